This design comes from an exercise in tuning for small area, a short achievable clock period and few clock cycles on the open sky130 flow, not from production work. Only simulation tests tie the RTL to the original design; equivalence was not proved. Runs are listed by start time; runs that overlapped did not see each other's results, and the first one shown may already differ from the original design. The series may have gaps, and a smaller design here may also do less where the tests do not look. Power and IR drop assume default switching activity.

<file path="run.sh">
#!/bin/bash
# synth_recipe.tcl (not shown) runs the flow's synth.tcl, then flattens the netlist and writes it again
# the make line also repeats each setting of config.mk as NAME=value (left out here)
make -C /OpenROAD-flow-scripts/flow DESIGN_CONFIG=/design/flow/config.mk WORK_HOME=/design/flow/orfs CLKGATE_MAP_FILE= SYNTH_SCRIPT=/design/flow/synth_recipe.tcl finish
</file>
<file path="config.mk">
export PLATFORM = sky130hd
export DESIGN_NAME = pleat_segdec
export DESIGN_NICKNAME = pleat_segdec
export VERILOG_FILES = /design/flow/design.v
export SDC_FILE = /design/flow/constraint.sdc
export NUM_CORES = 4
export LEC_CHECK = 0
export CAP_MARGIN = 20
export CORE_MARGIN = 2
export CORE_UTILIZATION = 40
export SLEW_MARGIN = 20
</file>
<file path="constraint.sdc">
create_clock -name core_clock -period 12.0 [get_ports {clk}]
set_input_delay 2.4000 -clock core_clock [delete_from_list [all_inputs] [get_ports {clk}]]
set_output_delay 2.4000 -clock core_clock [all_outputs]
set_load 0.01 [all_outputs]
</file>
<file path="design.v">
module pleat_segdec (
    input  wire        clk,
    input  wire        rst,
    input  wire        start,
    input  wire [8:0]  span,        
    output wire        ready,
    input  wire        in_valid,
    input  wire [63:0] in_data,
    output wire        in_ready,
    output reg         out_valid,
    output reg  [63:0] out_data,
    output reg         done,
    output reg  [3:0]  err
);
    localparam [3:0] E_OK        = 4'h0;
    localparam [3:0] E_ILLEGAL   = 4'h1;
    localparam [3:0] E_DIST      = 4'h2;
    localparam [3:0] E_OVERRUN   = 4'h3;
    localparam [3:0] E_INPUT_END = 4'h6;
    localparam [3:0] S_IDLE   = 4'd0;
    localparam [3:0] S_HDR    = 4'd1;
    localparam [3:0] S_SYM    = 4'd2;
    localparam [3:0] S_LITSYM = 4'd3;
    localparam [3:0] S_EXTRA  = 4'd4;
    localparam [3:0] S_REP    = 4'd5;
    localparam [3:0] S_COPY   = 4'd6;
    localparam [3:0] S_STORED = 4'd7;
    localparam [3:0] S_ZERO   = 4'd8;
    reg [3:0]   state;
    reg [3:0]   pred;
    reg         lit;         
    reg [6:0]   cls;         
    reg [6:0]   widx;        
    reg [5:0]   rep_dist;        
    reg [6:0]   cnt_left;    
    reg [8:0]   words_left;  
    reg [127:0] bbuf;
    reg [7:0]   bcnt;
    reg [63:0]  w [0:63];
    wire [11:0] pk = {bbuf[0], bbuf[1], bbuf[2],  bbuf[3],
                      bbuf[4], bbuf[5], bbuf[6],  bbuf[7],
                      bbuf[8], bbuf[9], bbuf[10], bbuf[11]};
    reg [6:0] sym;
    reg [3:0] sym_len;
    always @(*) begin
        if (pk[11:10] == 2'b00) begin
            sym = 7'd0;  sym_len = 4'd2;
        end else if (pk[11:9] == 3'b010) begin
            sym = 7'd1;  sym_len = 4'd3;
        end else if (pk[11:9] == 3'b011) begin
            sym = 7'd2;  sym_len = 4'd3;
        end else if (pk[11:9] == 3'b100) begin
            sym = 7'd66; sym_len = 4'd3;
        end else if (pk[11:8] <= 4'b1101) begin
            sym = {3'd0, pk[11:8]} - 7'd7;  sym_len = 4'd4;    
        end else if (pk[11:8] == 4'b1110) begin
            sym = pk[7] ? 7'd8 : 7'd7;      sym_len = 4'd5;
        end else if (pk[11:7] == 5'b11110) begin
            sym = pk[6] ? 7'd10 : 7'd9;     sym_len = 4'd6;
        end else if (pk[11:6] == 6'b111110) begin
            sym = pk[5] ? 7'd12 : 7'd11;    sym_len = 4'd7;
        end else if (pk[11:5] == 7'b1111110 && pk[4:1] <= 4'd9) begin
            sym = 7'd13 + {3'd0, pk[4:1]};  sym_len = 4'd11;
        end else if (pk == 12'hFFE) begin
            sym = 7'd65; sym_len = 4'd12;
        end else if (pk == 12'hFFF) begin
            sym = 7'd67; sym_len = 4'd12;
        end else begin
            sym = pk[6:0] - 7'h54 + 7'd23;  sym_len = 4'd12;   
        end
    end
    wire [5:0]  ext_n    = cls[5:0] - 6'd1;           
    wire [63:0] ext_mask = (64'd1 << ext_n) - 64'd1;
    wire [63:0] ext_val  = (bbuf[63:0] & ext_mask) | (64'd1 << ext_n);
    reg  [6:0]  k;
    always @(*) begin
        case (pred)
            4'd1, 4'd2: k = 7'd1;
            4'd3:       k = 7'd2;
            4'd4:       k = 7'd4;
            default:    k = 7'd8;
        endcase
    end
    wire [6:0]  rd_idx  = (state == S_COPY) ? (widx - {1'b0, rep_dist}) : (widx - k);
    wire        rd_ok   = (state == S_COPY) ? 1'b1 : (widx >= k);
    wire [63:0] rd_word = rd_ok ? w[rd_idx[5:0]] : 64'd0;
    function [63:0] rebuild(input [3:0] p, input [63:0] h, input [63:0] v);
        begin
            if (p == 4'd0)
                rebuild = v;
            else if (p == 4'd1)
                rebuild = h + ({64{v[0]}} ^ {1'b0, v[63:1]});
            else
                rebuild = h ^ v;
        end
    endfunction
    reg  [6:0]  need;
    always @(*) begin
        case (state)
            S_HDR:             need = 7'd8;
            S_SYM, S_LITSYM:   need = {3'd0, sym_len};
            S_EXTRA:           need = {1'b0, ext_n};
            S_REP:             need = 7'd12;
            S_STORED:          need = 7'd64;
            default:           need = 7'd0;
        endcase
    end
    wire active    = (state != S_IDLE);
    wire have_bits = ({1'b0, need} <= bcnt);
    wire starved   = !have_bits && (words_left == 9'd0);
    assign ready    = (state == S_IDLE);
    assign in_ready = active && (bcnt <= 8'd64) && (words_left != 9'd0);
    wire        take = in_ready && in_valid;
    reg  [6:0]  used;        
    reg         wr_en;
    reg  [63:0] wr_data;
    always @(*) begin
        used    = 7'd0;
        wr_en   = 1'b0;
        wr_data = 64'd0;
        if (have_bits) begin
            used = need;
        end
        case (state)
            S_SYM: if (have_bits && sym <= 7'd1) begin
                wr_en   = 1'b1;
                wr_data = rebuild(pred, rd_word, {63'd0, sym[0]});
            end
            S_LITSYM: if (have_bits && sym <= 7'd1) begin
                wr_en   = 1'b1;
                wr_data = {63'd0, sym[0]};
            end
            S_EXTRA: if (have_bits) begin
                wr_en   = 1'b1;
                wr_data = lit ? ext_val : rebuild(pred, rd_word, ext_val);
            end
            S_STORED: if (have_bits) begin
                wr_en   = 1'b1;
                wr_data = bbuf[63:0];
            end
            S_COPY: begin
                wr_en   = 1'b1;
                wr_data = rd_word;
            end
            S_ZERO: begin
                wr_en   = 1'b1;
                wr_data = 64'd0;
            end
            default: ;
        endcase
    end
    wire [127:0] bshift = bbuf >> used;
    wire [7:0]   bleft  = bcnt - {1'b0, used};
    wire [5:0] rep_d = bbuf[5:0];
    wire [6:0] rep_n = {1'b0, bbuf[11:6]} + 7'd1;
    always @(posedge clk) begin
        if (wr_en)
            w[widx[5:0]] <= wr_data;
    end
    always @(posedge clk) begin
        if (rst) begin
            state      <= S_IDLE;
            pred       <= 4'd0;
            lit        <= 1'b0;
            cls        <= 7'd0;
            widx       <= 7'd0;
            rep_dist       <= 6'd0;
            cnt_left   <= 7'd0;
            words_left <= 9'd0;
            bbuf       <= 128'd0;
            bcnt       <= 8'd0;
            out_valid  <= 1'b0;
            out_data   <= 64'd0;
            done       <= 1'b0;
            err        <= E_OK;
        end else begin
            out_valid <= wr_en;
            if (wr_en)
                out_data <= wr_data;
            done <= 1'b0;
            if (state == S_IDLE) begin
                if (start) begin
                    state      <= S_HDR;
                    widx       <= 7'd0;
                    words_left <= span;
                    bbuf       <= 128'd0;
                    bcnt       <= 8'd0;
                end
            end else begin
                bbuf <= take ? (bshift | ({64'd0, in_data} << bleft)) : bshift;
                bcnt <= take ? (bleft + 8'd64) : bleft;
                if (take)
                    words_left <= words_left - 9'd1;
                if (wr_en)
                    widx <= widx + 7'd1;
                if (starved) begin
                    state <= S_IDLE;
                    done  <= 1'b1;
                    err   <= E_INPUT_END;
                end else begin
                    case (state)
                        S_HDR: if (have_bits) begin
                            pred <= bbuf[3:0];
                            if (bbuf[7:4] != 4'd0 || bbuf[3] == 1'b1) begin
                                state <= S_IDLE;
                                done  <= 1'b1;
                                err   <= E_ILLEGAL;
                            end else if (bbuf[2:0] == 3'd7)
                                state <= S_ZERO;
                            else if (bbuf[2:0] == 3'd6)
                                state <= S_STORED;
                            else
                                state <= S_SYM;
                        end
                        S_SYM: if (have_bits) begin
                            lit <= 1'b0;
                            cls <= sym;
                            if (sym <= 7'd1) begin
                                if (widx == 7'd63) begin
                                    state <= S_IDLE;
                                    done  <= 1'b1;
                                    err   <= E_OK;
                                end
                            end else if (sym <= 7'd64)
                                state <= S_EXTRA;
                            else if (sym == 7'd65)
                                state <= S_LITSYM;
                            else if (sym == 7'd66)
                                state <= S_REP;
                            else begin
                                state <= S_IDLE;
                                done  <= 1'b1;
                                err   <= E_ILLEGAL;
                            end
                        end
                        S_LITSYM: if (have_bits) begin
                            lit <= 1'b1;
                            cls <= sym;
                            if (sym <= 7'd1) begin
                                if (widx == 7'd63) begin
                                    state <= S_IDLE;
                                    done  <= 1'b1;
                                    err   <= E_OK;
                                end else
                                    state <= S_SYM;
                            end else if (sym <= 7'd64)
                                state <= S_EXTRA;
                            else begin
                                state <= S_IDLE;
                                done  <= 1'b1;
                                err   <= E_ILLEGAL;
                            end
                        end
                        S_EXTRA: if (have_bits) begin
                            if (widx == 7'd63) begin
                                state <= S_IDLE;
                                done  <= 1'b1;
                                err   <= E_OK;
                            end else
                                state <= S_SYM;
                        end
                        S_REP: if (have_bits) begin
                            rep_dist     <= rep_d;
                            cnt_left <= rep_n;
                            if (rep_d == 6'd0) begin
                                state <= S_IDLE;
                                done  <= 1'b1;
                                err   <= E_ILLEGAL;
                            end else if ({1'b0, rep_d} > widx) begin
                                state <= S_IDLE;
                                done  <= 1'b1;
                                err   <= E_DIST;
                            end else if (widx + rep_n > 7'd64) begin
                                state <= S_IDLE;
                                done  <= 1'b1;
                                err   <= E_OVERRUN;
                            end else
                                state <= S_COPY;
                        end
                        S_COPY: begin
                            cnt_left <= cnt_left - 7'd1;
                            if (widx == 7'd63) begin
                                state <= S_IDLE;
                                done  <= 1'b1;
                                err   <= E_OK;
                            end else if (cnt_left == 7'd1)
                                state <= S_SYM;
                        end
                        S_STORED, S_ZERO: if (wr_en && widx == 7'd63) begin
                            state <= S_IDLE;
                            done  <= 1'b1;
                            err   <= E_OK;
                        end
                        default: state <= S_IDLE;
                    endcase
                end
            end
        end
    end
endmodule
</file>
==> metrics.md, run 1 <==
| Metric | Value |
|---|---|
| Status | timing/DRC/antenna clean |
| Core ar. | 0.4862 mm^2 |
| Most common cell after layout, fill and taps aside | edfxtp_1 |
| Clk_skew | 0.1197 ns |
| GRT Total Usage | 0.3030 |
| DIE HEIGHT | 702.8 um |
| Vias in the first global route | 119,002 |
| Final setup viols | 0 |
| Syn Area/Cell | 16.68 um^2 |
| Top post-synthesis cells by area | edfxtp_1 (63%), mux4_2 (16%), dfxtp_1 (2.6%) |
| Cell mode on critical path | buf_4 |
| CTS tree | built |
| Routability cong. | 1.009 |
| CTS resizes | 0 |
| DR iter-0 viols | 20,358 |
| Yosys top cell area share | 0.6296 |
| Max_cap viols | 0 |
| IO Pins | 149 |
| Final ANT Viol Nets | 0 |
| Minimum clock period | 11.56 ns |
| Detail Placement HPWL | 448.4 mm |
| Yosys warns | 1 |
| RSZ-0062 raised after global routing | false |
| Residual DRC count | 0 |
| CTS Root Cell | clkbuf_16 |
| Startpoint type of the worst setup path | register |
| Vias per inst | 6.564 |
| Syn nets | 11,979 |
| Post-synth top area cell | edfxtp_1 |
| Leakage | 63.80 nW |
| Initial core utilization | 0.4018 |
| Slowest stage cell, crit path | fa_4 |
| Area Overhead vs Synth | 13.86% |
| Yosys reg bits | 4,346 |
| Synthesized instance count | 11,711 |
| Worst-path maximum fanout | 64 |
| Pin count of the biggest net entering global routing | 141 |
| Critical path arrival | 12.25 ns |
| Critical Path Sink Type | register |
| Grt ovf | 0 |
| Pre-CTS setup slack | 0.7144 ns |
| Hold_ws | 0.4654 ns |
| Share of layout cells above drive strength 1 | 0.2259 |
| Synthesized area | 0.1954 mm^2 |
| Slew Viols, Final | 0 |
| Die X-Extent | 702.8 um |
| Final Hold Vio Count | 0 |
| Clk sink count | 4,346 |
| I/O Buffers | 148 |
| Relative slew slack | 0.09082 |
| Crit path largest cell delay | 0.95 ns |
| Sequential area share after synthesis | 0.6552 |
| DR WL/cell | 40.40 um |
| Clock H-tree levels | 5 |
| Power per cell area | 198.2 mW/mm^2 |
| Maximum vdd drop | 317.5 uV |
| HP Class | reg2reg |
| Initial antenna violation count | 65 |
| Leading cell types in the layout, fill and taps excluded | edfxtp_1 (4,096), mux4_2 (1,345), nand2_1 (877) |
| Worst-path clk slew | 0.06 ns |
| Fmax | 0.08653 GHz |
| First-pass GRT wire length | 1026 mm |
| Final WS setup | 0.4436 ns |
| Setup Buffers After CTS | 0 |
| Primary FF master, synth | edfxtp_1 |
| Setup Crit Path Kind | reg2reg |
| Skew-Pair Late Insertion Delay | 1.05 ns |
| Fin crit share | 0.9630 |
| Drt pass-1 iters | 9 |
| Critical path required time | 12.70 ns |
| Synth async-reset ratio | 0 |
| Routed WL | 764.2 mm |
| Nets | 12,318 |
| TritonCTS buffer count | 442 |
| Worst Tran Pin Value | 1.364 ns |
| Clock Tree Buf Depth | 4 |
| Hold_buf cts | 0 |
| Vias | 124,180 |
| Post-synth cell types | 132 |
| Number of flops mapped to enable cells by yosys | 4,096 |
| DIE AREA | 0.4940 mm^2 |
| FP Rows | 256 |
synth_stat cells, types with 20 or more instances:
master	number
edfxtp_1	4096
mux4_2	1345
nand2_1	894
a21oi_1	569
nor2_1	525
mux2i_1	471
o21ai_0	464
clkbuf_1	404
dfxtp_1	250
buf_2	197
ha_1	186
nand3_1	156
inv_1	136
a22oi_1	133
xnor2_1	121
nor3_1	114
a31oi_1	93
xor2_1	91
a211oi_1	87
a21o_1	86
o22ai_1	75
buf_1	74
mux2_2	72
o211ai_1	66
and2_1	65
buf_4	63
a221oi_1	56
a22o_1	46
nand4_1	38
nor2b_1	36
and3_1	34
a311oi_1	32
o21a_1	32
o221ai_1	32
o31ai_1	32
nand2b_1	31
a222oi_1	30
o21bai_1	30
a32oi_1	27
or3_1	26
buf_6	23
a221o_1	22
or2_2	20
sequential cells by signal, indices dropped and copies added (netlist names), 4 cells and up:
register and cells:
err 4, widx 7, rep_dist 6, bbuf 128, cls 6, w 4096
pred 4, words_left 9, cnt_left 7, bcnt 8, state 4, out_data 64
worst paths after layout:
| path | slack (ns) | startpoint | depth (start not counted) | endpoint |
|---|---|---|---|---|
| worst max-delay path | 0.44 | state[3]$_SDFFE_PP0P_ | 33 | w[56][53]$_DFFE_PP_ |
| worst min register to register | 0.47 | out_data[6]$_SDFFE_PP0P_ | 2 | out_data[6]$_SDFFE_PP0P_ |
| worst min-delay path | 0.47 | out_data[6]$_SDFFE_PP0P_ | 2 | out_data[6]$_SDFFE_PP0P_ |
| worst max register to register | 0.44 | state[3]$_SDFFE_PP0P_ | 33 | w[56][53]$_DFFE_PP_ |
cell families (layout without fill, tap and decap cells):
group | after synthesis | after routing | share of synthesized area
adders and majority gates | 193 | 193 | 0.01253
other | 0 | 41 | 0
muxes | 1889 | 1889 | 0.1834
buffers and inverters | 914 | 1629 | 0.02120
AOI/OAI and AO/OA | 2127 | 2127 | 0.07183
DFF | 4346 | 4346 | 0.6552
and+or+nand+nor | 2028 | 2028 | 0.04608
xor gates and xnor gates | 214 | 214 | 0.009729
layout make-up:
cell class	instances	area (um^2)
fill	41367	263800
sequential	4346	128000
multi-input combinational	6451	64400
clock buffer	557	11610
tap	6450	8070
timing repair buffer	666	6858
clock inverter	263	2844
inverter	143	553.0
antenna	41	102.6
layer usage:
metal  up-vias  GRT usage  routed length (um)
met5         -          0                 104
met4        14     0.1422               42010
met3      1523    0.06471               83560
met2      8420     0.4720              350600
met1     65694     0.4077              287900
li1      48529          -                   -
report_power, final:
| group | switching (mW) | internal, mW | total, mW |
|---|---|---|---|
| Sequential | 0.213 | 16.5 | 16.7 |
| Clock | 6.07 | 7.76 | 13.8 |
| Combinational | 9.52 | 4.05 | 13.6 |
| Total | 15.8 | 28.3 | 44.1 |
metrics by stage:
step | power [mW] | area, um^2 | utilization | TNS (ns) | cells
floorplan | 24.79 | 195400 | - | 0 | 11711
finish | 44.09 | 222400 | 0.4575 | 0 | 18917
CTS | 43.81 | 222200 | 0.4571 | 0 | 18873
global placement | 30.15 | 207600 | 0.4270 | -0.1428 | 18046
global route | 45.15 | 222400 | 0.4574 | 0 | 18896
detailed placement | 30.13 | 207800 | 0.4273 | 0 | 18053
worst max-delay path, delay by kind of cell (launching register included):
kind                       cells  cell delay [ns]
adders and majority gates      3             1.59
buffers and inverters         11             3.00
DFF                            1             0.68
and+or+nand+nor                6             1.54
AOI/OAI and AO/OA              9             2.80
muxes                          3             1.29
xor gates and xnor gates       1             0.19
Testbench counts, summed over its fixed seeds: cycles 222,390.
==> run 2: changes to the inputs <==
==> design.v (replaced) <==
module pleat_segdec (
    input  wire        clk,
    input  wire        rst,
    input  wire        start,
    input  wire [8:0]  span,        
    output wire        ready,
    input  wire        in_valid,
    input  wire [63:0] in_data,
    output wire        in_ready,
    output wire        out_valid,
    output wire [63:0] out_data,
    output reg         done,
    output reg  [3:0]  err
);
    localparam [3:0] E_OK        = 4'h0;
    localparam [3:0] E_ILLEGAL   = 4'h1;
    localparam [3:0] E_DIST      = 4'h2;
    localparam [3:0] E_OVERRUN   = 4'h3;
    localparam [3:0] E_INPUT_END = 4'h6;
    localparam [1:0] M_NORM   = 2'd0;    
    localparam [1:0] M_LIT    = 2'd1;    
    localparam [1:0] M_STORED = 2'd2;    
    localparam [1:0] M_ZERO   = 2'd3;    
    localparam [1:0] K_LIT = 2'd0;       
    localparam [1:0] K_VAL = 2'd1;       
    localparam [1:0] K_REP = 2'd2;       
    reg         inflight;
    reg         need_hdr;        
    reg  [8:0]  wl;              
    reg         a_fin;           
    reg         err_pend;        
    reg  [3:0]  err_code;
    reg  [63:0] inq;
    reg         inq_v;
    reg  [143:0] bbuf;
    reg  [7:0]   cnt;
    reg  [1:0]  amode;
    reg  [2:0]  pred;
    reg  [6:0]  aidx;            
    reg         tok_v;
    reg         tok_last;        
    reg  [1:0]  tok_kind;
    reg  [63:0] tok_val;
    reg  [5:0]  tok_dm1;         
    reg  [6:0]  tok_rem;         
    reg  [6:0]  bidx;            
    reg         out_v;
    reg  [63:0] hist [0:62];
    assign ready     = !inflight;
    assign out_valid = out_v;
    assign out_data  = hist[0];
    wire wl_nz    = (wl != 9'd0);
    wire cnt_le80 = (cnt <= 8'd80);
    wire cnt_ge12 = (cnt >= 8'd12);
    assign in_ready = inflight && wl_nz && (need_hdr || !inq_v || cnt_le80);
    wire   take     = in_ready && in_valid;
    wire   merge    = inq_v && cnt_le80 && !need_hdr;
    wire [7:0]   cnt_m = merge ? (cnt + 8'd64) : cnt;
    wire [143:0] ins   = {80'd0, inq} << cnt[6:0];
    wire [143:0] buf_m = merge ? (bbuf | ins) : bbuf;
    wire [11:0] pk = {bbuf[0], bbuf[1], bbuf[2],  bbuf[3],
                      bbuf[4], bbuf[5], bbuf[6],  bbuf[7],
                      bbuf[8], bbuf[9], bbuf[10], bbuf[11]};
    reg [6:0] dn;        
    reg [3:0] dc;        
    reg [6:0] dl;        
    reg       dcls, dlitp, drep, dend;
    always @(*) begin
        dn = 7'd0; dc = 4'd2; dl = 7'd2;
        dcls = 1'b1; dlitp = 1'b0; drep = 1'b0; dend = 1'b0;
        if (pk[11:10] == 2'b00) begin
            dn = 7'd0;  dc = 4'd2; dl = 7'd2;
        end else if (pk[11:9] == 3'b010) begin
            dn = 7'd1;  dc = 4'd3; dl = 7'd3;
        end else if (pk[11:9] == 3'b011) begin
            dn = 7'd2;  dc = 4'd3; dl = 7'd4;
        end else if (pk[11:9] == 3'b100) begin
            dcls = 1'b0; drep = 1'b1; dc = 4'd3; dl = 7'd15;
        end else if (pk[11:8] <= 4'b1101) begin
            dn = {3'd0, pk[11:8]} - 7'd7; dc = 4'd4; dl = {3'd0, pk[11:8]} - 7'd4;
        end else if (pk[11:8] == 4'b1110) begin
            dn = 7'd7 + {6'd0, pk[7]};  dc = 4'd5; dl = 7'd11 + {6'd0, pk[7]};
        end else if (pk[11:7] == 5'b11110) begin
            dn = 7'd9 + {6'd0, pk[6]};  dc = 4'd6; dl = 7'd14 + {6'd0, pk[6]};
        end else if (pk[11:6] == 6'b111110) begin
            dn = 7'd11 + {6'd0, pk[5]}; dc = 4'd7; dl = 7'd17 + {6'd0, pk[5]};
        end else if (pk[11:5] == 7'b1111110 && pk[4:1] <= 4'd9) begin
            dn = 7'd13 + {3'd0, pk[4:1]}; dc = 4'd11; dl = 7'd23 + {3'd0, pk[4:1]};
        end else if (pk == 12'hFFE) begin
            dcls = 1'b0; dlitp = 1'b1; dc = 4'd12; dl = 7'd12;
        end else if (pk == 12'hFFF) begin
            dcls = 1'b0; dend = 1'b1; dc = 4'd12; dl = 7'd12;
        end else begin
            dn = pk[6:0] - 7'd61;  dc = 4'd12; dl = pk[6:0] - 7'd50;    
        end
    end
    reg [6:0] alen;
    always @(*) begin
        case (amode)
            M_NORM:   alen = dl;
            M_LIT:    alen = drep ? 7'd3 : dl;
            M_STORED: alen = 7'd64;
            default:  alen = 7'd0;
        endcase
    end
    wire bits_ok  = (amode == M_ZERO) ||
                    ((cnt_ge12 || amode == M_STORED) ? ({1'b0, alen} <= cnt_m)
                                                     : ({1'b0, alen} <= cnt));
    wire starved  = !wl_nz && !inq_v;
    wire a_active = inflight && !need_hdr && !a_fin && !err_pend;
    wire tok_free = !tok_v || tok_last;
    wire [5:0] rep_d = buf_m[8:3];
    wire [5:0] rep_m = buf_m[14:9];
    wire [7:0] rep_end = {1'b0, aidx} + {2'd0, rep_m} + 8'd1;
    reg        is_err;
    reg [3:0]  e_code;
    reg        emits;
    always @(*) begin
        is_err = 1'b0;
        e_code = E_ILLEGAL;
        emits  = 1'b0;
        case (amode)
            M_NORM: begin
                if (dcls)
                    emits = 1'b1;
                else if (drep) begin
                    if (rep_d == 6'd0)
                        is_err = 1'b1;
                    else if ({1'b0, rep_d} > aidx) begin
                        is_err = 1'b1; e_code = E_DIST;
                    end else if (rep_end > 8'd64) begin
                        is_err = 1'b1; e_code = E_OVERRUN;
                    end else
                        emits = 1'b1;
                end else if (dend)
                    is_err = 1'b1;
            end
            M_LIT: begin
                if (dcls) emits = 1'b1;
                else      is_err = 1'b1;
            end
            default: emits = 1'b1;
        endcase
    end
    wire cons   = a_active && bits_ok && tok_free;
    wire a_emit = cons && emits;
    wire a_err  = a_active && bits_ok && is_err;
    wire a_end  = a_active && !bits_ok && starved;
    reg [63:0] ext;
    always @(*) begin
        case (dc)
            4'd3:    ext = buf_m[66:3];
            4'd4:    ext = buf_m[67:4];
            4'd5:    ext = buf_m[68:5];
            4'd6:    ext = buf_m[69:6];
            4'd7:    ext = buf_m[70:7];
            4'd11:   ext = buf_m[74:11];
            default: ext = buf_m[75:12];
        endcase
    end
    wire [5:0]  nm1   = dn[5:0] - 6'd1;
    wire [63:0] top   = (dn == 7'd0) ? 64'd0 : (64'd1 << nm1);
    wire [63:0] below = top - 64'd1;
    wire [63:0] cval  = (ext & below & {64{dn > 7'd1}}) | top;
    wire [63:0] czz   = {1'b0, cval[63:1]} ^ {64{cval[0]}};
    reg [1:0]  n_kind;
    reg [63:0] n_val;
    always @(*) begin
        case (amode)
            M_NORM:   begin n_kind = drep ? K_REP : K_VAL; n_val = (pred == 3'd1) ? czz : cval; end
            M_LIT:    begin n_kind = K_LIT; n_val = cval; end
            M_STORED: begin n_kind = K_LIT; n_val = buf_m[63:0]; end
            default:  begin n_kind = K_LIT; n_val = 64'd0; end
        endcase
    end
    wire [7:0]   a_inc  = (amode == M_NORM && drep) ? ({2'd0, rep_m} + 8'd1) : 8'd1;
    wire [7:0]   aidx_n = {1'b0, aidx} + a_inc;
    reg [63:0] hsel;
    always @(*) begin
        case (pred)
            3'd1, 3'd2: hsel = (bidx >= 7'd1) ? hist[0] : 64'd0;
            3'd3:       hsel = (bidx >= 7'd2) ? hist[1] : 64'd0;
            3'd4:       hsel = (bidx >= 7'd4) ? hist[3] : 64'd0;
            3'd5:       hsel = (bidx >= 7'd8) ? hist[7] : 64'd0;
            default:    hsel = 64'd0;
        endcase
    end
    wire [63:0] rep_word = hist[tok_dm1];
    reg  [63:0] b_word;
    always @(*) begin
        case (tok_kind)
            K_REP:   b_word = rep_word;
            K_VAL:   b_word = (pred == 3'd1) ? (hsel + tok_val) : (hsel ^ tok_val);
            default: b_word = tok_val;
        endcase
    end
    integer j;
    always @(posedge clk) begin
        if (tok_v) begin
            hist[0] <= b_word;
            for (j = 1; j < 63; j = j + 1)
                hist[j] <= hist[j-1];
        end
    end
    always @(posedge clk) begin
        if (inflight && !need_hdr) begin
            bbuf <= cons ? (buf_m >> alen) : buf_m;
            cnt  <= cons ? (cnt_m - {1'b0, alen}) : cnt_m;
        end else if (need_hdr) begin
            bbuf <= {88'd0, in_data[63:8]};
            cnt  <= 8'd56;
        end
        if (take && !need_hdr)
            inq <= in_data;
        if (a_emit) begin
            tok_kind <= n_kind;
            tok_val  <= n_val;
            tok_dm1  <= rep_d - 6'd1;
            tok_rem  <= {1'b0, rep_m} + 7'd1;
        end else if (tok_v)
            tok_rem  <= tok_rem - 7'd1;
    end
    always @(posedge clk) begin
        if (rst) begin
            inflight <= 1'b0;
            need_hdr <= 1'b0;
            wl       <= 9'd0;
            a_fin    <= 1'b0;
            err_pend <= 1'b0;
            err_code <= E_OK;
            inq_v    <= 1'b0;
            amode    <= M_NORM;
            pred     <= 3'd0;
            aidx     <= 7'd0;
            tok_v    <= 1'b0;
            tok_last <= 1'b0;
            bidx     <= 7'd0;
            out_v    <= 1'b0;
            done     <= 1'b0;
            err      <= E_OK;
        end else begin
            out_v <= tok_v;
            done  <= 1'b0;
            if (!inflight) begin
                if (start) begin
                    inflight <= 1'b1;
                    need_hdr <= 1'b1;
                    wl       <= span;
                    a_fin    <= 1'b0;
                    err_pend <= 1'b0;
                    inq_v    <= 1'b0;
                    aidx     <= 7'd0;
                    bidx     <= 7'd0;
                end
            end else begin
                if (take)
                    wl <= wl - 9'd1;
                if (need_hdr) begin
                    if (!wl_nz) begin
                        need_hdr <= 1'b0;
                        err_pend <= 1'b1;
                        err_code <= E_INPUT_END;
                    end else if (in_valid) begin
                        need_hdr <= 1'b0;
                        pred     <= in_data[2:0];
                        if (in_data[7:3] != 5'd0) begin
                            err_pend <= 1'b1;
                            err_code <= E_ILLEGAL;
                        end
                        case (in_data[2:0])
                            3'd6:    amode <= M_STORED;
                            3'd7:    amode <= M_ZERO;
                            default: amode <= M_NORM;
                        endcase
                    end
                end else begin
                    inq_v <= take || (inq_v && !merge);
                end
                if (a_err || a_end) begin
                    err_pend <= 1'b1;
                    err_code <= a_end ? E_INPUT_END : e_code;
                end
                if (cons && !is_err) begin
                    if (amode == M_NORM && dlitp)
                        amode <= M_LIT;
                    else if (amode == M_LIT)
                        amode <= M_NORM;
                end
                if (a_emit) begin
                    aidx  <= aidx_n[6:0];
                    a_fin <= (aidx_n == 8'd64);
                end
                if (a_emit) begin
                    tok_v    <= 1'b1;
                    tok_last <= !(amode == M_NORM && drep) || (rep_m == 6'd0);
                end else if (tok_v) begin
                    tok_v    <= !tok_last;
                    tok_last <= (tok_rem == 7'd2);
                end
                if (tok_v)
                    bidx <= bidx + 7'd1;
                if ((tok_v && bidx == 7'd63) || (err_pend && !tok_v)) begin
                    inflight <= 1'b0;
                    done     <= 1'b1;
                    err      <= (tok_v && bidx == 7'd63) ? E_OK : err_code;
                end
            end
        end
    end
endmodule
==> run 2 against run 1 <==
Against the previous run:
- clock skew up 0.011 ns
- combinational power is 4% higher
- maximum frequency increased by 45%
- via count up 20%
- count of clock-buffer cells in the layout is 38 lower
- final cell count rose by 8.6%
- flip-flop and latch count up 24
- synthesized cell count is 16% higher
- wire length rose by 25%
- critical path type unchanged
- largest cell class unchanged
==> metrics.md, run 2 <==
| Metric | Value |
|---|---|
| Status | timing/DRC/antenna clean (unchanged) |
| FP Rows | 254 (was 256) |
| Net switching power | 18.13 mW (was 15.80 mW) |
| Initial antenna violation count | 92 (was 65) |
| Fin crit share | 0.6634 (was 0.9630) |
| Critical path arrival | 8.59 ns (was 12.25 ns) |
| Maximum vdd drop | 169.2 uV (was 317.5 uV) |
| Critical Path Sink Type | register (unchanged) |
| Core ar. | 0.4789 mm^2 (was 0.4862 mm^2) |
| Primary FF master, synth | edfxtp_1 (unchanged) |
| Die X-Extent | 697.6 um (was 702.8 um) |
| CTS Root Cell | clkbuf_16 (unchanged) |
| Clock Tree Buf Depth | 4 (unchanged) |
| Minimum clock period | 7.961 ns (was 11.56 ns) |
| Cell Chain, Critical Path | buf_4, clkinv_2, buf_4, mux2i_1, o21ai_0, a21oi_1, buf_4, inv_1, ha_1, o21ai_0, a21boi_0, o21ai_0, nand2_1, xor2_1, o41ai_1, a31oi_1, nor2_4, buf_4, buf_4 |
| Top-count cell post-synth | edfxtp_1 (unchanged) |
| Post-synth top area cell | edfxtp_1 (unchanged) |
| TritonCTS buffer count | 439 (was 442) |
| Switching portion of total power | 0.3728 (was 0.3584) |
| Synth async-reset ratio | 0 (unchanged) |
| Residual DRC count | 0 (unchanged) |
| Slew Viols, Final | 0 (unchanged) |
| Relative slew slack | 0.1086 (was 0.09082) |
| Nets | 13,931 (was 12,318) |
| GRT Total Usage | 0.3766 (was 0.3030) |
| Setup Buffers After CTS | 0 (unchanged) |
| Power per cell area | 222.9 mW/mm^2 (was 198.2 mW/mm^2) |
| DR iter-0 viols | 31,139 (was 20,358) |
| Fillers | 42,183 (was 41,367) |
| Most common cell after layout, fill and taps aside | edfxtp_1 (unchanged) |
| Yosys warns | 2 (was 1) |
| Finished Layout Cells | 20,551 (was 18,917) |
| Number of flops mapped to enable cells by yosys | 4,327 (was 4,096) |
| HP Class | reg2reg (unchanged) |
| Leakage | 70.53 nW (was 63.80 nW) |
| Post-DP Area | 0.2036 mm^2 (was 0.2078 mm^2) |
| Part of the power in combinational logic | 0.290 (was 0.308) |
| DR WL/cell | 46.31 um (was 40.40 um) |
| Placed insts | 19,676 (was 18,053) |
| Worst-path maximum fanout | 65 (was 64) |
| Area Overhead vs Synth | 13.41% (was 13.86%) |
| Routability cong. | 1.065 (was 1.009) |
| Crit path largest cell delay | 1.00 ns (was 0.95 ns) |
| Seq. cell area | 0.1308 mm^2 (was 0.1280 mm^2) |
| Worst-path clk slew | 0.07 ns (was 0.06 ns) |
| Slowest stage cell, crit path | o21ai_0 (was fa_4) |
| Pre-CTS setup slack | 4.385 ns (was 0.7144 ns) |
| Worst path top cell family by delay | buffers and inverters (unchanged) |
| Fmax | 0.1256 GHz (was 0.08653 GHz) |
| Top post-synthesis cells by area | edfxtp_1 (68%), a22oi_1 (4.8%), a221oi_1 (2.2%) (was edfxtp_1 (63%), mux4_2 (16%), dfxtp_1 (2.6%)) |
| Sequential area share after synthesis | 0.6796 (was 0.6552) |
| Share of layout cells above drive strength 1 | 0.1228 (was 0.2259) |
| Clk sink count | 4,370 (was 4,346) |
| Syn Area/Cell | 14.18 um^2 (was 16.68 um^2) |
| Final setup viols | 0 (unchanged) |
| DIE AREA | 0.4867 mm^2 (was 0.4940 mm^2) |
| Synthesized area | 0.1925 mm^2 (was 0.1954 mm^2) |
| Most instantiated cells after synthesis | edfxtp_1 (4,327), a22oi_1 (1,237), nand2_1 (783) (was edfxtp_1 (4,096), mux4_2 (1,345), nand2_1 (894)) |
| Post-layout instance area | 0.2183 mm^2 (was 0.2224 mm^2) |
| CTS tree | built (unchanged) |
| Pin count of the biggest net entering global routing | 206 (was 141) |
| Syn nets | 13,782 (was 11,979) |
| Pint | 30.51 mW (was 28.29 mW) |
| Vias in the first global route | 137,335 (was 119,002) |
| IO Pins | 149 (unchanged) |
| Final ANT Viol Nets | 0 (unchanged) |
| Synthesized instance count | 13,575 (was 11,711) |
| Vias per inst | 7.274 (was 6.564) |
| Setup Crit Path Kind | reg2reg (unchanged) |
| Cell mode on critical path | buf_4 (unchanged) |
| Final WS setup | 4.039 ns (was 0.4436 ns) |
| Clk_skew | 0.1307 ns (was 0.1197 ns) |
| Sequential share of power | 0.422 (was 0.379) |
| Worst Tran Pin Value | 1.333 ns (was 1.364 ns) |
| Initial core utilization | 0.4018 (about the same) |
| Post-synth cell types | 133 (was 132) |
| Clock H-tree levels | 5 (unchanged) |
| Startpoint type of the worst setup path | register (unchanged) |
| Grt ovf | 0 (unchanged) |
| Hold_buf cts | 0 (unchanged) |
| Final Hold Vio Count | 0 (unchanged) |
| Yosys top cell area share | 0.6751 (was 0.6296) |
| Fin Setup TNS | 0 ns (unchanged) |
| Yosys reg bits | 4,370 (was 4,346) |
| First-pass GRT wire length | 1254 mm (was 1026 mm) |
| RSZ-0062 raised after global routing | false (unchanged) |
| CTS resizes | 0 (unchanged) |
| Area of the multi-input gates | 0.05831 mm^2 (was 0.06440 mm^2) |
| Vias | 149,482 (was 124,180) |
| Leading cell types in the layout, fill and taps excluded | edfxtp_1 (4,327), a22oi_1 (1,225), nand2_1 (773) (was edfxtp_1 (4,096), mux4_2 (1,345), nand2_1 (877)) |
| DIE HEIGHT | 697.6 um (was 702.8 um) |
| Max_cap viols | 0 (unchanged) |
| Critical path required time | 12.63 ns (was 12.70 ns) |
| WP buf/inv | 7 (was 11) |
| Clk pwr share | 0.289 (was 0.314) |
| Detail Placement HPWL | 613.6 mm (was 448.4 mm) |
| I/O Buffers | 147 (was 148) |
| Routed WL | 951.6 mm (was 764.2 mm) |
| Drt pass-1 iters | 9 (unchanged) |
| Largest register FFs | 4,032 (was 4,096) |
| Skew-Pair Late Insertion Delay | 1.13 ns (was 1.05 ns) |
-- run 2: changes by cell type after synthesis, sizes merged, moves of 120 or more --
cell    delta
a22oi   +1102
dfxtp    -207
edfxtp   +231
nor2     +142
clkbuf   +270
mux4    -1236
nor3     +120
a221oi   +439
a22o     +387
nand4    +297
-- run 2: layer usage --
layer | up-vias | GRT usage | part of all wire
met1 | 75682 | 0.4833 | 0.35
met4 | 40 | 0.2574 | 0.086
met5 | - | 0.005784 | 0.00070
li1 | 56468 | - | -
met3 | 3350 | 0.1157 | 0.14
met2 | 13942 | 0.5465 | 0.42
-- run 2: cells by family (layout without fill, tap and decap cells) --
family          count (synthesis)  in the layout  share of synthesized area
xor+xnor                      146            146                   0.006644
fa+ha+maj                     130            130                   0.008608
flops                        4370           4370                     0.6796
compound gates               4522           4522                     0.1729
buf+inv                      1097           1609                    0.02456
other cells                     1             65                 0.00001948
mux                           630            630                    0.04135
simple gates                 2679           2679                    0.06631
-- run 2: power groups by stage --
stage | combinational (mW) | sequential (mW) | clock, mW
floorplan | 6.67 | 22.8 | 0
global placement | 13.2 | 20.7 | 0
detailed placement | 13.1 | 20.7 | 0
CTS | 13.1 | 20.4 | 14.1
global route | 14.0 | 20.6 | 14.6
finish | 14.1 | 20.5 | 14.1
-- run 2: final timing paths --
path	from	to	slack, ns	cells past startpoint
worst min-delay path	hist[29][34]$_DFFE_PP_	hist[30][34]$_DFFE_PP_	0.34	0
worst max register to register	cnt[1]$_SDFFCE_PN0P_	tok_dm1[2]$_DFFE_PP_	4.04	19
worst min register to register	hist[29][34]$_DFFE_PP_	hist[30][34]$_DFFE_PP_	0.34	0
worst max-delay path	cnt[1]$_SDFFCE_PN0P_	tok_dm1[2]$_DFFE_PP_	4.04	19
-- run 2: cell type report --
| class | instances | area share |
|---|---|---|
| tap | 6400 | 0.03669 |
| clock inverter | 285 | 0.01379 |
| antenna | 64 | 0.0007337 |
| multi-input combinational | 8108 | 0.2671 |
| sequential | 4370 | 0.5993 |
| inverter | 117 | 0.002104 |
| clock buffer | 519 | 0.05185 |
| timing repair buffer | 688 | 0.02845 |
-- run 2: per-stage QoR --
| stage | hold WS, ns | power [mW] | utilization |
|---|---|---|---|
| finish | 0.3391 | 48.65 | 0.4557 |
| CTS | 0.3398 | 47.63 | 0.4550 |
| floorplan | 0.4252 | 29.48 | - |
| detailed placement | 0.4324 | 33.81 | 0.4251 |
| global route | 0.3648 | 49.23 | 0.4554 |
| global placement | 0.4278 | 33.90 | 0.4249 |
-- run 2: worst register-to-register path: cells and delay by family (launching register included) --
kind                     cells  cell delay (ns)
AO/OA/AOI/OAI                7             2.37
adder cells (fa/ha/maj)      1             0.41
XOR/XNOR                     1             0.15
flip-flops                   1             0.32
buffers and inverters        7             3.71
multiplexers                 1             0.23
AND/OR/NAND/NOR              2             0.25
Testbench counts for the RTL of run 2, summed over its fixed seeds: cycles 130,020.
==> run 3: changes to the inputs <==
--- a/design.v
+++ b/design.v
@@ -21,46 +21,54 @@
     localparam [1:0] M_LIT    = 2'd1;    
     localparam [1:0] M_STORED = 2'd2;    
     localparam [1:0] M_ZERO   = 2'd3;    
-    localparam [1:0] K_LIT = 2'd0;       
-    localparam [1:0] K_VAL = 2'd1;       
-    localparam [1:0] K_REP = 2'd2;       
+    localparam integer PW = 76;          
     reg         inflight;
     reg         need_hdr;        
     reg  [8:0]  wl;              
+    reg         wl_nz;           
     reg         a_fin;           
     reg         err_pend;        
     reg  [3:0]  err_code;
     reg  [63:0] inq;
     reg         inq_v;
-    reg  [143:0] bbuf;
-    reg  [7:0]   cnt;
+    reg  [143:0]  R;
+    reg  [6:0]    P;
+    reg  [PW-1:0] Ph;            
+    reg  [7:0]    cnt;
+    reg           cnt_le80;      
     reg  [1:0]  amode;
     reg  [2:0]  pred;
     reg  [6:0]  aidx;            
     reg         tok_v;
     reg         tok_last;        
-    reg  [1:0]  tok_kind;
+    reg         tok_krep, tok_klit, tok_kadd, tok_kxor;    
     reg  [63:0] tok_val;
-    reg  [5:0]  tok_dm1;         
+    reg  [7:0]  tok_dhi, tok_dlo;    
     reg  [6:0]  tok_rem;         
     reg  [6:0]  bidx;            
+    reg         s_k1, s_k2, s_k4, s_k8;      
     reg         out_v;
     reg  [63:0] hist [0:62];
     assign ready     = !inflight;
     assign out_valid = out_v;
     assign out_data  = hist[0];
-    wire wl_nz    = (wl != 9'd0);
-    wire cnt_le80 = (cnt <= 8'd80);
-    wire cnt_ge12 = (cnt >= 8'd12);
     assign in_ready = inflight && wl_nz && (need_hdr || !inq_v || cnt_le80);
     wire   take     = in_ready && in_valid;
-    wire   merge    = inq_v && cnt_le80 && !need_hdr;
-    wire [7:0]   cnt_m = merge ? (cnt + 8'd64) : cnt;
+    wire [143:0] X     = R >> P;                      
+    wire         merge = inq_v && cnt_le80 && !need_hdr;
     wire [143:0] ins   = {80'd0, inq} << cnt[6:0];
-    wire [143:0] buf_m = merge ? (bbuf | ins) : bbuf;
-    wire [11:0] pk = {bbuf[0], bbuf[1], bbuf[2],  bbuf[3],
-                      bbuf[4], bbuf[5], bbuf[6],  bbuf[7],
-                      bbuf[8], bbuf[9], bbuf[10], bbuf[11]};
+    wire [7:0]   cnt_m = merge ? (cnt + 8'd64) : cnt;
+    wire [143:0] XM    = merge ? (X | ins) : X;      
+    wire         all_in = !wl_nz && !inq_v;           
+    reg [11:0] pk;
+    integer pj;
+    always @(*) begin
+        pk = 12'd0;
+        for (pj = 0; pj < PW; pj = pj + 1)
+            pk = pk | ({12{Ph[pj]}} & {R[pj],   R[pj+1], R[pj+2],  R[pj+3],
+                                       R[pj+4], R[pj+5], R[pj+6],  R[pj+7],
+                                       R[pj+8], R[pj+9], R[pj+10], R[pj+11]});
+    end
     reg [6:0] dn;        
     reg [3:0] dc;        
     reg [6:0] dl;        
@@ -103,15 +111,26 @@
             default:  alen = 7'd0;
         endcase
     end
-    wire bits_ok  = (amode == M_ZERO) ||
-                    ((cnt_ge12 || amode == M_STORED) ? ({1'b0, alen} <= cnt_m)
-                                                     : ({1'b0, alen} <= cnt));
-    wire starved  = !wl_nz && !inq_v;
+    wire c12 = (pk[11:6] == 6'b111111) && !(pk[5] == 1'b0 && pk[4:1] <= 4'd9);
+    wire c11 = (pk[11:6] == 6'b111111) &&  (pk[5] == 1'b0 && pk[4:1] <= 4'd9);
+    reg  enough;
+    always @(*) begin
+        case (amode)
+            M_ZERO:   enough = 1'b1;
+            M_STORED: enough = all_in || (cnt_m >= 8'd64);
+            default:  enough = all_in || ((cnt >= 8'd12) &&
+                                          (c12 ? (cnt_m >= 8'd75) :
+                                           c11 ? (cnt_m >= 8'd32) : (cnt_m >= 8'd18)));
+        endcase
+    end
     wire a_active = inflight && !need_hdr && !a_fin && !err_pend;
     wire tok_free = !tok_v || tok_last;
-    wire [5:0] rep_d = buf_m[8:3];
-    wire [5:0] rep_m = buf_m[14:9];
+    wire go       = a_active && tok_free && enough;
+    wire [5:0] rep_d   = XM[8:3];
+    wire [5:0] rep_m   = XM[14:9];
+    wire [5:0] rep_dm1 = rep_d - 6'd1;
     wire [7:0] rep_end = {1'b0, aidx} + {2'd0, rep_m} + 8'd1;
+    wire       short = ({1'b0, alen} > cnt_m);         
     reg        is_err;
     reg [3:0]  e_code;
     reg        emits;
@@ -119,6 +138,9 @@
         is_err = 1'b0;
         e_code = E_ILLEGAL;
         emits  = 1'b0;
+        if (short) begin
+            is_err = 1'b1; e_code = E_INPUT_END;
+        end else
         case (amode)
             M_NORM: begin
                 if (dcls)
@@ -142,58 +164,57 @@
             default: emits = 1'b1;
         endcase
     end
-    wire cons   = a_active && bits_ok && tok_free;
-    wire a_emit = cons && emits;
-    wire a_err  = a_active && bits_ok && is_err;
-    wire a_end  = a_active && !bits_ok && starved;
+    wire a_emit = go && emits && !is_err;
+    wire a_err  = go && is_err;
     reg [63:0] ext;
     always @(*) begin
         case (dc)
-            4'd3:    ext = buf_m[66:3];
-            4'd4:    ext = buf_m[67:4];
-            4'd5:    ext = buf_m[68:5];
-            4'd6:    ext = buf_m[69:6];
-            4'd7:    ext = buf_m[70:7];
-            4'd11:   ext = buf_m[74:11];
-            default: ext = buf_m[75:12];
+            4'd3:    ext = XM[66:3];
+            4'd4:    ext = XM[67:4];
+            4'd5:    ext = XM[68:5];
+            4'd6:    ext = XM[69:6];
+            4'd7:    ext = XM[70:7];
+            4'd11:   ext = XM[74:11];
+            default: ext = XM[75:12];
         endcase
     end
     wire [5:0]  nm1   = dn[5:0] - 6'd1;
     wire [63:0] top   = (dn == 7'd0) ? 64'd0 : (64'd1 << nm1);
     wire [63:0] below = top - 64'd1;
     wire [63:0] cval  = (ext & below & {64{dn > 7'd1}}) | top;
-    wire [63:0] czz   = {1'b0, cval[63:1]} ^ {64{cval[0]}};
-    reg [1:0]  n_kind;
     reg [63:0] n_val;
     always @(*) begin
         case (amode)
-            M_NORM:   begin n_kind = drep ? K_REP : K_VAL; n_val = (pred == 3'd1) ? czz : cval; end
-            M_LIT:    begin n_kind = K_LIT; n_val = cval; end
-            M_STORED: begin n_kind = K_LIT; n_val = buf_m[63:0]; end
-            default:  begin n_kind = K_LIT; n_val = 64'd0; end
+            M_STORED: n_val = XM[63:0];
+            M_ZERO:   n_val = 64'd0;
+            default:  n_val = cval;
         endcase
     end
-    wire [7:0]   a_inc  = (amode == M_NORM && drep) ? ({2'd0, rep_m} + 8'd1) : 8'd1;
-    wire [7:0]   aidx_n = {1'b0, aidx} + a_inc;
-    reg [63:0] hsel;
+    wire [7:0] a_inc  = (amode == M_NORM && drep) ? ({2'd0, rep_m} + 8'd1) : 8'd1;
+    wire [7:0] aidx_n = {1'b0, aidx} + a_inc;
+    wire [6:0]    p_n    = go ? alen : 7'd0;
+    wire [PW-1:0] ph_n   = {{(PW-1){1'b0}}, 1'b1} << p_n;
+    wire [7:0]    cnt_n  = cnt_m - {1'b0, p_n};
+    wire [63:0] hsel = ({64{s_k1}} & hist[0]) | ({64{s_k2}} & hist[1]) |
+                       ({64{s_k4}} & hist[3]) | ({64{s_k8}} & hist[7]);
+    wire [63:0] tzz  = {1'b0, tok_val[63:1]} ^ {64{tok_val[0]}};
+    reg [63:0] rep_word;
+    reg [63:0] rep_grp;
+    integer h, l;
     always @(*) begin
-        case (pred)
-            3'd1, 3'd2: hsel = (bidx >= 7'd1) ? hist[0] : 64'd0;
-            3'd3:       hsel = (bidx >= 7'd2) ? hist[1] : 64'd0;
-            3'd4:       hsel = (bidx >= 7'd4) ? hist[3] : 64'd0;
-            3'd5:       hsel = (bidx >= 7'd8) ? hist[7] : 64'd0;
-            default:    hsel = 64'd0;
-        endcase
-    end
-    wire [63:0] rep_word = hist[tok_dm1];
-    reg  [63:0] b_word;
-    always @(*) begin
-        case (tok_kind)
-            K_REP:   b_word = rep_word;
-            K_VAL:   b_word = (pred == 3'd1) ? (hsel + tok_val) : (hsel ^ tok_val);
-            default: b_word = tok_val;
-        endcase
+        rep_word = 64'd0;
+        for (h = 0; h < 8; h = h + 1) begin
+            rep_grp = 64'd0;
+            for (l = 0; l < 8; l = l + 1)
+                if (8 * h + l < 63)
+                    rep_grp = rep_grp | ({64{tok_dlo[l]}} & hist[8 * h + l]);
+            rep_word = rep_word | ({64{tok_dhi[h]}} & rep_grp);
+        end
     end
+    wire [63:0] b_word = ({64{tok_krep}} & rep_word) |
+                         ({64{tok_klit}} & tok_val) |
+                         ({64{tok_kadd}} & (hsel + tzz)) |
+                         ({64{tok_kxor}} & (hsel ^ tok_val));
     integer j;
     always @(posedge clk) begin
         if (tok_v) begin
@@ -203,21 +224,23 @@
         end
     end
     always @(posedge clk) begin
-        if (inflight && !need_hdr) begin
-            bbuf <= cons ? (buf_m >> alen) : buf_m;
-            cnt  <= cons ? (cnt_m - {1'b0, alen}) : cnt_m;
-        end else if (need_hdr) begin
-            bbuf <= {88'd0, in_data[63:8]};
-            cnt  <= 8'd56;
+        if (need_hdr) begin
+            R <= {80'd0, in_data};
+        end else if (inflight) begin
+            R <= XM;
         end
         if (take && !need_hdr)
             inq <= in_data;
-        if (a_emit) begin
-            tok_kind <= n_kind;
+        if (tok_free) begin
+            tok_krep <= (amode == M_NORM) && drep;
+            tok_klit <= (amode != M_NORM);
+            tok_kadd <= (amode == M_NORM) && !drep && (pred == 3'd1);
+            tok_kxor <= (amode == M_NORM) && !drep && (pred != 3'd1);
             tok_val  <= n_val;
-            tok_dm1  <= rep_d - 6'd1;
+            tok_dhi  <= 8'd1 << rep_dm1[5:3];
+            tok_dlo  <= 8'd1 << rep_dm1[2:0];
             tok_rem  <= {1'b0, rep_m} + 7'd1;
-        end else if (tok_v)
+        end else
             tok_rem  <= tok_rem - 7'd1;
     end
     always @(posedge clk) begin
@@ -225,16 +248,25 @@
             inflight <= 1'b0;
             need_hdr <= 1'b0;
             wl       <= 9'd0;
+            wl_nz    <= 1'b0;
             a_fin    <= 1'b0;
             err_pend <= 1'b0;
             err_code <= E_OK;
             inq_v    <= 1'b0;
+            P        <= 7'd0;
+            Ph       <= {{(PW-1){1'b0}}, 1'b1};
+            cnt      <= 8'd0;
+            cnt_le80 <= 1'b1;
             amode    <= M_NORM;
             pred     <= 3'd0;
             aidx     <= 7'd0;
             tok_v    <= 1'b0;
             tok_last <= 1'b0;
             bidx     <= 7'd0;
+            s_k1     <= 1'b0;
+            s_k2     <= 1'b0;
+            s_k4     <= 1'b0;
+            s_k8     <= 1'b0;
             out_v    <= 1'b0;
             done     <= 1'b0;
             err      <= E_OK;
@@ -246,15 +278,22 @@
                     inflight <= 1'b1;
                     need_hdr <= 1'b1;
                     wl       <= span;
+                    wl_nz    <= (span != 9'd0);
                     a_fin    <= 1'b0;
                     err_pend <= 1'b0;
                     inq_v    <= 1'b0;
                     aidx     <= 7'd0;
                     bidx     <= 7'd0;
+                    s_k1     <= 1'b0;
+                    s_k2     <= 1'b0;
+                    s_k4     <= 1'b0;
+                    s_k8     <= 1'b0;
                 end
             end else begin
-                if (take)
-                    wl <= wl - 9'd1;
+                if (take) begin
+                    wl    <= wl - 9'd1;
+                    wl_nz <= (wl != 9'd1);
+                end
                 if (need_hdr) begin
                     if (!wl_nz) begin
                         need_hdr <= 1'b0;
@@ -262,6 +301,10 @@
                         err_code <= E_INPUT_END;
                     end else if (in_valid) begin
                         need_hdr <= 1'b0;
+                        P        <= 7'd8;
+                        Ph       <= {{(PW-1){1'b0}}, 1'b1} << 8;
+                        cnt      <= 8'd56;
+                        cnt_le80 <= 1'b1;
                         pred     <= in_data[2:0];
                         if (in_data[7:3] != 5'd0) begin
                             err_pend <= 1'b1;
@@ -274,13 +317,17 @@
                         endcase
                     end
                 end else begin
-                    inq_v <= take || (inq_v && !merge);
+                    inq_v    <= take || (inq_v && !merge);
+                    P        <= p_n;
+                    Ph       <= ph_n;
+                    cnt      <= cnt_n;
+                    cnt_le80 <= (cnt_n <= 8'd80);
                 end
-                if (a_err || a_end) begin
+                if (a_err) begin
                     err_pend <= 1'b1;
-                    err_code <= a_end ? E_INPUT_END : e_code;
+                    err_code <= e_code;
                 end
-                if (cons && !is_err) begin
+                if (go && !is_err) begin
                     if (amode == M_NORM && dlitp)
                         amode <= M_LIT;
                     else if (amode == M_LIT)
@@ -297,8 +344,13 @@
                     tok_v    <= !tok_last;
                     tok_last <= (tok_rem == 7'd2);
                 end
-                if (tok_v)
+                if (tok_v) begin
                     bidx <= bidx + 7'd1;
+                    s_k1 <= (pred == 3'd1 || pred == 3'd2);
+                    s_k2 <= (pred == 3'd3) && (bidx >= 7'd1);
+                    s_k4 <= (pred == 3'd4) && (bidx >= 7'd3);
+                    s_k8 <= (pred == 3'd5) && (bidx >= 7'd7);
+                end
                 if ((tok_v && bidx == 7'd63) || (err_pend && !tok_v)) begin
                     inflight <= 1'b0;
                     done     <= 1'b1;
==> flow/run.sh (new file) <==
#!/bin/bash
# The standard layout, with setup repair aiming for more slack than the
# clock period leaves (the design, clock and constraints are unchanged).
set -euo pipefail
cd "$(dirname "$0")/.."
bash standard.sh SETUP_SLACK_MARGIN=7.8 finish > standard_layout.log 2>&1
==> standard.sh (new file) <==
#!/bin/bash
# synth_recipe.tcl (not shown) runs the flow's synth.tcl, then flattens the netlist and writes it again
# the make line also repeats each setting of config.mk as NAME=value (left out here)
make -C /OpenROAD-flow-scripts/flow DESIGN_CONFIG=/design/flow/config.mk WORK_HOME=/design/flow/orfs CLKGATE_MAP_FILE= SYNTH_SCRIPT=/design/flow/synth_recipe.tcl "${@:-finish}"
--- a/config.mk
+++ b/config.mk
@@ -9,3 +9,4 @@
 export CORE_MARGIN = 2
 export CORE_UTILIZATION = 40
 export SLEW_MARGIN = 20
+export TNS_END_PERCENT = 10
removed: run.sh
==> run 3 against run 2 <==
Against the previous run:
- first-iteration DRC count fell by 30%
- register-to-register slack better by 1.5 ns
- sequential power up 11%
- global-route usage is 9.7 points lower
- total power rose by 40%
- core utilization up 0.84 points
- worst hold slack improved by 0.043 ns
- die area is 1.6% higher
- count of clock-buffer cells in the layout up 42
- critical endpoint is now aidx[4]$_SDFFE_PP0P_
- largest power group is now combinational cells
==> metrics.md, run 3 <==
| Metric | Value |
|---|---|
| Max_cap viols | 0 (unchanged) |
| Startpoint type of the worst setup path | register (unchanged) |
| Relative slew slack | 0.1329 (was 0.1086) |
| Clock Tree Buf Depth | 4 (unchanged) |
| Fmax | 0.1553 GHz (was 0.1256 GHz) |
| Pin count of the biggest net entering global routing | 190 (was 206) |
| FP Rows | 256 (was 254) |
| Final Hold Vio Count | 0 (unchanged) |
| Worst Tran Pin Value | 1.301 ns (was 1.333 ns) |
| Routability cong. | 1.051 (was 1.065) |
| Part of the power in combinational logic | 0.458 (was 0.290) |
| Yosys warns | 2 (unchanged) |
| Sequential area share after synthesis | 0.6749 (was 0.6796) |
| Slew Viols, Final | 0 (unchanged) |
| Setup Crit Path Kind | reg2reg (unchanged) |
| DIE HEIGHT | 703.2 um (was 697.6 um) |
| Crit path largest cell delay | 0.47 ns (was 1.00 ns) |
| Drt pass-1 iters | 12 (was 9) |
| Tot Pwr | 68.08 mW (was 48.65 mW) |
| DR iter-0 viols | 21,730 (was 31,139) |
| Detail Placement HPWL | 438.3 mm (was 613.6 mm) |
| Critical path arrival | 7.42 ns (was 8.59 ns) |
| Finished Layout Cells | 20,871 (was 20,551) |
| Nets | 14,199 (was 13,931) |
| Hold_ws | 0.3817 ns (was 0.3391 ns) |
| Minimum clock period | 6.440 ns (was 7.961 ns) |
| Worst-path maximum fanout | 16 (was 65) |
| Clock H-tree levels | 5 (unchanged) |
| Clk_skew | 0.1053 ns (was 0.1307 ns) |
| Die X-Extent | 703.2 um (was 697.6 um) |
| Net switching power | 29.16 mW (was 18.13 mW) |
| Synth async-reset ratio | 0 (unchanged) |
| Final WS setup | 5.560 ns (was 4.039 ns) |
| Post-DP Area | 0.2045 mm^2 (was 0.2036 mm^2) |
| Status | timing/DRC/antenna clean (unchanged) |
| Worst-path clk slew | 0.06 ns (was 0.07 ns) |
| DR WL/cell | 34.44 um (was 46.31 um) |
| Leading cell types in the layout, fill and taps excluded | edfxtp_1 (4,244), a22oi_1 (2,587), nand2_1 (634) (was edfxtp_1 (4,327), a22oi_1 (1,225), nand2_1 (773)) |
| Yosys top cell area share | 0.6516 (was 0.6751) |
| Number of flops mapped to enable cells by yosys | 4,244 (was 4,327) |
| Routed WL | 718.8 mm (was 951.6 mm) |
| Vias per inst | 6.693 (was 7.274) |
| Pre-CTS setup slack | 3.992 ns (was 4.385 ns) |
| Synthesized area | 0.1956 mm^2 (was 0.1925 mm^2) |
| Vias | 139,688 (was 149,482) |
| Top-count cell post-synth | edfxtp_1 (unchanged) |
| Critical Path Sink Type | register (unchanged) |
| Primary FF master, synth | edfxtp_1 (unchanged) |
| Clk sink count | 4,471 (was 4,370) |
| RSZ-0062 raised after global routing | true (was false) |
| Power per cell area | 301.4 mW/mm^2 (was 222.9 mW/mm^2) |
| Grt ovf | 0 (unchanged) |
| Synthesized instance count | 13,851 (was 13,575) |
| Skew-Pair Late Insertion Delay | 1.06 ns (was 1.13 ns) |
| Fin crit share | 0.5367 (was 0.6634) |
| Most common cell after layout, fill and taps aside | edfxtp_1 (unchanged) |
| Top post-synthesis cells by area | edfxtp_1 (65%), a22oi_1 (10%), mux4_2 (2.8%) (was edfxtp_1 (68%), a22oi_1 (4.8%), a221oi_1 (2.2%)) |
| Clk pwr share | 0.208 (was 0.289) |
| Syn Area/Cell | 14.12 um^2 (was 14.18 um^2) |
| Cell depth of the worst hold path | 0 (unchanged) |
| Placed insts | 19,696 (was 19,676) |
| Vias in the first global route | 132,994 (was 137,335) |
| Critical path required time | 12.98 ns (was 12.63 ns) |
| Initial core utilization | 0.4020 (was 0.4018) |
| I/O Buffers | 147 (unchanged) |
| Most instantiated cells after synthesis | edfxtp_1 (4,244), a22oi_1 (2,606), clkbuf_1 (1,006) (was edfxtp_1 (4,327), a22oi_1 (1,237), nand2_1 (783)) |
| Initial antenna violation count | 62 (was 92) |
| Final setup viols | 0 (unchanged) |
| IO Pins | 149 (unchanged) |
| TritonCTS buffer count | 453 (was 439) |
| Leakage | 72.81 nW (was 70.53 nW) |
| DIE AREA | 0.4945 mm^2 (was 0.4867 mm^2) |
| Yosys reg bits | 4,471 (was 4,370) |
| Post-synth cell types | 104 (was 133) |
| CTS Root Cell | clkbuf_16 (unchanged) |
| Residual DRC count | 0 (unchanged) |
| Pint | 38.92 mW (was 30.51 mW) |
| Area Overhead vs Synth | 15.48% (was 13.41%) |
| Post-layout instance area | 0.2259 mm^2 (was 0.2183 mm^2) |
| First-pass GRT wire length | 1010 mm (was 1254 mm) |
| Worst r2r path cells | 32 (was 19) |
| HP Class | reg2reg (unchanged) |
| GRT Total Usage | 0.2796 (was 0.3766) |
| Switching portion of total power | 0.4283 (was 0.3728) |
| Post-synth top area cell | edfxtp_1 (unchanged) |
| Final ANT Viol Nets | 0 (unchanged) |
| Post-layout util | 0.4642 (was 0.4557) |
| CTS tree | built (unchanged) |
| Slowest stage cell, crit path | or4_4 (was o21ai_0) |
| Syn nets | 14,052 (was 13,782) |
| Sequential share of power | 0.333 (was 0.422) |
| Share of layout cells above drive strength 1 | 0.1614 (was 0.1228) |
| Largest register FFs | 4,032 (unchanged) |
| Fin Setup TNS | 0 ns (unchanged) |
| Core ar. | 0.4865 mm^2 (was 0.4789 mm^2) |
| Maximum vdd drop | 377.4 uV (was 169.2 uV) |
run 3: cell type report:
| class | instances | area, um^2 |
|---|---|---|
| Antenna cell | 32 | 80.08 |
| Sequential cell | 4471 | 132100 |
| Inverter | 134 | 535.5 |
| Clock inverter | 285 | 2796 |
| Clock buffer | 561 | 11940 |
| Multi-Input combinational cell | 8055 | 61420 |
| Fill cell | 42323 | 260700 |
| Tap cell | 6450 | 8070 |
| Timing Repair Buffer | 883 | 8949 |
run 3: power by group through the flow:
stage               Combinational (mW)  Sequential, mW  Clock (mW)
floorplan                         13.4            26.2           0
global placement                  25.8            23.0           0
detailed placement                25.7            23.0           0
CTS                               29.1            22.7        14.4
global route                      31.9            22.9        15.0
finish                            31.2            22.7        14.2
run 3: critical path, delay by kind of cell (launching register included):
family | cells | cell delay (ns)
buffers and inverters | 6 | 0.83
adder cells (fa/ha/maj) | 2 | 0.37
AND/OR/NAND/NOR | 13 | 2.94
flip-flops | 1 | 0.35
AO/OA/AOI/OAI | 11 | 1.82
run 3: path summary, 6_finish.rpt:
check,from,endpoint,slack [ns]
worst max register to register,R[56]$_DFFE_PP_,aidx[4]$_SDFFE_PP0P_,5.56
worst max-delay path,R[56]$_DFFE_PP_,aidx[4]$_SDFFE_PP0P_,5.56
worst min register to register,hist[18][19]$_DFFE_PP_,hist[19][19]$_DFFE_PP_,0.38
worst min-delay path,hist[18][19]$_DFFE_PP_,hist[19][19]$_DFFE_PP_,0.38
run 3: repair_timing:
action / 4_1_cts / 5_1_grt
resized for setup: 695 / 149
hold buffers: 0 / 0
pin swaps: 182 / 49
endpoints found under the hold margin: 0 / 0
gates cloned: 13 / 7
endpoints found under the setup margin: 1908 / 2418
setup buffers: 231 / 45
run 3: metal layers:
layer	GRT usage	vias up	wire length (um)
met4	0.1580	18	49270
met5	0	-	130
met2	0.4094	9255	309800
met3	0.07005	2276	76860
met1	0.3799	70727	282700
li1	-	57412	-
run 3: kinds of logic (layout without fill, tap and decap cells):
logic type               after synthesis  count (layout)  synth area share
XOR/XNOR                             160             160          0.007165
adder cells (fa/ha/maj)              125             125          0.008138
AND/OR/NAND/NOR                     2419            2421           0.05999
AO/OA/AOI/OAI                       4664            4664            0.1721
buffers and inverters               1327            1863           0.02611
multiplexers                         684             684           0.05156
flip-flops                          4471            4471            0.6749
other                                  1              33        0.00001917
Testbench counts for the RTL of run 3, summed over its fixed seeds: cycles 130,130.
==> run 4: changes to the inputs <==
--- a/design.v
+++ b/design.v
@@ -33,7 +33,7 @@
     reg         inq_v;
     reg  [143:0]  R;
     reg  [6:0]    P;
-    reg  [PW-1:0] Ph;            
+    reg  [11:0]   pk;            
     reg  [7:0]    cnt;
     reg           cnt_le80;      
     reg  [1:0]  amode;
@@ -42,6 +42,9 @@
     reg         tok_v;
     reg         tok_last;        
     reg         tok_krep, tok_klit, tok_kadd, tok_kxor;    
+    reg         tok_nop;         
+    reg         tok_err;         
+    reg  [3:0]  tok_ecode;
     reg  [63:0] tok_val;
     reg  [7:0]  tok_dhi, tok_dlo;    
     reg  [6:0]  tok_rem;         
@@ -49,26 +52,19 @@
     reg         s_k1, s_k2, s_k4, s_k8;      
     reg         out_v;
     reg  [63:0] hist [0:62];
-    assign ready     = !inflight;
+    reg         ready_q, in_ready_q;
+    reg  [63:0] out_q;
+    assign ready     = ready_q;
+    assign in_ready  = in_ready_q;
     assign out_valid = out_v;
-    assign out_data  = hist[0];
-    assign in_ready = inflight && wl_nz && (need_hdr || !inq_v || cnt_le80);
-    wire   take     = in_ready && in_valid;
+    assign out_data  = out_q;
+    wire   take     = in_ready_q && in_valid;
     wire [143:0] X     = R >> P;                      
     wire         merge = inq_v && cnt_le80 && !need_hdr;
     wire [143:0] ins   = {80'd0, inq} << cnt[6:0];
     wire [7:0]   cnt_m = merge ? (cnt + 8'd64) : cnt;
     wire [143:0] XM    = merge ? (X | ins) : X;      
     wire         all_in = !wl_nz && !inq_v;           
-    reg [11:0] pk;
-    integer pj;
-    always @(*) begin
-        pk = 12'd0;
-        for (pj = 0; pj < PW; pj = pj + 1)
-            pk = pk | ({12{Ph[pj]}} & {R[pj],   R[pj+1], R[pj+2],  R[pj+3],
-                                       R[pj+4], R[pj+5], R[pj+6],  R[pj+7],
-                                       R[pj+8], R[pj+9], R[pj+10], R[pj+11]});
-    end
     reg [6:0] dn;        
     reg [3:0] dc;        
     reg [6:0] dl;        
@@ -130,7 +126,15 @@
     wire [5:0] rep_m   = XM[14:9];
     wire [5:0] rep_dm1 = rep_d - 6'd1;
     wire [7:0] rep_end = {1'b0, aidx} + {2'd0, rep_m} + 8'd1;
-    wire       short = ({1'b0, alen} > cnt_m);         
+    wire [PW-1:0] lh = {{(PW-1){1'b0}}, 1'b1} << alen;
+    reg  [PW-1:0] fits, le80;        
+    integer tk;
+    always @(*)
+        for (tk = 0; tk < PW; tk = tk + 1) begin
+            fits[tk] = (cnt_m >= tk);
+            le80[tk] = (cnt_m <= tk + 80);
+        end
+    wire       short = |(lh & ~fits);                  
     reg        is_err;
     reg [3:0]  e_code;
     reg        emits;
@@ -146,14 +150,14 @@
                 if (dcls)
                     emits = 1'b1;
                 else if (drep) begin
+                    emits = 1'b1;
                     if (rep_d == 6'd0)
                         is_err = 1'b1;
                     else if ({1'b0, rep_d} > aidx) begin
                         is_err = 1'b1; e_code = E_DIST;
                     end else if (rep_end > 8'd64) begin
                         is_err = 1'b1; e_code = E_OVERRUN;
-                    end else
-                        emits = 1'b1;
+                    end
                 end else if (dend)
                     is_err = 1'b1;
             end
@@ -164,7 +168,6 @@
             default: emits = 1'b1;
         endcase
     end
-    wire a_emit = go && emits && !is_err;
     wire a_err  = go && is_err;
     reg [63:0] ext;
     always @(*) begin
@@ -178,10 +181,14 @@
             default: ext = XM[75:12];
         endcase
     end
-    wire [5:0]  nm1   = dn[5:0] - 6'd1;
-    wire [63:0] top   = (dn == 7'd0) ? 64'd0 : (64'd1 << nm1);
-    wire [63:0] below = top - 64'd1;
-    wire [63:0] cval  = (ext & below & {64{dn > 7'd1}}) | top;
+    reg  [63:0] top, below;          
+    integer tb;
+    always @(*)
+        for (tb = 0; tb < 64; tb = tb + 1) begin
+            top[tb]   = (dn == tb + 1);
+            below[tb] = (dn >= tb + 2);
+        end
+    wire [63:0] cval  = (ext & below) | top;
     reg [63:0] n_val;
     always @(*) begin
         case (amode)
@@ -190,11 +197,32 @@
             default:  n_val = cval;
         endcase
     end
-    wire [7:0] a_inc  = (amode == M_NORM && drep) ? ({2'd0, rep_m} + 8'd1) : 8'd1;
+    wire [7:0] a_inc  = (amode == M_NORM && drep) ? ({2'd0, rep_m} + 8'd1) :
+                        (amode == M_NORM && !dcls) ? 8'd0 : 8'd1;
     wire [7:0] aidx_n = {1'b0, aidx} + a_inc;
+    wire b_word_v   = tok_v && !tok_nop && !tok_err;   
+    wire b_last     = b_word_v && bidx == 7'd63;
+    wire seg_end    = b_last || (tok_v && tok_err) || (err_pend && !tok_v);
+    wire inflight_n = inflight ? !seg_end : start;
+    wire wl_nz_n    = !inflight ? (start ? (span != 9'd0) : wl_nz)
+                                : (take ? (wl != 9'd1) : wl_nz);
+    wire need_hdr_n = !inflight ? (start || need_hdr)
+                                : (need_hdr && wl_nz && !in_valid);
+    wire inq_v_n    = !inflight ? (inq_v && !start)
+                                : (need_hdr ? inq_v : (take || (inq_v && !merge)));
     wire [6:0]    p_n    = go ? alen : 7'd0;
-    wire [PW-1:0] ph_n   = {{(PW-1){1'b0}}, 1'b1} << p_n;
-    wire [7:0]    cnt_n  = cnt_m - {1'b0, p_n};
+    wire [PW-1:0] ph_n   = go ? lh : {{(PW-1){1'b0}}, 1'b1};
+    reg [11:0] pk_n;
+    integer pj;
+    always @(*) begin
+        pk_n = 12'd0;
+        for (pj = 0; pj < PW; pj = pj + 1)
+            pk_n = pk_n | ({12{ph_n[pj]}} & {XM[pj],   XM[pj+1], XM[pj+2],  XM[pj+3],
+                                             XM[pj+4], XM[pj+5], XM[pj+6],  XM[pj+7],
+                                             XM[pj+8], XM[pj+9], XM[pj+10], XM[pj+11]});
+    end
+    wire [7:0]    cnt_n  = go ? (cnt_m - {1'b0, alen}) : cnt_m;
+    wire          le80_n = go ? |(lh & le80) : (cnt_m <= 8'd80);
     wire [63:0] hsel = ({64{s_k1}} & hist[0]) | ({64{s_k2}} & hist[1]) |
                        ({64{s_k4}} & hist[3]) | ({64{s_k8}} & hist[7]);
     wire [63:0] tzz  = {1'b0, tok_val[63:1]} ^ {64{tok_val[0]}};
@@ -217,7 +245,7 @@
                          ({64{tok_kxor}} & (hsel ^ tok_val));
     integer j;
     always @(posedge clk) begin
-        if (tok_v) begin
+        if (b_word_v) begin
             hist[0] <= b_word;
             for (j = 1; j < 63; j = j + 1)
                 hist[j] <= hist[j-1];
@@ -225,18 +253,32 @@
     end
     always @(posedge clk) begin
         if (need_hdr) begin
-            R <= {80'd0, in_data};
-        end else if (inflight) begin
-            R <= XM;
+            R        <= {80'd0, in_data};
+            P        <= 7'd8;
+            pk       <= {in_data[8],  in_data[9],  in_data[10], in_data[11],
+                         in_data[12], in_data[13], in_data[14], in_data[15],
+                         in_data[16], in_data[17], in_data[18], in_data[19]};
+            cnt      <= 8'd56;
+            cnt_le80 <= 1'b1;
+        end else begin
+            R        <= XM;
+            P        <= p_n;
+            pk       <= pk_n;
+            cnt      <= cnt_n;
+            cnt_le80 <= le80_n;
         end
+        tok_val <= n_val;
+        out_q   <= b_word;
+    end
+    always @(posedge clk) begin
         if (take && !need_hdr)
             inq <= in_data;
         if (tok_free) begin
             tok_krep <= (amode == M_NORM) && drep;
+            tok_nop  <= (amode == M_NORM) && dlitp;
             tok_klit <= (amode != M_NORM);
             tok_kadd <= (amode == M_NORM) && !drep && (pred == 3'd1);
             tok_kxor <= (amode == M_NORM) && !drep && (pred != 3'd1);
-            tok_val  <= n_val;
             tok_dhi  <= 8'd1 << rep_dm1[5:3];
             tok_dlo  <= 8'd1 << rep_dm1[2:0];
             tok_rem  <= {1'b0, rep_m} + 7'd1;
@@ -253,10 +295,6 @@
             err_pend <= 1'b0;
             err_code <= E_OK;
             inq_v    <= 1'b0;
-            P        <= 7'd0;
-            Ph       <= {{(PW-1){1'b0}}, 1'b1};
-            cnt      <= 8'd0;
-            cnt_le80 <= 1'b1;
             amode    <= M_NORM;
             pred     <= 3'd0;
             aidx     <= 7'd0;
@@ -270,8 +308,13 @@
             out_v    <= 1'b0;
             done     <= 1'b0;
             err      <= E_OK;
+            ready_q    <= 1'b1;
+            in_ready_q <= 1'b0;
         end else begin
-            out_v <= tok_v;
+            ready_q    <= !inflight_n;
+            in_ready_q <= inflight_n && wl_nz_n &&
+                          (need_hdr_n || !inq_v_n || (need_hdr ? 1'b1 : le80_n));
+            out_v <= b_word_v;
             done  <= 1'b0;
             if (!inflight) begin
                 if (start) begin
@@ -301,10 +344,6 @@
                         err_code <= E_INPUT_END;
                     end else if (in_valid) begin
                         need_hdr <= 1'b0;
-                        P        <= 7'd8;
-                        Ph       <= {{(PW-1){1'b0}}, 1'b1} << 8;
-                        cnt      <= 8'd56;
-                        cnt_le80 <= 1'b1;
                         pred     <= in_data[2:0];
                         if (in_data[7:3] != 5'd0) begin
                             err_pend <= 1'b1;
@@ -318,43 +357,40 @@
                     end
                 end else begin
                     inq_v    <= take || (inq_v && !merge);
-                    P        <= p_n;
-                    Ph       <= ph_n;
-                    cnt      <= cnt_n;
-                    cnt_le80 <= (cnt_n <= 8'd80);
                 end
-                if (a_err) begin
+                if (a_err)
                     err_pend <= 1'b1;
-                    err_code <= e_code;
-                end
-                if (go && !is_err) begin
+                if (go) begin
                     if (amode == M_NORM && dlitp)
                         amode <= M_LIT;
                     else if (amode == M_LIT)
                         amode <= M_NORM;
                 end
-                if (a_emit) begin
+                if (go) begin
                     aidx  <= aidx_n[6:0];
                     a_fin <= (aidx_n == 8'd64);
                 end
-                if (a_emit) begin
-                    tok_v    <= 1'b1;
-                    tok_last <= !(amode == M_NORM && drep) || (rep_m == 6'd0);
+                if (go) begin
+                    tok_v     <= 1'b1;
+                    tok_last  <= !(amode == M_NORM && drep) || (rep_m == 6'd0) || is_err;
+                    tok_err   <= is_err;
+                    tok_ecode <= e_code;
                 end else if (tok_v) begin
                     tok_v    <= !tok_last;
                     tok_last <= (tok_rem == 7'd2);
                 end
-                if (tok_v) begin
+                if (b_word_v) begin
                     bidx <= bidx + 7'd1;
                     s_k1 <= (pred == 3'd1 || pred == 3'd2);
                     s_k2 <= (pred == 3'd3) && (bidx >= 7'd1);
                     s_k4 <= (pred == 3'd4) && (bidx >= 7'd3);
                     s_k8 <= (pred == 3'd5) && (bidx >= 7'd7);
                 end
-                if ((tok_v && bidx == 7'd63) || (err_pend && !tok_v)) begin
+                if (seg_end) begin
                     inflight <= 1'b0;
                     done     <= 1'b1;
-                    err      <= (tok_v && bidx == 7'd63) ? E_OK : err_code;
+                    err      <= b_last ? E_OK : (tok_v ? tok_ecode : err_code);
+                    tok_v    <= 1'b0;
                 end
             end
         end
--- a/config.mk
+++ b/config.mk
@@ -8,5 +8,7 @@
 export CAP_MARGIN = 20
 export CORE_MARGIN = 2
 export CORE_UTILIZATION = 40
+export CTS_CLUSTER_DIAMETER = 100
+export CTS_CLUSTER_SIZE = 20
 export SLEW_MARGIN = 20
 export TNS_END_PERCENT = 10
==> run 4 against run 3 <==
Against the previous run:
- global-route usage rose by 6.1 points
- clock skew fell by 0.014 ns
- count of clock-buffer cells in the layout fell by 186
- register-to-register slack improved by 1.1 ns
- sequential share of layout area fell by 2.2 points
- critical endpoint is now tok_last$_SDFFE_PP0P_
- maximum frequency rose by 20%
- core utilization rose by 0.070 points
- synthesized area rose by 2.7%
- die area rose by 2.7%
==> metrics.md, run 4 <==
| Metric | Value |
|---|---|
| Area of the multi-input gates | 0.07035 mm^2 (was 0.06142 mm^2) |
| Placed insts | 20,825 (was 19,696) |
| Part of the power in combinational logic | 0.579 (was 0.458) |
| Post-synth top area cell | edfxtp_1 (unchanged) |
| Post-synth cell types | 106 (was 104) |
| WL met3 | 95.77 mm (was 76.86 mm) |
| Slowest stage cell, crit path | dfxtp_2 (was or4_4) |
| Critical path arrival | 6.23 ns (was 7.42 ns) |
| Largest register FFs | 4,032 (unchanged) |
| Max_cap viols | 0 (unchanged) |
| Critical path required time | 12.85 ns (was 12.98 ns) |
| RSZ-0062 raised after global routing | true (unchanged) |
| Hold endpoint | hist[45][49]$_DFFE_PP_ (was hist[19][19]$_DFFE_PP_) |
| Crit path launch | P[5]$_SDFF_PP0_ (was R[56]$_DFFE_PP_) |
| Leakage | 73.19 nW (was 72.81 nW) |
| Worst Tran Pin Value | 1.261 ns (was 1.301 ns) |
| Fillers | 44,223 (was 42,323) |
| Final setup viols | 0 (unchanged) |
| Primary FF master, synth | edfxtp_1 (unchanged) |
| Critical Path Sink Type | register (unchanged) |
| Synthesized area | 0.2008 mm^2 (was 0.1956 mm^2) |
| RR Endpoint | tok_last$_SDFFE_PP0P_ (was aidx[4]$_SDFFE_PP0P_) |
| Final ANT Viol Nets | 0 (unchanged) |
| Startpoint type of the worst setup path | register (unchanged) |
| Clock Tree Buf Depth | 4 (unchanged) |
| Minimum clock period | 5.378 ns (was 6.440 ns) |
| Power per cell area | 312.1 mW/mm^2 (was 301.4 mW/mm^2) |
| Top sig layer | met5 (unchanged) |
| Worst path top cell family by delay | simple AND/OR/NAND/NOR gates (unchanged) |
| I/O Buffers | 147 (unchanged) |
| Drt pass-1 iters | 12 (unchanged) |
| Number of flops mapped to enable cells by yosys | 4,121 (was 4,244) |
| Switching portion of total power | 0.4994 (was 0.4283) |
| IO Pins | 149 (unchanged) |
| Post-DP Area | 0.2116 mm^2 (was 0.2045 mm^2) |
| FF-to-FF Start | P[5]$_SDFF_PP0_ (was R[56]$_DFFE_PP_) |
| Worst-path clk slew | 0.09 ns (was 0.06 ns) |
| Yosys top cell area share | 0.6162 (was 0.6516) |
| CTS Root Cell | clkbuf_16 (unchanged) |
| Most instantiated cells after synthesis | edfxtp_1 (4,121), a22oi_1 (2,501), clkbuf_1 (897) (was edfxtp_1 (4,244), a22oi_1 (2,606), clkbuf_1 (1,006)) |
| Relative slew slack | 0.1564 (was 0.1329) |
| Initial core utilization | 0.4011 (was 0.4020) |
| Hold Startpoint | hist[44][49]$_DFFE_PP_ (was hist[18][19]$_DFFE_PP_) |
| WL met1 | 358.0 mm (was 282.7 mm) |
| DIE HEIGHT | 712.6 um (was 703.2 um) |
| Top-count cell post-synth | edfxtp_1 (unchanged) |
| Pin count of the biggest net entering global routing | 188 (was 190) |
| Net switching power | 36.28 mW (was 29.16 mW) |
| GRT Total Usage | 0.3409 (was 0.2796) |
| Routed WL | 900.4 mm (was 718.8 mm) |
| Reg2reg setup slack | 6.62 ns (was 5.56 ns) |
| Status | timing/DRC/antenna clean (unchanged) |
| Final WS setup | 6.622 ns (was 5.560 ns) |
| Cell depth of the worst hold path | 0 (unchanged) |
| Syn nets | 14,819 (was 14,052) |
| Sequential share of power | 0.282 (was 0.333) |
| Worst r2r path cells | 18 (was 32) |
| Share of layout cells above drive strength 1 | 0.1917 (was 0.1614) |
| Yosys reg bits | 4,477 (was 4,471) |
| Fin crit share | 0.4482 (was 0.5367) |
| Residual DRC count | 0 (unchanged) |
| Final Hold Vio Count | 0 (unchanged) |
| Seq. cell area | 0.1310 mm^2 (was 0.1321 mm^2) |
| Clk_skew | 0.09081 ns (was 0.1053 ns) |
| Worst-path maximum fanout | 56 (was 16) |
| Cell mode on critical path | buf_12 |
| Grt ovf | 0 (unchanged) |
| Met2 wire len | 375.6 mm (was 309.8 mm) |
| Maximum vdd drop | 326.9 uV (was 377.4 uV) |
| Finished Layout Cells | 21,926 (was 20,871) |
| Hold_buf cts | 0 (unchanged) |
| Synthesized instance count | 14,624 (was 13,851) |
| Area Overhead vs Synth | 15.90% (was 15.48%) |
| Slew Viols, Final | 0 (unchanged) |
| Skew-Pair Late Insertion Delay | 1.02 ns (was 1.06 ns) |
| Post-layout instance area | 0.2328 mm^2 (was 0.2259 mm^2) |
| DR WL/cell | 41.06 um (was 34.44 um) |
| Vias per inst | 7.053 (was 6.693) |
| Sequential area share after synthesis | 0.6517 (was 0.6749) |
| Clk sink count | 4,477 (was 4,471) |
| Cell Chain, Critical Path | inv_1, buf_12, nand2_1, nor2_2, o21ai_0, o221ai_1, nor3_4, buf_12, ha_4, fa_2, o21ai_1, a21oi_2, xnor2_1, or4_1, a221o_1, o311a_1, nor2_1, a211oi_1 |
| FP Rows | 260 (was 256) |
| Detail Placement HPWL | 572.4 mm (was 438.3 mm) |
| CTS tree | built (unchanged) |
| Crit path largest cell delay | 0.52 ns (was 0.47 ns) |
| Pre-CTS setup slack | 4.414 ns (was 3.992 ns) |
| Setup Crit Path Kind | reg2reg (unchanged) |
| Pint | 36.36 mW (was 38.92 mW) |
| Core ar. | 0.5007 mm^2 (was 0.4865 mm^2) |
| Routability cong. | 1.043 (was 1.051) |
| Clk pwr share | 0.139 (was 0.208) |
| DIE AREA | 0.5077 mm^2 (was 0.4945 mm^2) |
| First-pass GRT wire length | 1227 mm (was 1010 mm) |
| Die X-Extent | 712.6 um (was 703.2 um) |
| Vias | 154,635 (was 139,688) |
| Yosys warns | 2 (unchanged) |
| Clock H-tree levels | 5 (unchanged) |
| DR iter-0 viols | 24,677 (was 21,730) |
| Top post-synthesis cells by area | edfxtp_1 (62%), a22oi_1 (9.3%), dfxtp_1 (3.5%) (was edfxtp_1 (65%), a22oi_1 (10%), mux4_2 (2.8%)) |
| Vias in the first global route | 144,940 (was 132,994) |
| Syn Area/Cell | 13.73 um^2 (was 14.12 um^2) |
| Synth async-reset ratio | 0 (unchanged) |
| HP Class | reg2reg (unchanged) |
| WP buf/inv | 3 (was 6) |
| Initial antenna violation count | 117 (was 62) |
| Nets | 15,183 (was 14,199) |
| Fin Setup TNS | 0 ns (unchanged) |
| Fmax | 0.1859 GHz (was 0.1553 GHz) |
| Leading cell types in the layout, fill and taps excluded | edfxtp_1 (4,121), a22oi_1 (2,440), buf_4 (811) (was edfxtp_1 (4,244), a22oi_1 (2,587), nand2_1 (634)) |
| Most common cell after layout, fill and taps aside | edfxtp_1 (unchanged) |
| TritonCTS buffer count | 282 (was 453) |
-- run 4: cell families (layout without fill, tap and decap cells) --
group           Yosys count  after routing  synth area share
simple gates           2735           2735           0.06795
flops                  4477           4477            0.6517
compound gates         5057           5058            0.1830
other cells               1            115        0.00001867
xor+xnor                150            150          0.006542
fa+ha+maj               119            119          0.007551
buf+inv                1328           1834           0.02663
mux                     757            757           0.05655
-- run 4: timing repair --
action	CTS	global route
setup buffers	440	59
pin swaps	283	72
endpoints found under the setup margin	2015	1856
gates cloned	54	5
resized for setup	1276	167
-- run 4: worst max-delay path by stage --
stage	end	slack, ns	cells past startpoint
finish	tok_last$_SDFFE_PP0P_	6.62	18
CTS	tok_last$_SDFFE_PP0P_	6.76	21
detailed placement	tok_err$_DFFE_PP_	4.41	17
global placement	err_pend$_SDFFE_PP0P_	4.32	18
floorplan	hist[0][0]$_DFFE_PP_	-49.79	3
global route	tok_last$_SDFFE_PP0P_	6.68	22
-- run 4: worst reg2reg max path, delay by kind of cell (launching register included) --
kind	cells	cell delay [ns]
AOI/OAI and AO/OA	7	1.56
xor gates and xnor gates	1	0.12
adders and majority gates	2	0.56
buffers and inverters	3	0.74
DFF	1	0.52
and+or+nand+nor	5	1.77
-- run 4: layer usage --
metal  global-route usage  up-vias
met4               0.2225       68
met3              0.09403     2794
met1               0.4628    79492
li1                     -    61395
met2               0.4778    10886
met5             0.007919        -
-- run 4: per-stage QoR --
stage	utilization	hold WS [ns]	power, mW
3_3_place_gp	0.4225	0.4267	53.51
3_5_place_dp	0.4226	0.4328	53.20
2_1_floorplan	-	0.4260	39.08
4_1_cts	0.4615	0.3810	69.28
6_report	0.4649	0.3991	72.65
5_1_grt	0.4646	0.3943	72.82
-- run 4: area by class of cell --
type	count	area share
diodes	114	0.001226
clock buffers	375	0.03241
clock inverters	52	0.003634
inverters	116	0.002430
multi-input cells	8820	0.3023
flip-flops and latches	4477	0.5629
well taps	6681	0.03592
repair buffers	1290	0.05920
repair inverters	1	0.00006988
-- run 4: power by group through the flow --
stage / Combinational [mW] / Sequential [mW] / Clock (mW)
4_1_cts: 38.5 / 20.4 / 10.3
3_3_place_gp: 32.7 / 20.8 / 0
3_5_place_dp: 32.4 / 20.8 / 0
2_1_floorplan: 16.2 / 22.9 / 0
5_1_grt: 41.5 / 20.6 / 10.8
6_report: 42.1 / 20.5 / 10.1
Testbench counts for the RTL of run 4, summed over its fixed seeds: cycles 130,130.

==> afterwards: timing with drivers on the ports <==
The flow's constraints put no driver on any port. The routed layouts listed below were extracted and timed again, unchanged, in two steps.
Step 1, drivers: a clkbuf_16 drives clk and a buf_2 each remaining input, both assumed.
Step 2, shift: input delay + t, output delay - t, t = (earliest + latest rising clock arrival at the registers) / 2. This alone moves slack from input paths to output paths.
Three values: no drivers, after step 1, after step 2; two values: the first two.
run	t (ns)	setup slack, ns	clock arrival spread, ns	slew at the worst register clock pin (ns)
run 1	1.129	0.444 / 0.444 / 0.444	0.120 / 0.120	0.07 / 0.07
run 2	1.204	4.039 / 4.039 / 4.039	0.133 / 0.133	0.07 / 0.07
run 3	1.154	5.560 / 5.560 / 5.560	0.131 / 0.131	0.08 / 0.08
run 4	1.103	6.622 / 6.622 / 6.622	0.093 / 0.093	0.10 / 0.10
After both steps every run listed still meets setup and hold.
